Source: an optimization exercise on an open RTL-to-GDS flow (aim: small area). Production flows keep margins and buffers that such runs may drop. Where RTL was checked, it was by simulation tests only, not by an equivalence proof against the original. The runs stand in the order in which they began. Some may have run side by side, so a run need not build on the results above it, and the first need not be the original design. The series may have gaps, and a smaller design here may also do less where the tests do not look. The RTL of runs 3 to 5 was laid out without a check of its function. Power and IR drop assume default switching activity. No driver is modelled on the clock port, so clocking that relies on it looks cheaper here than on a real chip.

$ cat flow/run.sh
#!/bin/bash
# synth_recipe.tcl (not shown) runs the flow's synth.tcl, then flattens the netlist and writes it again
# the make line also repeats each setting of config.mk as NAME=value (left out here)
make -C /OpenROAD-flow-scripts/flow DESIGN_CONFIG=/design/flow/config.mk WORK_HOME=/design/flow/orfs CLKGATE_MAP_FILE= SYNTH_SCRIPT=/design/flow/synth_recipe.tcl finish
$ cat flow/constraint.sdc
create_clock -name core_clock -period 20.0 [get_ports {clk}]
set_input_delay 4.0000 -clock core_clock [delete_from_list [all_inputs] [get_ports {clk}]]
set_output_delay 4.0000 -clock core_clock [all_outputs]
set_load 0.01 [all_outputs]
$ cat flow/config.mk
export PLATFORM = sky130hd
export DESIGN_NAME = sinc4_decim
export DESIGN_NICKNAME = sinc4_decim
export VERILOG_FILES = /design/flow/design.v
export SDC_FILE = /design/flow/constraint.sdc
export NUM_CORES = 4
export LEC_CHECK = 0
export CAP_MARGIN = 20
export CORE_MARGIN = 2
export CORE_UTILIZATION = 40
export PLACE_DENSITY = 0.6
export SLEW_MARGIN = 20
$ cat flow/design.v
module sinc4_chan (
    input  wire        clk,
    input  wire        rst,
    input  wire  [1:0] osr_sel,     
    input  wire        inv,
    input  wire [31:0] offset,
    input  wire [30:0] ovr_lim,
    input  wire        bit_valid,
    input  wire        bit_in,      
    input  wire        dec,         
    output reg         res_valid,
    output reg  [31:0] res_data,
    output reg         res_ovr
);
    localparam integer W = 26;
    reg  [W-1:0] i1, i2, i3, i4;      
    reg  [W-1:0] d1, d2, d3, d4;      
    reg          comb_go;             
    reg          ovr;
    reg    [1:0] ovr_cnt;
    wire [W-1:0] b  = bit_in ? {{(W-1){1'b0}}, 1'b1} : {W{1'b1}};
    wire [W-1:0] a1 = i1 + b;
    wire [W-1:0] a2 = i2 + a1;
    wire [W-1:0] a3 = i3 + a2;
    wire [W-1:0] a4 = i4 + a3;
    wire [W-1:0] c1 = i4 - d1;
    wire [W-1:0] c2 = c1 - d2;
    wire [W-1:0] c3 = c2 - d3;
    wire [W-1:0] c4 = c3 - d4;
    wire signed [W-1:0] s = c4;
    reg  signed [32:0]  scaled;
    always @(*) begin
        case (osr_sel)
            2'd1:    scaled = {{7{s[W-1]}}, s} <<< 11;
            2'd2:    scaled = {{7{s[W-1]}}, s} <<< 15;
            default: scaled = {{7{s[W-1]}}, s} <<< 7;
        endcase
    end
    wire signed [32:0] x0 = (scaled > 33'sd2147483647) ? 33'sd2147483647 : scaled;
    wire signed [32:0] neg = -x0;
    wire signed [32:0] x1  = !inv ? x0 :
                             (neg > 33'sd2147483647) ? 33'sd2147483647 : neg;
    wire signed [33:0] diff = {x1[32], x1} - {{2{offset[31]}}, offset};
    wire        [31:0] x    = (diff > 34'sd2147483647)  ? 32'h7FFF_FFFF :
                              (diff < -34'sd2147483648) ? 32'h8000_0000 :
                              diff[31:0];
    wire        [32:0] mag   = x0[32] ? -x0 : x0;
    wire               above = (mag >= {2'b00, ovr_lim});
    reg       ovr_next;
    reg [1:0] cnt_next;
    always @(*) begin
        ovr_next = ovr;
        cnt_next = 2'd0;
        if (above != ovr) begin
            if (ovr_cnt == 2'd3)
                ovr_next = ~ovr;
            else
                cnt_next = ovr_cnt + 2'd1;
        end
    end
    always @(posedge clk) begin
        if (rst) begin
            i1 <= {W{1'b0}}; i2 <= {W{1'b0}}; i3 <= {W{1'b0}}; i4 <= {W{1'b0}};
            d1 <= {W{1'b0}}; d2 <= {W{1'b0}}; d3 <= {W{1'b0}}; d4 <= {W{1'b0}};
            comb_go   <= 1'b0;
            ovr       <= 1'b0;
            ovr_cnt   <= 2'd0;
            res_valid <= 1'b0;
            res_data  <= 32'd0;
            res_ovr   <= 1'b0;
        end else begin
            res_valid <= 1'b0;
            comb_go   <= 1'b0;
            if (bit_valid) begin
                i1 <= a1; i2 <= a2; i3 <= a3; i4 <= a4;
                comb_go <= dec;
            end
            if (comb_go) begin
                d1 <= i4; d2 <= c1; d3 <= c2; d4 <= c3;
                res_valid <= 1'b1;
                res_data  <= x;
                ovr       <= ovr_next;
                ovr_cnt   <= cnt_next;
                res_ovr   <= ovr_next;
            end
        end
    end
endmodule
module sinc4_decim (
    input  wire         clk,
    input  wire         rst,
    input  wire   [1:0] osr_sel,
    input  wire   [7:0] inv,
    input  wire [255:0] offset,      
    input  wire  [30:0] ovr_lim,
    input  wire         bit_valid,
    input  wire   [7:0] bits,
    output reg          out_valid,
    output reg    [2:0] out_ch,
    output reg   [31:0] out_data,
    output reg          out_ovr
);
    reg  [5:0] bit_cnt;
    wire [5:0] osr_m1 = (osr_sel == 2'd1) ? 6'd31 :
                        (osr_sel == 2'd2) ? 6'd15 : 6'd63;
    wire       dec    = (bit_cnt == osr_m1 - 6'd1);
    always @(posedge clk) begin
        if (rst)
            bit_cnt <= 6'd0;
        else if (bit_valid)
            bit_cnt <= (bit_cnt == osr_m1) ? 6'd0 : bit_cnt + 6'd1;
    end
    wire [7:0]  rv;
    wire [31:0] rd [0:7];
    wire [7:0]  ro;
    genvar g;
    generate
        for (g = 0; g < 8; g = g + 1) begin : g_ch
            sinc4_chan u_ch (
                .clk(clk), .rst(rst), .osr_sel(osr_sel), .inv(inv[g]),
                .offset(offset[32*g +: 32]), .ovr_lim(ovr_lim),
                .bit_valid(bit_valid), .bit_in(bits[g]), .dec(dec),
                .res_valid(rv[g]), .res_data(rd[g]), .res_ovr(ro[g]));
        end
    endgenerate
    reg [31:0] buf_data [0:7];
    reg  [7:0] buf_ovr;
    reg        sending;
    reg  [2:0] idx;
    integer i;
    always @(posedge clk) begin
        if (rst) begin
            for (i = 0; i < 8; i = i + 1)
                buf_data[i] <= 32'd0;
            buf_ovr   <= 8'd0;
            sending   <= 1'b0;
            idx       <= 3'd0;
            out_valid <= 1'b0;
            out_ch    <= 3'd0;
            out_data  <= 32'd0;
            out_ovr   <= 1'b0;
        end else begin
            out_valid <= 1'b0;
            if (rv[0]) begin
                for (i = 0; i < 8; i = i + 1)
                    buf_data[i] <= rd[i];
                buf_ovr <= ro;
                sending <= 1'b1;
                idx     <= 3'd0;
            end else if (sending) begin
                out_valid <= 1'b1;
                out_ch    <= idx;
                out_data  <= buf_data[idx];
                out_ovr   <= buf_ovr[idx];
                idx       <= idx + 3'd1;
                if (idx == 3'd7)
                    sending <= 1'b0;
            end
        end
    end
endmodule
==> summary.md, run 1 <==
| Metric | Value |
|---|---|
| Post-CTS Resized | `0` |
| CTS buffer count | `between 200 and 300` |
| Tcrit/Tclk final | `between 70% and 80%` |
| Detailed-router iteration count before antenna repair | `6` |
| Slowest stage delay, CP | `between 0.6 and 0.7 ns` |
| Die ar. | `approximately 470000 um2` |
| Area growth syn-to-layout | `10.3%` |
| Overall die height | `slightly below 700 um` |
| Post-synth top cells | `3329 x nor2_1, 2257 x dfxtp_1, 2130 x ha_1, 1719 x inv_1, 1672 x mux2i_1` |
| Required time of the worst setup path | `around 21 ns` |
| Crit path time final | `15.82 ns` |
| Cell mode on critical path | `o21ai_0` |
| GRT overflow | `0` |
| Biggest regs | `buf_data: 256 flops, g_ch.u_ch.res_data: 256 flops` |
| Reg2reg start | `g_ch[1].u_ch.i4[0]` |
| First-pass GRT wire length | `between 800 and 900 mm` |
| Max_cap viols | `0` |
| Final setup vio count | `0` |
| Vias in the first global route | `146566` |
| CTS Sinks | `roughly 2300` |
| Ys flop type | `dfxtp_1` |
| Final Max Tran Viols | `0` |
| IO Port Bufs | `about 340` |
| Filler instances | `between 40000 and 50000` |
| Warnings, synthesis | `4` |
| Register area | `45200 um2` |
| Multi-input gate area | `130000 um2` |
| Wirelength per Cell | `around 19 um` |
| Met2 wire len | `roughly 220 mm` |
| Worst setup path start | `g_ch[1].u_ch.i4[0]` |
| Mapped cell area | `184000 um2` |
| Post-Syn Nets | `25534` |
| Number of flops mapped to enable cells by yosys | `0` |
| Critical path type | `register to register` |
| RSZ-0062 raised after global routing | `no` |
| Sequential share of the synthesized area | `between 20% and 30%` |
| Post-synth cell types | `around 110` |
| Ys async rst share | `0%` |
| Post-synth top area cell | `dfxtp_1` |
| Clock Path Buffers | `4` |
| Uppermost layer routed | `met5` |
| WL met1 | `271 mm` |
| Share of cells above drive strength 1 | `under 10%` |
| Mean Syn Cell Area | `roughly 8 um2` |
| Starting DRC count in detailed routing | `~13000` |
| Slowest cell on crit path | `a31o_2` |
| # hold bufs at CTS | `0` |
| Setup crit end kind | `register` |
| Top-area cell type share of the netlist area | `about a quarter` |
| Htree depth | `5` |
| Synth Register Bits | `between 2000 and 2500` |
| Met3 routed WL | `between 30 and 40 mm` |
| Hold path startpoint | `buf_data[0][27]` |
| Initial antenna violation count | `37` |
| Clock Latency Late Sink | `~0.96 ns` |
| HPWL Detailed | `between 400 and 500 mm` |
| Overall routed net length | `about 550 mm` |
| Detail Route Antenna Nets | `0` |
| Worst-path clk slew | `about 0.060 ns` |
| Worst-path fanout max | `38` |
| Routability Congestion | `0.964` |
| Syn Inst Count | `roughly 23000` |
| Gr usage total | `approximately 22%` |
| Die width | `683 um` |
| Slew at the pin closest to its max-slew limit | `~1.2 ns` |
| Most frequent cell after synthesis | `nor2_1` |
| Area of the core | `around 460000 um2` |
| CTS tree | `done` |
| Worst Setup Start Kind | `register` |
| Sum Neg Setup Slack | `0 ns` |
| Vias per cell | `approximately 5.5` |
| Synth top area cells | `dfxtp_1 25%, ha_1 14%, mux2i_1 9.1%` |
| Final hold vios | `0` |
| Initial core utilization | `between 40% and 50%` |
| Outcome | `finished clean` |
| Final #Nets | `around 25000` |
| Worst Clk Skew | `a little over 0.05 ns` |
| Slew Limit Headroom | `approximately 17%` |
| Setup bufs post-CTS | `0` |
| Fmax | `roughly 63 MHz` |
| CTS root buf | `clkbuf_16` |
| Cell row count | `around 250` |
| Vias | `162262` |
| CP arrival | `about 17 ns` |
| Residual DRC | `0` |
| Hold WC Path Type | `register to register` |
| Maximum number of pins on one net before global-route repair | `around 190` |
| # IOs | `roughly 350` |
## critical path: cells and delay by family (launching register included)
kind                       cells  cell delay [ns]
buffers and inverters          4             1.01
DFF                            1             0.37
and+or+nand+nor               14             2.57
AOI/OAI and AO/OA             36             8.88
xor gates and xnor gates       3             0.59
adders and majority gates      7             2.32
## final timing paths
check,end,slack [ns],cells after the start
setup / recovery,g_ch[1].u_ch.res_data[11],4.18,64
hold / removal,out_data[27],0.46,2
setup reg to reg,g_ch[1].u_ch.res_data[11],4.18,64
hold reg to reg,out_data[27],0.46,2
## kinds of logic after synthesis
| group | synth area share, % |
|---|---|
| simple gates | 16.3 |
| compound gates | 21.3 |
| buf+inv | 5.27 |
| flops | 24.5 |
| fa+ha+maj | 15.2 |
| mux | 9.41 |
| xor+xnor | 8.03 |
## area by class of cell
type,count,share of cell area [%]
clock inverter,104,0.607
antenna,22,0.0271
sequential,2257,22.2
clock buffer,392,3.99
timing repair buffer,520,2.41
inverter,1731,3.20
multi-input combinational,18197,63.8
tap,6149,3.78
## metal layers
metal  global-route usage, %  vias to the layer above
met4                    7.41                       10
met2                    32.4                     4402
met5                       0                        -
met1                    33.0                    75240
li1                        -                    81910
met3                    3.38                      700
## cells in the final DEF (no fill, tap or decap), drive strengths merged, types with 51 or more instances in the layout
cell | netlist | layout
a31oi | 259 | 259
a21oi | 1661 | 1661
nand2b | 305 | 305
a211oi | 300 | 300
nand4 | 144 | 144
inv | 1721 | 1735
xor2 | 443 | 443
o21bai | 216 | 216
a221o | 131 | 131
xnor2 | 1216 | 1216
or2 | 95 | 95
or3 | 115 | 115
nor2b | 270 | 270
a221oi | 115 | 115
nand2 | 1150 | 1150
nor2 | 3331 | 3331
nor4 | 53 | 53
clkinv | 10 | 71
o22ai | 94 | 94
a21o | 583 | 583
and3 | 149 | 149
mux2i | 1672 | 1672
nand3 | 289 | 289
clkbuf | 637 | 392
a22oi | 109 | 109
o31a | 70 | 70
a22o | 104 | 104
buf | 202 | 178
o21a | 341 | 341
a21boi | 104 | 104
o211ai | 85 | 85
clkdlybuf4s50 | 0 | 342
fa | 72 | 72
and2 | 135 | 135
dfxtp | 2257 | 2257
o21ai | 1053 | 1053
a2111oi | 51 | 51
ha | 2130 | 2130
nor3 | 425 | 425
o31ai | 72 | 72
## per-stage QoR
step                      cell area [um2]  utilization (%)  std cells  setup WS [ns]  hold WS (ns)
after detailed placement           194000             42.2      28854           3.83         0.454
after floorplan                    184000                -      23024           6.79         0.426
after global placement             194000             42.2      28853           4.14         0.446
after global routing               203000             44.2      29354           2.57         0.478
final                              203000             44.2      29372           4.18         0.458
after CTS                          203000             44.2      29350           4.04         0.457
Power of run 1 is not shown: default switching activity piles up to over one toggle a cycle in this logic, so the estimate is an artifact.
==> run 2: changes to the inputs <==
==> flow/design.v (replaced) <==
module sinc4_chan #(
    parameter integer TAP = 0           
) (
    input  wire        clk,
    input  wire        bit_in,
    input  wire        cap_first,       
    input  wire        cap_pair,        
    input  wire        nofirst,         
    input  wire        clr,
    input  wire [17:0] ca,
    input  wire [17:0] cb,
    input  wire [18:0] cab,
    output wire [24:0] tap
);
    reg        f, a, b;
    reg [24:0] r0, r1, r2, r3;
    wire [18:0] addend = (a & b) ? cab :
                         a       ? {1'b0, ca} :
                         b       ? {1'b0, cb} : 19'd0;
    wire [24:0] base   = clr ? 25'd0 : r0;
    always @(posedge clk) begin
        if (cap_first)
            f <= bit_in;
        if (cap_pair) begin
            a <= f & ~nofirst;
            b <= bit_in;
        end
        r0 <= r1;
        r1 <= r2;
        r2 <= r3;
        r3 <= base + {6'd0, addend};
    end
    assign tap = (TAP == 0) ? r0 : (TAP == 1) ? r1 : (TAP == 2) ? r2 : r3;
endmodule
module sinc4_decim (
    input  wire         clk,
    input  wire         rst,
    input  wire   [1:0] osr_sel,
    input  wire   [7:0] inv,
    input  wire [255:0] offset,      
    input  wire  [30:0] ovr_lim,
    input  wire         bit_valid,
    input  wire   [7:0] bits,
    output reg          out_valid,
    output reg    [2:0] out_ch,
    output wire  [31:0] out_data,
    output wire         out_ovr
);
    wire r64 = (osr_sel == 2'd0) | (osr_sel == 2'd3);
    wire r32 = (osr_sel == 2'd1);
    wire r16 = (osr_sel == 2'd2);
    reg        phase;        
    reg        nofirst;      
    reg  [4:0] pc;           
    reg  [1:0] blk;          
    reg  [2:0] cnt;          
    reg        pr_dec;       
    reg        pr_shift;     
    reg        pr_hi;        
    reg  [1:0] pr_blk;       
    reg  [1:0] ph;           
    reg        init;         
    wire [4:0] pc_last = r64 ? 5'd31 : r32 ? 5'd15 : 5'd7;
    wire       take    = bit_valid & ~rst;
    wire       cap_first = take & ~phase;
    wire       cap_pair  = take & phase;
    wire       consume   = (cnt != 3'd0);
    always @(posedge clk) begin
        if (rst) begin
            phase   <= 1'b1;
            nofirst <= 1'b1;
            pc      <= pc_last - 5'd1;
            blk     <= 2'd0;
            cnt     <= 3'd0;
            ph      <= 2'd0;
            init    <= 1'b1;
            pr_dec  <= 1'b0;
            pr_shift <= 1'b0;
            pr_hi   <= 1'b0;
            pr_blk  <= 2'd0;
        end else begin
            ph <= ph + 2'd1;
            if (ph == 2'd3)
                init <= 1'b0;
            if (consume)
                cnt <= cnt - 3'd1;
            if (take)
                phase <= ~phase;
            if (cap_pair) begin
                nofirst  <= 1'b0;
                cnt      <= 3'd4;
                pr_dec   <= (pc == pc_last - 5'd2);
                pr_shift <= (pc == pc_last);
                pr_hi    <= (pc >= pc_last - 5'd1);
                pr_blk   <= blk;
                pc       <= (pc == pc_last) ? 5'd0 : pc + 5'd1;
                if (pc == pc_last)
                    blk <= blk + 2'd1;
            end
        end
    end
    wire [1:0] role = ph - pr_blk;
    wire [1:0] q    = 2'd3 - role;
    wire       clr  = init | (consume & pr_shift & (role == 2'd0));
    reg [38:0] g0, g1, g2, g3;      
    reg [38:0] g_init;
    always @(*) begin
        case (ph)
            2'd0: g_init = {8'sd0, 13'sd0, 18'd0};
            2'd1: g_init = r64 ? {8'sd64,   -13'sd2080, 18'd45760} :
                           r32 ? {8'sd32,   -13'sd528,  18'd5984}  :
                                 {8'sd16,   -13'sd136,  18'd816};
            2'd2: g_init = r64 ? {-8'sd128, 13'sd64,    18'd174720} :
                           r32 ? {-8'sd64,  13'sd32,    18'd21824}  :
                                 {-8'sd32,  13'sd16,    18'd2720};
            default: g_init = r64 ? {8'sd64, 13'sd2016, 18'd41664} :
                              r32 ? {8'sd32, 13'sd496,  18'd4960}  :
                                    {8'sd16, 13'sd120,  18'd560};
        endcase
    end
    wire [38:0] g_cur = init ? g_init : g0;
    wire [17:0] gc    = g_cur[17:0];
    wire [12:0] gd1   = g_cur[30:18];
    wire  [7:0] gd2   = g_cur[38:31];
    wire [1:0] piece = q + {1'b0, pr_hi};
    wire [3:0] d3 = (piece == 2'd0) ? 4'sd1 : (piece == 2'd1) ? -4'sd3 :
                    (piece == 2'd2) ? 4'sd3 : -4'sd1;
    wire [17:0] nc  = gc + {{4{gd1[12]}}, gd1, 1'b0} + {{10{gd2[7]}}, gd2};
    wire [12:0] nd1 = gd1 + {{4{gd2[7]}}, gd2, 1'b0} + {{9{d3[3]}}, d3};
    wire  [7:0] nd2 = gd2 + {{3{d3[3]}}, d3, 1'b0};
    always @(posedge clk) begin
        g0 <= g1;
        g1 <= g2;
        g2 <= g3;
        g3 <= consume ? {nd2, nd1, nc} : g_cur;
    end
    wire [17:0] cb1 = gc + {{5{gd1[12]}}, gd1};
    wire [17:0] ca  = consume ? gc  : 18'd0;
    wire [17:0] cb  = consume ? cb1 : 18'd0;
    wire [18:0] cab = consume ? ({1'b0, gc} + {1'b0, cb1}) : 19'd0;
    wire [24:0] tap [0:7];
    genvar g;
    generate
        for (g = 0; g < 8; g = g + 1) begin : g_ch
            sinc4_chan #(.TAP(3 - (g % 4))) u_ch (
                .clk(clk), .bit_in(bits[g]), .cap_first(cap_first),
                .cap_pair(cap_pair), .nofirst(nofirst), .clr(clr),
                .ca(ca), .cb(cb), .cab(cab), .tap(tap[g]));
        end
    endgenerate
    reg [1:0] m;      
    always @(posedge clk) begin
        if (rst) begin
            out_valid <= 1'b0;
            out_ch    <= 3'd0;
            m         <= 2'd0;
        end else if (consume & pr_dec & (role == 2'd0)) begin
            out_valid <= 1'b1;
            out_ch    <= 3'd0;
        end else if (out_valid) begin
            out_ch <= out_ch + 3'd1;
            if (out_ch == 3'd7) begin
                out_valid <= 1'b0;
                if (m != 2'd3)
                    m <= m + 2'd1;
            end
        end
    end
    wire [24:0] v = tap[out_ch];
    reg [24:0] csum;
    always @(*) begin
        case (m)
            2'd0:    csum = r64 ? 25'd720720   : r32 ? 25'd46376   : 25'd3060;
            2'd1:    csum = r64 ? 25'd8476000  : r32 ? 25'd535216  : 25'd34136;
            2'd2:    csum = r64 ? 25'd16100176 : r32 ? 25'd1007656 : 25'd63156;
            default: csum = r64 ? 25'd16777216 : r32 ? 25'd1048576 : 25'd65536;
        endcase
    end
    wire signed [25:0] s = {v, 1'b0} - {1'b0, csum};
    reg  signed [32:0]  scaled;
    always @(*) begin
        case (osr_sel)
            2'd1:    scaled = {{7{s[25]}}, s} <<< 11;
            2'd2:    scaled = {{7{s[25]}}, s} <<< 15;
            default: scaled = {{7{s[25]}}, s} <<< 7;
        endcase
    end
    wire signed [32:0] x0 = (scaled > 33'sd2147483647) ? 33'sd2147483647 : scaled;
    wire               inv_k = inv[out_ch];
    wire        [31:0] off_k = offset[32*out_ch +: 32];
    wire signed [32:0] neg = -x0;
    wire signed [32:0] x1  = !inv_k ? x0 :
                             (neg > 33'sd2147483647) ? 33'sd2147483647 : neg;
    wire signed [33:0] diff = {x1[32], x1} - {{2{off_k[31]}}, off_k};
    assign out_data = (diff > 34'sd2147483647)  ? 32'h7FFF_FFFF :
                      (diff < -34'sd2147483648) ? 32'h8000_0000 :
                      diff[31:0];
    wire        [32:0] mag   = x0[32] ? -x0 : x0;
    wire               above = (mag >= {2'b00, ovr_lim});
    reg [2:0] os [0:7];             
    wire      ovr     = os[0][0];
    wire [1:0] ovr_cnt = os[0][2:1];
    reg       ovr_next;
    reg [1:0] cnt_next;
    always @(*) begin
        ovr_next = ovr;
        cnt_next = 2'd0;
        if (above != ovr) begin
            if (ovr_cnt == 2'd3)
                ovr_next = ~ovr;
            else
                cnt_next = ovr_cnt + 2'd1;
        end
    end
    assign out_ovr = ovr_next;
    integer i;
    always @(posedge clk) begin
        if (rst) begin
            for (i = 0; i < 8; i = i + 1)
                os[i] <= 3'd0;
        end else if (out_valid) begin
            for (i = 0; i < 7; i = i + 1)
                os[i] <= os[i + 1];
            os[7] <= {cnt_next, ovr_next};
        end
    end
endmodule
==> summary.md, run 2 <==
| Metric | Value |
|---|---|
| Outcome | `finished clean` |
| Detail Route Antenna Nets | `0 (unchanged)` |
| Required time of the worst setup path | `16.00 ns (-4.85 ns)` |
| Filler instances | `10832 (-76%)` |
| Hold WC Path Type | `register to register` |
| Initial core utilization | `40.3% (+0.17 points)` |
| # IOs | `345 (unchanged)` |
| Fmax | `52.6 MHz (-17%)` |
| HPWL Detailed | `104 mm (-75%)` |
| Critical path type | `primary input to output pin` |
| CTS Sinks | `1030 (-54%)` |
| Finished Layout Cells | `6793 (-77%)` |
| CTS root buf | `clkbuf_16` |
| Die width | `346 um (-49%)` |
| Starting DRC count in detailed routing | `2981 (-77%)` |
| Slowest stage delay, CP | `0.52 ns (-0.10 ns)` |
| Residual DRC | `0 (unchanged)` |
| Sum Neg Setup Slack | `0 ns (unchanged)` |
| CTS buffer count | `101 (-64%)` |
| Gr usage total | `22.4% (+0.13 points)` |
| Register area | `20900 um2 (-54%)` |
| Ys flop type | `dfxtp_1` |
| Worst hold stages | `0 (-2)` |
| Routability Congestion | `0.902 (-6.4%)` |
| Slew at the pin closest to its max-slew limit | `1.22 ns (-0.0161 ns)` |
| First-pass GRT wire length | `209 mm (-75%)` |
| Number of flops mapped to enable cells by yosys | `29 (+29)` |
| Setup bufs post-CTS | `0 (unchanged)` |
| Setup crit end kind | `output pin` |
| Most frequent cell after synthesis | `dfxtp_1` |
| R2r worst-path depth | `38 (-41%)` |
| Post-Syn Nets | `5564 (-78%)` |
| Final setup vio count | `0 (unchanged)` |
| Post-synth top area cell | `dfxtp_1` |
| Area growth syn-to-layout | `18.3%` |
| Peak supply drop | `around 0.072 mV` |
| Die ar. | `120000 um2 (-74%)` |
| IO Port Bufs | `344 (unchanged)` |
| Wirelength per Cell | `20.2 um (+8.6%)` |
| Worst-path fanout max | `21 (-45%)` |
| Vias in the first global route | `35218 (-76%)` |
| Overall routed net length | `137 mm (-75%)` |
| Placed Cells incl. Taps | `6605 (-77%)` |
| Multi-input gate area | `24000 um2 (-81%)` |
| Slowest cell on crit path | `clkdlybuf4s50_1` |
| CTS tree | `done` |
| N_diodes | `0 (-100%)` |
| Synth Register Bits | `1030 (-54%)` |
| Worst-path clk slew | `0.06 ns (about the same)` |
| Worst Clk Skew | `0.0455 ns (-0.00486 ns)` |
| Mean Syn Cell Area | `9.59 um2 (+20%)` |
| Warnings, synthesis | `7 (+3)` |
| CP arrival | `15.01 ns (-1.66 ns)` |
| Tot Pwr | `approximately 7.3 mW` |
| GRT overflow | `0 (unchanged)` |
| Post-CTS Resized | `0 (unchanged)` |
| Share of cells above drive strength 1 | `8.10% (+4.1 points)` |
| Final #Nets | `5864 (-77%)` |
| Htree depth | `3 (-2)` |
| Max_cap viols | `0 (unchanged)` |
| Area of the core | `116000 um2 (-75%)` |
| Worst Setup Start Kind | `primary input` |
| Ys async rst share | `0% (unchanged)` |
| Overall die height | `346 um (-49%)` |
| Final Max Tran Viols | `0 (unchanged)` |
| Syn Inst Count | `4884 (-79%)` |
| # hold bufs at CTS | `0 (unchanged)` |
| Mapped cell area | `46800 um2 (-75%)` |
| Commonest non-fill, non-tap cell in the layout | `dfxtp_1` |
| Top-area cell type share of the netlist area | `42.8% (+18 points)` |
| Initial antenna violation count | `4 (-89%)` |
| Most frequent cells in the layout | `997 x dfxtp_1, 436 x nor2_1, 402 x a21oi_1` |
| Clock Latency Late Sink | `0.69 ns (-0.27 ns)` |
| Slew Limit Headroom | `18.5% (+1.1 points)` |
| Cell row count | `125 (-50%)` |
| Vias | `36322 (-78%)` |
| RSZ-0062 raised after global routing | `no` |
| Vias per cell | `5.35 (-3.2%)` |
| Synth top area cells | `dfxtp_1 43%, ha_1 8.8%, a21oi_1 4.3%` |
| Final hold vios | `0 (unchanged)` |
| Pwr per Cell Area | `roughly 130 nW/um2` |
| Crit path time final | `19.01 ns (+3.19 ns)` |
| Post-synth cell types | `101 (-11%)` |
| Tcrit/Tclk final | `95.0% (+16 points)` |
| Detailed-router iteration count before antenna repair | `7 (+1)` |
| Sequential share of the synthesized area | `44.7% (+20 points)` |
| Clock Path Buffers | `3 (-1)` |
| Maximum number of pins on one net before global-route repair | `174 (-8.9%)` |
| P_leak | `~23 nW` |
| Post-synth top cells | `1001 x dfxtp_1, 436 x nor2_1, 403 x a21oi_1, 349 x nand2_1, 331 x ha_1` |
-- run 2: path summary, 6_finish.rpt --
kind / startpoint / end / slack (ns)
setup / recovery: osr_sel[0] / out_data[21] / 0.99
hold reg to reg: g_ch[1].u_ch.r3[16] / g_ch[1].u_ch.r2[16] / 0.30
hold / removal: g_ch[1].u_ch.r3[16] / g_ch[1].u_ch.r2[16] / 0.30
setup reg to reg: out_ch[0] / os[7][1] / 9.63
-- run 2: kinds of logic (layout without fill, tap and decap cells) --
kind of cell	after synthesis	after routing	synth area share, %
AOI/OAI and AO/OA	1264	1264	17.2
muxes	209	209	6.37
and+or+nand+nor	1271	1271	12.7
DFF	1030	1030	44.7
buffers and inverters	512	897	4.25
xor gates and xnor gates	226	226	4.23
adders and majority gates	372	372	10.6
-- run 2: worst max-delay path: cells and delay by family --
kind                       cells  cell delay, ns
and+or+nand+nor               10            2.44
AOI/OAI and AO/OA             14            3.70
muxes                          3            1.01
adders and majority gates      4            1.45
xor gates and xnor gates       1            0.23
buffers and inverters          7            2.15
-- run 2: where the power goes --
| part | leakage, nW | internal, mW | switching (mW) | total, mW |
|---|---|---|---|---|
| clock | 1.71 | 1.15 | 0.825 | 1.98 |
| sequential | 8.47 | 2.60 | 0.151 | 2.75 |
| combinational | 13.3 | 1.02 | 1.56 | 2.58 |
| total | 23.5 | 4.78 | 2.54 | 7.31 |
-- run 2: cell type report --
| class | instances | area share (%) |
|---|---|---|
| clock buffer | 139 | 5.22 |
| clock inverter | 49 | 1.12 |
| inverter | 304 | 2.06 |
| multi-input combinational | 3342 | 43.3 |
| sequential | 1030 | 37.8 |
| tap | 1524 | 3.44 |
| timing repair buffer | 405 | 7.06 |
-- run 2: per-stage QoR --
step                      instance area (um2)  setup slack (ns)  hold slack [ns]  utilization (%)
after floorplan                         46800              2.92            0.310                -
after CTS                               55400              1.07            0.298             47.7
final                                   55400             0.992            0.297             47.7
after global routing                    55400             0.143            0.306             47.7
after global placement                  51900              1.33            0.309             44.6
after detailed placement                51900              1.10            0.312             44.6
-- run 2: per-layer routing --
| metal | part of all wire, % | vias to the layer above | track usage, % |
|---|---|---|---|
| li1 | - | 17735 | - |
| met1 | 47 | 17335 | 31.6 |
| met2 | 44 | 1065 | 35.2 |
| met5 | 0.024 | - | 0 |
| met3 | 6.4 | 181 | 4.18 |
| met4 | 2.1 | 6 | 5.53 |
==> run 3: changes to the inputs <==
==> flow/design.v (replaced) <==
module sinc4_chan #(
    parameter integer TAP = 0           
) (
    input  wire        clk,
    input  wire        bit_in,
    input  wire        cap_first,       
    input  wire        cap_pair,        
    input  wire        nofirst,         
    input  wire        consume,         
    input  wire        clr,
    input  wire [17:0] ca,
    input  wire [17:0] cb,
    input  wire [18:0] cab,
    output wire [24:0] tap
);
    reg        f, a, b;
    reg [24:0] r0, r1, r2, r3;
    wire        s_ab = consume & a & b;
    wire        s_a  = consume & a & ~b;
    wire        s_b  = consume & ~a & b;
    wire [18:0] addend = ({19{s_ab}} & cab) |
                         ({19{s_a}}  & {1'b0, ca}) |
                         ({19{s_b}}  & {1'b0, cb});
    wire [24:0] base   = r0 & {25{~clr}};
    wire [24:0] sum;
    wire [25:0] cy;
    assign cy[0] = 1'b0;
    genvar i;
    generate
        for (i = 0; i < 25; i = i + 1) begin : g_add
            wire ad = (i < 19) ? addend[i] : 1'b0;
            assign sum[i]  = base[i] ^ ad ^ cy[i];
            assign cy[i+1] = (base[i] & ad) | (cy[i] & (base[i] ^ ad));
        end
    endgenerate
    always @(posedge clk) begin
        if (cap_first)
            f <= bit_in;
        if (cap_pair) begin
            a <= f & ~nofirst;
            b <= bit_in;
        end
        r0 <= r1;
        r1 <= r2;
        r2 <= r3;
        r3 <= sum;
    end
    assign tap = (TAP == 0) ? r0 : (TAP == 1) ? r1 : (TAP == 2) ? r2 : r3;
endmodule
module sinc4_add #(
    parameter integer W = 8
) (
    input  wire [W-1:0] a,
    input  wire [W-1:0] b,
    input  wire         ci,
    output wire [W-1:0] s,
    output wire         co
);
    wire [W:0] cy;
    assign cy[0] = ci;
    genvar i;
    generate
        for (i = 0; i < W; i = i + 1) begin : g_bit
            assign s[i]    = a[i] ^ b[i] ^ cy[i];
            assign cy[i+1] = (a[i] & b[i]) | (cy[i] & (a[i] ^ b[i]));
        end
    endgenerate
    assign co = cy[W];
endmodule
module sinc4_decim (
    input  wire         clk,
    input  wire         rst,
    input  wire   [1:0] osr_sel,
    input  wire   [7:0] inv,
    input  wire [255:0] offset,      
    input  wire  [30:0] ovr_lim,
    input  wire         bit_valid,
    input  wire   [7:0] bits,
    output reg          out_valid,
    output reg    [2:0] out_ch,
    output reg   [31:0] out_data,
    output reg          out_ovr
);
    wire r64 = (osr_sel == 2'd0) | (osr_sel == 2'd3);
    wire r32 = (osr_sel == 2'd1);
    reg        phase;        
    reg        nofirst;      
    reg  [4:0] pc;           
    reg  [1:0] blk;          
    reg  [2:0] cnt;          
    reg        pr_dec;       
    reg        pr_shift;     
    reg        pr_hi;        
    reg  [4:0] pr_o2;        
    reg  [1:0] pr_blk;       
    reg  [1:0] ph;           
    reg        init;         
    wire [4:0] pc_last = r64 ? 5'd31 : r32 ? 5'd15 : 5'd7;
    wire       take    = bit_valid & ~rst;
    wire       cap_first = take & ~phase;
    wire       cap_pair  = take & phase;
    wire       consume   = (cnt != 3'd0);
    wire       pc_hi     = (pc >= pc_last - 5'd1);
    always @(posedge clk) begin
        if (rst) begin
            phase    <= 1'b1;
            nofirst  <= 1'b1;
            pc       <= pc_last - 5'd1;
            blk      <= 2'd0;
            cnt      <= 3'd0;
            ph       <= 2'd0;
            init     <= 1'b1;
            pr_dec   <= 1'b0;
            pr_shift <= 1'b0;
            pr_hi    <= 1'b0;
            pr_o2    <= 5'd0;
            pr_blk   <= 2'd0;
        end else begin
            ph <= ph + 2'd1;
            if (ph == 2'd3)
                init <= 1'b0;
            if (consume)
                cnt <= cnt - 3'd1;
            if (take)
                phase <= ~phase;
            if (cap_pair) begin
                nofirst  <= 1'b0;
                cnt      <= 3'd4;
                pr_dec   <= (pc == pc_last - 5'd2);
                pr_shift <= (pc == pc_last);
                pr_hi    <= pc_hi;
                pr_o2    <= pc_hi ? pc - pc_last + 5'd1 : pc + 5'd2;
                pr_blk   <= blk;
                pc       <= (pc == pc_last) ? 5'd0 : pc + 5'd1;
                if (pc == pc_last)
                    blk <= blk + 2'd1;
            end
        end
    end
    wire [1:0] role  = ph - pr_blk;
    wire [1:0] piece = 2'd3 - role + {1'b0, pr_hi};
    wire       clr   = init | (consume & pr_shift & (role == 2'd0));
    reg [30:0] g0, g1, g2, g3;      
    reg [30:0] g_init;
    always @(*) begin
        case (ph)
            2'd0: g_init = {13'sd0, 18'd0};
            2'd1: g_init = r64 ? {-13'sd2080, 18'd45760} :
                           r32 ? {-13'sd528,  18'd5984}  :
                                 {-13'sd136,  18'd816};
            2'd2: g_init = r64 ? {13'sd64,    18'd174720} :
                           r32 ? {13'sd32,    18'd21824}  :
                                 {13'sd16,    18'd2720};
            default: g_init = r64 ? {13'sd2016, 18'd41664} :
                              r32 ? {13'sd496,  18'd4960}  :
                                    {13'sd120,  18'd560};
        endcase
    end
    wire [30:0] g_cur = init ? g_init : g0;
    wire [17:0] gc    = g_cur[17:0];
    wire [12:0] gd1   = g_cur[30:18];
    wire [7:0] o1  = {2'b00, pr_o2, 1'b0};
    wire [7:0] o3;
    sinc4_add #(.W(8)) u_o3 (.a(o1), .b({1'b0, pr_o2, 2'b00}), .ci(1'b0), .s(o3), .co());
    wire [7:0] rr  = r64 ? 8'd64 : r32 ? 8'd32 : 8'd16;
    reg  [7:0] k2, x2;
    reg        n2;
    reg  [3:0] d3;
    always @(*) begin
        case (piece)
            2'd0: begin k2 = 8'd0;        x2 = o1; n2 = 1'b0; d3 = 4'sd1;  end
            2'd1: begin k2 = rr;          x2 = o3; n2 = 1'b1; d3 = -4'sd3; end
            2'd2: begin k2 = -{rr, 1'b0}; x2 = o3; n2 = 1'b0; d3 = 4'sd3;  end
            default: begin k2 = rr;       x2 = o1; n2 = 1'b1; d3 = -4'sd1; end
        endcase
    end
    wire [7:0] gd2;
    sinc4_add #(.W(8)) u_gd2 (.a(k2), .b(x2 ^ {8{n2}}), .ci(n2), .s(gd2), .co());
    wire [12:0] t12;
    wire [17:0] nc;
    wire [12:0] nd1;
    wire  [7:0] d2d3;
    sinc4_add #(.W(13)) u_t12 (.a(gd1), .b({{5{gd2[7]}}, gd2}), .ci(1'b0), .s(t12), .co());
    sinc4_add #(.W(18)) u_nc  (.a(cb), .b({{5{t12[12]}}, t12}), .ci(1'b0), .s(nc), .co());
    sinc4_add #(.W(8))  u_d23 (.a(gd2), .b({{4{d3[3]}}, d3}), .ci(1'b0), .s(d2d3), .co());
    sinc4_add #(.W(13)) u_nd1 (.a(t12), .b({{5{d2d3[7]}}, d2d3}), .ci(1'b0), .s(nd1), .co());
    always @(posedge clk) begin
        g0 <= g1;
        g1 <= g2;
        g2 <= g3;
        g3 <= consume ? {nd1, nc} : g_cur;
    end
    wire [17:0] ca  = gc;
    wire [17:0] cb;
    wire [18:0] cab;
    sinc4_add #(.W(18)) u_cb  (.a(gc), .b({{5{gd1[12]}}, gd1}), .ci(1'b0), .s(cb), .co());
    sinc4_add #(.W(18)) u_cab (.a(gc), .b(cb), .ci(1'b0), .s(cab[17:0]), .co(cab[18]));
    wire [24:0] tap [0:7];
    genvar g;
    generate
        for (g = 0; g < 8; g = g + 1) begin : g_ch
            sinc4_chan #(.TAP(3 - (g % 4))) u_ch (
                .clk(clk), .bit_in(bits[g]), .cap_first(cap_first),
                .cap_pair(cap_pair), .nofirst(nofirst), .consume(consume),
                .clr(clr), .ca(ca), .cb(cb), .cab(cab), .tap(tap[g]));
        end
    endgenerate
    reg       rd_valid;
    reg [2:0] rd_ch;
    reg [1:0] m;      
    always @(posedge clk) begin
        if (rst) begin
            rd_valid <= 1'b0;
            rd_ch    <= 3'd0;
            m        <= 2'd0;
        end else if (consume & pr_dec & (role == 2'd0)) begin
            rd_valid <= 1'b1;
            rd_ch    <= 3'd0;
        end else if (rd_valid) begin
            rd_ch <= rd_ch + 3'd1;
            if (rd_ch == 3'd7) begin
                rd_valid <= 1'b0;
                if (m != 2'd3)
                    m <= m + 2'd1;
            end
        end
    end
    wire [7:0] sel = 8'd1 << rd_ch;
    reg [24:0] v;
    reg [31:0] off_k;
    integer k;
    always @(*) begin
        v = 25'd0;
        off_k = 32'd0;
        for (k = 0; k < 8; k = k + 1) begin
            v     = v | ({25{sel[k]}} & tap[k]);
            off_k = off_k | ({32{sel[k]}} & offset[32*k +: 32]);
        end
    end
    wire inv_k = |(sel & inv);
    wire [24:0] vs = r64 ? v : r32 ? {v[20:0], 4'd0} : {v[16:0], 8'd0};
    reg  [23:0] cs;
    always @(*) begin
        case (m)
            2'd0:    cs = r64 ? 24'd360360  : r32 ? 24'd371008  : 24'd391680;
            2'd1:    cs = r64 ? 24'd4238000 : r32 ? 24'd4281728 : 24'd4369408;
            2'd2:    cs = r64 ? 24'd8050088 : r32 ? 24'd8061248 : 24'd8083968;
            default: cs = 24'd8388608;
        endcase
    end
    wire        pos = vs[24];
    wire        neg = (vs == 25'd0) & (m == 2'd3);
    wire [23:0] pp_, nn_;
    sinc4_add #(.W(24)) u_pp (.a(vs[23:0]), .b(~cs), .ci(~pos), .s(pp_), .co());
    sinc4_add #(.W(24)) u_nn (.a(cs), .b(~vs[23:0]), .ci(~neg), .s(nn_), .co());
    wire [31:0] x1 = inv_k ? {nn_, {7{neg}}, pos | neg} : {pp_, {8{pos}}};
    wire [22:0] mag = pp_[23] ? nn_[22:0] : pp_[22:0];
    wire        ge;
    sinc4_add #(.W(23)) u_cmp (.a(mag), .b(~ovr_lim[30:8]), .ci(ovr_lim[7:0] == 8'd0),
                               .s(), .co(ge));
    wire        above = pos | neg | ge;
    wire [32:0] diff;
    sinc4_add #(.W(33)) u_diff (.a({x1[31], x1}), .b({~off_k[31], ~off_k}), .ci(1'b1),
                                .s(diff), .co());
    wire [31:0] x = (diff[32] == diff[31]) ? diff[31:0] :
                    diff[32] ? 32'h8000_0000 : 32'h7FFF_FFFF;
    reg [2:0] os [0:7];             
    wire      ovr     = os[0][0];
    wire [1:0] ovr_cnt = os[0][2:1];
    reg       ovr_next;
    reg [1:0] cnt_next;
    always @(*) begin
        ovr_next = ovr;
        cnt_next = 2'd0;
        if (above != ovr) begin
            if (ovr_cnt == 2'd3)
                ovr_next = ~ovr;
            else
                cnt_next = ovr_cnt + 2'd1;
        end
    end
    always @(posedge clk) begin
        out_valid <= rd_valid & ~rst;
        out_ch    <= rd_ch;
        out_data  <= x;
        out_ovr   <= ovr_next;
    end
    integer i;
    always @(posedge clk) begin
        if (rst) begin
            for (i = 0; i < 8; i = i + 1)
                os[i] <= 3'd0;
        end else if (rd_valid) begin
            for (i = 0; i < 7; i = i + 1)
                os[i] <= os[i + 1];
            os[7] <= {cnt_next, ovr_next};
        end
    end
endmodule
--- a/flow/config.mk
+++ b/flow/config.mk
@@ -7,6 +7,8 @@
 export LEC_CHECK = 0
 export CAP_MARGIN = 20
 export CORE_MARGIN = 2
-export CORE_UTILIZATION = 40
-export PLACE_DENSITY = 0.6
+export CORE_UTILIZATION = 55
+export CTS_BUF_LIST = sky130_fd_sc_hd__clkbuf_4 sky130_fd_sc_hd__clkbuf_8
+export CTS_CLUSTER_SIZE = 20
+export PLACE_DENSITY = 0.7
 export SLEW_MARGIN = 20
==> summary.md, run 3 <==
| Metric | Value |
|---|---|
| Outcome | `finished clean` |
| Post-synth top cells | `1011 x dfxtp_1, 656 x nand2_1, 312 x inv_1, 297 x fa_1, 296 x o21ai_0` |
| Final hold vios | `0 (unchanged)` |
| Maximum number of pins on one net before global-route repair | `89 (-49%)` |
| Pwr per Cell Area | `141 nW/um2 (+6.8%)` |
| Required time of the worst setup path | `20.67 ns (+4.67 ns)` |
| Max_cap viols | `0 (unchanged)` |
| Routability Congestion | `0.930 (+3.1%)` |
| # hold bufs at CTS | `0 (unchanged)` |
| Gr usage total | `28.6% (+6.2 points)` |
| Setup crit end kind | `register` |
| Share of cells above drive strength 1 | `10.7% (+2.6 points)` |
| Final setup vio count | `0 (unchanged)` |
| Finished Layout Cells | `5247 (-23%)` |
| Clock Latency Late Sink | `0.81 ns (+0.12 ns)` |
| Slowest cell on crit path | `fa_2` |
| Final Max Tran Viols | `0 (unchanged)` |
| Cell row count | `100 (-20%)` |
| Cell mode on critical path | `fa_2` |
| Placed Cells incl. Taps | `4962 (-25%)` |
| Worst-path clk slew | `0.06 ns (about the same)` |
| Worst Setup Start Kind | `primary input` |
| Filler instances | `5757 (-47%)` |
| Synth Register Bits | `1040 (+0.97%)` |
| Mapped cell area | `41200 um2 (-12%)` |
| CTS buffer count | `159 (+57%)` |
| Area of the core | `74300 um2 (-36%)` |
| RSZ-0062 raised after global routing | `no` |
| Worst-path fanout max | `12 (-43%)` |
| Warnings, synthesis | `7 (unchanged)` |
| Sequential share of the synthesized area | `51.2% (+6.6 points)` |
| R2r worst-path depth | `47 (+24%)` |
| Vias in the first global route | `28505 (-19%)` |
| Vias per cell | `5.39 (+0.86%)` |
| Post-Syn Nets | `4520 (-19%)` |
| Overall die height | `278 um (-20%)` |
| Worst Clk Skew | `0.0488 ns (+0.00328 ns)` |
| Starting DRC count in detailed routing | `2760 (-7.4%)` |
| Most frequent cell after synthesis | `dfxtp_1` |
| Top-area cell type share of the netlist area | `49.1% (+6.3 points)` |
| Final #Nets | `4882 (-17%)` |
| # IOs | `345 (unchanged)` |
| HPWL Detailed | `79.3 mm (-24%)` |
| Die width | `278 um (-20%)` |
| Tcrit/Tclk final | `97.4% (+2.3 points)` |
| First-pass GRT wire length | `168 mm (-20%)` |
| Wirelength per Cell | `21.0 um (+4.0%)` |
| Most frequent cells in the layout | `1009 x dfxtp_1, 656 x nand2_1, 343 x clkdlybuf4s50_1` |
| Ys flop type | `dfxtp_1` |
| IO Port Bufs | `344 (unchanged)` |
| Placed Area | `45700 um2 (-12%)` |
| Syn Inst Count | `3793 (-22%)` |
| Post-synth cell types | `72 (-29%)` |
| CTS Sinks | `1040 (+0.97%)` |
| Detail Route Antenna Nets | `0 (unchanged)` |
| Hold_ws | `0.296 ns (-0.000796 ns)` |
| Peak supply drop | `0.227 mV (+210%)` |
| Post-synth top area cell | `dfxtp_1` |
| Sum Neg Setup Slack | `0 ns (unchanged)` |
| Vias | `28298 (-22%)` |
| Hold WC Path Type | `register to register` |
| Area growth syn-to-layout | `19.5%` |
| Commonest non-fill, non-tap cell in the layout | `dfxtp_1` |
| Number of flops mapped to enable cells by yosys | `29 (unchanged)` |
| Initial antenna violation count | `7 (+3)` |
| Htree depth | `4 (+1)` |
| Crit path time final | `19.47 ns (+0.463 ns)` |
| Slew Limit Headroom | `29.5% (+11 points)` |
| Slew at the pin closest to its max-slew limit | `1.03 ns (-0.193 ns)` |
| CP arrival | `20.14 ns (+5.13 ns)` |
| Slowest stage delay, CP | `0.56 ns (+0.04 ns)` |
| Synth top area cells | `dfxtp_1 49%, fa_1 14%, nand2_1 6.0%` |
| Ys async rst share | `0% (unchanged)` |
| Overall routed net length | `110 mm (-20%)` |
| Crit path buffers/inverters | `6 (-1)` |
| Mean Syn Cell Area | `10.9 um2 (+13%)` |
| Critical path's top delay family | `adder cells` |
| Critical path type | `primary input to register` |
| Die ar. | `77100 um2 (-36%)` |
| Crit path depth | `46 (+18%)` |
| P_leak | `20.8 nW (-11%)` |
| Cell area after layout | `49200 um2 (-11%)` |
| Residual DRC | `0 (unchanged)` |
| GRT overflow | `0 (unchanged)` |
| Clock Path Buffers | `3 (unchanged)` |
| Initial core utilization | `55.4% (+15 points)` |
| Fmax | `51.4 MHz (-2.4%)` |
| CTS root buf | `clkbuf_8` |
| CTS tree | `done` |
| Detailed-router iteration count before antenna repair | `10 (+3)` |
| Worst hold stages | `0 (unchanged)` |
## run 3: cell count changes after synthesis, moves of 63 or more
cell      before  now
nor2_1       436   78
a21oi_1      403   46
nand2_1      349  656
fa_1          41  297
ha_1         331  122
xnor2_1      179   32
o22ai_1      125    2
and2_1       170   58
a222oi_1      24   92
mux4_2        66    0
a21o_1        71    8
## run 3: area by class of cell
class | instances | area, um2 | share of cell area, %
clock buffers | 235 | 2980 | 6.06
repair buffers | 439 | 4180 | 8.49
inverters | 320 | 1210 | 2.45
multi-input cells | 2195 | 18100 | 36.7
well taps | 969 | 1210 | 2.46
flip-flops and latches | 1040 | 21100 | 42.9
clock inverters | 43 | 483 | 0.981
diodes | 6 | 15.0 | 0.0305
## run 3: worst paths after layout
kind                                    startpoint                 end  slack, ns
worst max-delay path                    osr_sel[1]         out_data[8]       0.53
worst min-delay path            g_ch[0].u_ch.r2[6]  g_ch[0].u_ch.r1[6]       0.30
worst max register to register            rd_ch[1]         out_data[8]       2.49
worst min register to register  g_ch[0].u_ch.r2[6]  g_ch[0].u_ch.r1[6]       0.30
## run 3: power breakdown
group / internal (mW) / switching, mW
logic: 0.956 / 1.30
clock network: 1.05 / 0.820
registers: 2.64 / 0.172
total: 4.65 / 2.30
## run 3: cell families after synthesis
group,after synthesis,synth area share (%)
compound gates,639,10.6
xor+xnor,44,0.954
fa+ha+maj,421,18.2
buf+inv,558,5.30
flops,1040,51.2
mux,167,4.18
simple gates,924,9.53
## run 3: metal layers
layer	wire (um)	global-route usage, %
met1	46500	38.6
met5	13	0
met4	3610	11.3
met2	50800	45.3
met3	9120	5.88
## run 3: worst register-to-register path, delay by kind of cell (launching register included)
kind / cells / cell delay (ns)
AO/OA/AOI/OAI: 2 / 0.92
adder cells (fa/ha/maj): 34 / 13.92
buffers and inverters: 5 / 0.75
flip-flops: 1 / 0.47
multiplexers: 1 / 0.39
AND/OR/NAND/NOR: 5 / 0.96
## run 3: repair_timing
item,in CTS,in global routing
resized for setup,7,9
endpoints found under the setup margin,31,32
pin swaps,3,3
setup buffers,1,0
## run 3: stage by stage
stage	power (mW)	worst slack [ns]	util [%]
after global routing	7.43	0.0332	66.3
final	6.94	0.529	66.3
after CTS	6.98	0.0333	66.2
after global placement	5.01	-0.849	61.5
after floorplan	4.36	0.00126	-
after detailed placement	5.09	-1.06	61.5
==> run 4: changes to the inputs <==
==> flow/config.mk (replaced) <==
export PLATFORM = sky130hd
export DESIGN_NAME = sinc4_decim
export DESIGN_NICKNAME = sinc4_decim
export VERILOG_FILES = /design/flow/design.v
export SDC_FILE = /design/flow/constraint.sdc
export NUM_CORES = 4
export LEC_CHECK = 0
export CAP_MARGIN = 20
export CORE_MARGIN = 2
export CORE_UTILIZATION = 40
export PLACE_DENSITY = 0.6
export SLEW_MARGIN = 20
==> summary.md, run 4 <==
| Metric | Value |
|---|---|
| CP arrival | `20.02 ns (-0.12 ns)` |
| Final #Nets | `4865 (-0.35%)` |
| # hold bufs at CTS | `0 (unchanged)` |
| Share of cells above drive strength 1 | `10.0% (-0.69 points)` |
| CTS Sinks | `1040 (unchanged)` |
| Final setup vio count | `0 (unchanged)` |
| Worst Clk Skew | `0.0647 ns (+0.0159 ns)` |
| Overall die height | `325 um (+17%)` |
| GRT overflow | `0 (unchanged)` |
| Pwr per Cell Area | `141 nW/um2 (+0.31%)` |
| Maximum number of pins on one net before global-route repair | `71 (-20%)` |
| Fmax | `51.3 MHz (about the same)` |
| Cell mode on critical path | `buf_4` |
| CTS root buf | `clkbuf_16` |
| Max_cap viols | `0 (unchanged)` |
| HPWL Detailed | `83.8 mm (+5.7%)` |
| Vias per cell | `4.99 (-7.4%)` |
| Synth Register Bits | `1040 (unchanged)` |
| Ys flop type | `dfxtp_1` |
| Slew at the pin closest to its max-slew limit | `1.16 ns (+0.133 ns)` |
| CTS tree | `done` |
| Post-synth cell types | `72 (unchanged)` |
| Slowest stage delay, CP | `0.56 ns (about the same)` |
| Worst Setup Start Kind | `primary input` |
| Htree depth | `3 (-1)` |
| IO Port Bufs | `344 (unchanged)` |
| P_leak | `21.0 nW (+0.85%)` |
| Commonest non-fill, non-tap cell in the layout | `dfxtp_1` |
| Cell row count | `117 (+17%)` |
| Post-Syn Nets | `4520 (unchanged)` |
| Warnings, synthesis | `7 (unchanged)` |
| Post-synth top cells | `1011 x dfxtp_1, 656 x nand2_1, 312 x inv_1, 297 x fa_1, 296 x o21ai_0` |
| # IOs | `345 (unchanged)` |
| Worst-path clk slew | `0.07 ns (about the same)` |
| Clock Latency Late Sink | `0.72 ns (-0.09 ns)` |
| Worst reg-to-reg setup slack | `2.36 ns (-0.13 ns)` |
| Slew Limit Headroom | `22.0% (-7.4 points)` |
| Post-synth top area cell | `dfxtp_1` |
| Starting DRC count in detailed routing | `2269 (-18%)` |
| Routability Congestion | `0.927 (-0.39%)` |
| Filler instances | `9201 (+60%)` |
| Most frequent cell after synthesis | `dfxtp_1` |
| Detailed-router iteration count before antenna repair | `10 (unchanged)` |
| Area growth syn-to-layout | `22.3%` |
| Syn Inst Count | `3793 (unchanged)` |
| Ys async rst share | `0% (unchanged)` |
| First-pass GRT wire length | `173 mm (+3.0%)` |
| Top-area cell type share of the netlist area | `49.1% (unchanged)` |
| Most frequent cells in the layout | `1010 x dfxtp_1, 656 x nand2_1, 341 x clkdlybuf4s50_1` |
| Mapped cell area | `41200 um2 (unchanged)` |
| Worst-path fanout max | `7 (-5)` |
| Synth top area cells | `dfxtp_1 49%, fa_1 14%, nand2_1 6.0%` |
| Residual DRC | `0 (unchanged)` |
| Initial antenna violation count | `4 (-3)` |
| Die width | `325 um (+17%)` |
| Critical path type | `primary input to register` |
| Register area | `21100 um2 (about the same)` |
| Clock Path Buffers | `3 (unchanged)` |
| Final Max Tran Viols | `0 (unchanged)` |
| Final hold vios | `0 (unchanged)` |
| Crit path time final | `19.47 ns (+0.00402 ns)` |
| Number of flops mapped to enable cells by yosys | `29 (unchanged)` |
| RSZ-0062 raised after global routing | `no` |
| Final Util | `49.4% (-17 points)` |
| Sum Neg Setup Slack | `0 ns (unchanged)` |
| Mean Syn Cell Area | `10.9 um2 (unchanged)` |
| Die ar. | `106000 um2 (+37%)` |
| Initial core utilization | `40.4% (-15 points)` |
| Vias in the first global route | `27990 (-1.8%)` |
| Vias | `27952 (-1.2%)` |
| Slowest cell on crit path | `fa_2` |
| Outcome | `finished clean` |
| Gr usage total | `21.5% (-7.0 points)` |
| Multi-input gate area | `18100 um2 (+0.39%)` |
| Required time of the worst setup path | `20.54 ns (-0.13 ns)` |
| CTS buffer count | `102 (-36%)` |
| Wirelength per Cell | `20.5 um (-2.4%)` |
| Hold WC Path Type | `register to register` |
| Detail Route Antenna Nets | `0 (unchanged)` |
| Setup crit end kind | `register` |
| Tcrit/Tclk final | `97.4% (about the same)` |
| Sequential share of the synthesized area | `51.2% (unchanged)` |
| Overall routed net length | `115 mm (+4.1%)` |
| Peak supply drop | `0.149 mV (-34%)` |
| Area of the core | `102000 um2 (+37%)` |
==> run 4: changes by cell type in the layout (fill, tap and decap cells not counted), moves of 4 or more <==
cell and change:
clkinv_2 +4, clkbuf_4 -40, fa_2 +15, clkbuf_16 +103
bufinv_16 +6, clkinv_16 +5, inv_12 -6, fa_1 -15
clkinv_1 -4, clkbuf_8 -172, buf_4 +39, clkbuf_1 +11
==> run 4: cell type report <==
type                    count  area share, %
diodes                      3         0.0149
clock buffers             137           5.83
clock inverters            54           1.53
inverters                 320           2.40
multi-input cells        2195           36.0
flip-flops and latches   1040           41.9
well taps                1368           3.40
repair buffers            479           8.92
==> run 4: logic make-up (layout without fill, tap and decap cells) <==
group | Yosys count | in the layout | synth area share [%]
flops | 1040 | 1040 | 51.2
simple gates | 924 | 924 | 9.53
compound gates | 639 | 639 | 10.6
buf+inv | 558 | 990 | 5.30
fa+ha+maj | 421 | 421 | 18.2
mux | 167 | 167 | 4.18
xor+xnor | 44 | 44 | 0.954
other cells | 0 | 3 | 0
==> run 4: routing by layer <==
| metal | up-vias | global-route usage, % | wire (um) |
|---|---|---|---|
| met5 | - | 0 | 7 |
| met4 | 2 | 8.78 | 4670 |
| met3 | 220 | 5.08 | 8150 |
| met2 | 981 | 34.2 | 51800 |
| met1 | 13503 | 28.3 | 50100 |
| li1 | 13246 | - | - |
==> run 4: report_power, final <==
group	internal, mW	total [mW]	switching, mW
sequential	2.64	2.81	0.167
combinational	0.955	2.26	1.30
clock	1.20	2.05	0.850
total	4.80	7.12	2.32
==> run 4: repair_timing <==
action,4_1_cts,5_1_grt
pin swaps,5,2
setup buffers,26,0
setup endpoints to repair,32,36
gates resized for setup,23,20
==> run 4: critical path, delay by kind of cell <==
family,cells,cell delay [ns]
buffers and inverters,34,4.19
adders and majority gates,27,10.73
AOI/OAI and AO/OA,2,0.31
and+or+nand+nor,5,0.73
==> run 4: worst paths after layout <==
kind / startpoint / end / depth (start not counted)
min: g_ch[5].u_ch.r1[23] / g_ch[5].u_ch.r0[23] / 0
max: osr_sel[0] / out_data[8] / 68
min reg2reg: g_ch[5].u_ch.r1[23] / g_ch[5].u_ch.r0[23] / 0
max reg2reg: rd_ch[1] / out_data[8] / 68
==> run 4: per-stage QoR <==
| stage | total power, mW | area, um2 | instances | hold WS [ns] | setup slack (ns) |
|---|---|---|---|---|---|
| 2_1_floorplan | 4.36 | 41200 | 3793 | 0.310 | 0.00126 |
| 3_3_place_gp | 5.04 | 46300 | 5376 | 0.309 | -1.05 |
| 3_5_place_dp | 5.08 | 46300 | 5376 | 0.312 | -1.24 |
| 4_1_cts | 7.17 | 50300 | 5593 | 0.263 | 0.00234 |
| 5_1_grt | 7.62 | 50400 | 5595 | 0.267 | 0.0682 |
| 6_report | 7.12 | 50400 | 5596 | 0.271 | 0.525 |
==> run 5: changes to the inputs <==
==> flow/flow/run.sh (new file) <==
#!/bin/bash
# The standard layout (standard.sh), with two changes: the port buffers are
# the smallest buffer cell, and clock tree synthesis uses small clock
# buffers, larger sink clusters and no dummy loads.
set -euo pipefail
export BUFFER_PORTS_ARGS="-buffer_cell sky130_fd_sc_hd__buf_1"
export CTS_ARGS="-sink_clustering_enable -repair_clock_nets -dont_use_dummy_load -buf_list {sky130_fd_sc_hd__clkbuf_4 sky130_fd_sc_hd__clkbuf_8} -sink_clustering_size 20"
bash standard.sh > standard.log 2>&1
==> flow/standard.sh (new file) <==
#!/bin/bash
# synth_recipe.tcl (not shown) runs the flow's synth.tcl, then flattens the netlist and writes it again
# the make line also repeats each setting of config.mk as NAME=value (left out here)
make -C /OpenROAD-flow-scripts/flow DESIGN_CONFIG=/design/flow/config.mk WORK_HOME=/design/flow/orfs CLKGATE_MAP_FILE= SYNTH_SCRIPT=/design/flow/synth_recipe.tcl "${@:-finish}"
--- a/flow/config.mk
+++ b/flow/config.mk
@@ -7,6 +7,6 @@
 export LEC_CHECK = 0
 export CAP_MARGIN = 20
 export CORE_MARGIN = 2
-export CORE_UTILIZATION = 40
-export PLACE_DENSITY = 0.6
+export CORE_UTILIZATION = 55
+export PLACE_DENSITY = 0.7
 export SLEW_MARGIN = 20
removed: flow/run.sh
==> summary.md, run 5 <==
| Metric | Value |
|---|---|
| Clock Path Buffers | `3 (unchanged)` |
| # IOs | `345 (unchanged)` |
| Worst-path fanout max | `12 (+5)` |
| Ys flop type | `dfxtp_1` |
| Die width | `278 um (-15%)` |
| Tot Pwr | `6.37 mW (-11%)` |
| Post-synth top cells | `1011 x dfxtp_1, 656 x nand2_1, 312 x inv_1, 297 x fa_1, 296 x o21ai_0` |
| P_leak | `19.2 nW (-8.6%)` |
| Vias in the first global route | `27709 (-1.0%)` |
| Critical path type | `primary input to register` |
| Peak supply drop | `0.206 mV (+38%)` |
| GRT overflow | `0 (unchanged)` |
| Sum Neg Setup Slack | `0 ns (unchanged)` |
| Top-area cell type share of the netlist area | `49.1% (unchanged)` |
| Final Max Tran Viols | `0 (unchanged)` |
| Pwr per Cell Area | `139 nW/um2 (-1.6%)` |
| Most frequent cell after synthesis | `dfxtp_1` |
| Mean Syn Cell Area | `10.9 um2 (unchanged)` |
| Most frequent cells in the layout | `1009 x dfxtp_1, 656 x nand2_1, 343 x buf_1` |
| Worst Setup Start Kind | `primary input` |
| Starting DRC count in detailed routing | `2712 (+20%)` |
| Slew Limit Headroom | `23.1% (+1.1 points)` |
| Fmax | `51.7 MHz (+0.65%)` |
| Residual DRC | `0 (unchanged)` |
| Required time of the worst setup path | `20.62 ns (+0.08 ns)` |
| Post-synth cell types | `72 (unchanged)` |
| Commonest non-fill, non-tap cell in the layout | `dfxtp_1` |
| Detail Route Antenna Nets | `0 (unchanged)` |
| Setup crit end kind | `register` |
| CTS Sinks | `1040 (unchanged)` |
| RSZ-0062 raised after global routing | `no` |
| HPWL Detailed | `76.9 mm (-8.2%)` |
| Synth top area cells | `dfxtp_1 49%, fa_1 14%, nand2_1 6.0%` |
| Tcrit/Tclk final | `96.7% (-0.63 points)` |
| Vias | `28149 (+0.70%)` |
| Cell row count | `100 (-15%)` |
| Sequential share of the synthesized area | `51.2% (unchanged)` |
| Final hold vios | `0 (unchanged)` |
| Final setup vio count | `0 (unchanged)` |
| Slew at the pin closest to its max-slew limit | `1.15 ns (-0.00792 ns)` |
| Cell mode on critical path | `fa_1` |
| Wirelength per Cell | `20.7 um (+1.0%)` |
| Maximum number of pins on one net before global-route repair | `155 (+120%)` |
| Overall die height | `278 um (-15%)` |
| CTS tree | `done` |
| Die ar. | `77100 um2 (-27%)` |
| Outcome | `finished clean` |
| Post-Syn Nets | `4520 (unchanged)` |
| Number of flops mapped to enable cells by yosys | `29 (unchanged)` |
| CTS root buf | `clkbuf_8` |
| Syn Inst Count | `3793 (unchanged)` |
| CP arrival | `19.97 ns (-0.05 ns)` |
| Clock Latency Late Sink | `0.82 ns (+0.10 ns)` |
| Worst Clk Skew | `0.0982 ns (+0.0335 ns)` |
| Crit path time final | `19.35 ns (-0.126 ns)` |
| Post-synth top area cell | `dfxtp_1` |
| Mapped cell area | `41200 um2 (unchanged)` |
| Filler instances | `6056 (-34%)` |
| Initial antenna violation count | `4 (unchanged)` |
| Htree depth | `4 (+1)` |
| Initial core utilization | `55.4% (+15 points)` |
| Reg2reg start | `rd_ch[0]` |
| Worst-path clk slew | `0.06 ns (about the same)` |
| Worst setup path start | `osr_sel[1]` |
| Area of the core | `74300 um2 (-27%)` |
| Synth Register Bits | `1040 (unchanged)` |
| Area growth syn-to-layout | `11.2%` |
| Ys async rst share | `0% (unchanged)` |
| Overall routed net length | `106 mm (-7.6%)` |
| Gr usage total | `27.5% (+6.0 points)` |
| Hold WC Path Type | `register to register` |
| Detailed-router iteration count before antenna repair | `11 (+1)` |
| Share of cells above drive strength 1 | `8.08% (-1.9 points)` |
| Max_cap viols | `0 (unchanged)` |
| First-pass GRT wire length | `162 mm (-6.5%)` |
| Slowest cell on crit path | `fa_2` |
| CTS buffer count | `159 (+56%)` |
| Warnings, synthesis | `7 (unchanged)` |
| Routability Congestion | `0.906 (-2.2%)` |
| Hold path startpoint | `g_ch[6].u_ch.r2[12]` |
| Slowest stage delay, CP | `0.56 ns (about the same)` |
| Multi-input gate area | `18100 um2 (-0.40%)` |
| Vias per cell | `5.50 (+10%)` |
| Final #Nets | `4877 (+0.25%)` |
| Register area | `21100 um2 (about the same)` |
| IO Port Bufs | `344 (unchanged)` |
## run 5: cell counts after synthesis
No cell type changed its count.
## run 5: metal layers
| metal | global-route usage, % | wire, um |
|---|---|---|
| met1 | 37.5 | 45400 |
| met2 | 42.5 | 47800 |
| met3 | 6.54 | 9060 |
| met4 | 11.2 | 3660 |
| met5 | 0 | 0 |
## run 5: power by group
part / leakage, nW / total (mW) / internal, mW / switching (mW)
Sequential: 8.55 / 2.81 / 2.65 / 0.169
Clock: 1.14 / 1.39 / 0.698 / 0.694
Combinational: 9.47 / 2.16 / 0.867 / 1.29
Total: 19.2 / 6.37 / 4.21 / 2.16
## run 5: area by class of cell
type	instances	share of cell area (%)
multi-input cells	2195	39.4
diodes	3	0.0164
repair buffers	434	4.39
well taps	969	2.65
clock buffers	159	4.78
inverters	320	2.63
flip-flops and latches	1040	46.1
## run 5: timing repair
item                                    CTS  global route
resized for setup                         0            16
hold buffers                              0             0
setup buffers                             0             0
endpoints found under the hold margin     0             0
endpoints found under the setup margin    0            32
## run 5: per-stage QoR
| step | util [%] | hold WS, ns | worst slack [ns] | cell area (um2) | instances |
|---|---|---|---|---|---|
| finish | 61.6 | 0.271 | 0.652 | 45800 | 5120 |
| global route | 61.6 | 0.265 | 0.0289 | 45800 | 5120 |
| CTS | 61.5 | 0.252 | 0.0789 | 45700 | 5117 |
| detailed placement | 58.6 | 0.312 | -0.723 | 43500 | 4958 |
| global placement | 58.6 | 0.310 | -0.557 | 43500 | 4958 |
| floorplan | - | 0.310 | 0.00126 | 41200 | 3793 |
## run 5: logic make-up (layout without fill, tap and decap cells)
kind of cell	Yosys count	in the layout	synth area share, %
flip-flops	1040	1040	51.2
AND/OR/NAND/NOR	924	924	9.53
AO/OA/AOI/OAI	639	639	10.6
buffers and inverters	558	913	5.30
adder cells (fa/ha/maj)	421	421	18.2
multiplexers	167	167	4.18
XOR/XNOR	44	44	0.954
other	0	3	0
## run 5: worst paths after layout
| kind | endpoint | cells past startpoint | slack [ns] |
|---|---|---|---|
| hold / removal | g_ch[6].u_ch.r1[12] | 0 | 0.27 |
| hold reg to reg | g_ch[6].u_ch.r1[12] | 0 | 0.27 |
| setup reg to reg | out_data[8] | 47 | 2.16 |
| setup / recovery | out_data[8] | 46 | 0.65 |
## run 5: critical path, delay by kind of cell
kind | cells | cell delay (ns)
and+or+nand+nor | 4 | 0.83
AOI/OAI and AO/OA | 2 | 0.53
buffers and inverters | 6 | 0.64
adders and majority gates | 34 | 13.96
==> run 6: changes to the inputs <==
--- a/flow/design.v
+++ b/flow/design.v
@@ -11,23 +11,24 @@
     input  wire [17:0] ca,
     input  wire [17:0] cb,
     input  wire [18:0] cab,
-    output wire [24:0] tap
+    output wire [23:0] tap,
+    output wire        tap_next         
 );
     reg        f, a, b;
-    reg [24:0] r0, r1, r2, r3;
+    reg [23:0] r0, r1, r2, r3;
     wire        s_ab = consume & a & b;
     wire        s_a  = consume & a & ~b;
     wire        s_b  = consume & ~a & b;
     wire [18:0] addend = ({19{s_ab}} & cab) |
                          ({19{s_a}}  & {1'b0, ca}) |
                          ({19{s_b}}  & {1'b0, cb});
-    wire [24:0] base   = r0 & {25{~clr}};
-    wire [24:0] sum;
-    wire [25:0] cy;
+    wire [23:0] base   = r0 & {24{~clr}};
+    wire [23:0] sum;
+    wire [24:0] cy;
     assign cy[0] = 1'b0;
     genvar i;
     generate
-        for (i = 0; i < 25; i = i + 1) begin : g_add
+        for (i = 0; i < 24; i = i + 1) begin : g_add
             wire ad = (i < 19) ? addend[i] : 1'b0;
             assign sum[i]  = base[i] ^ ad ^ cy[i];
             assign cy[i+1] = (base[i] & ad) | (cy[i] & (base[i] ^ ad));
@@ -45,7 +46,8 @@
         r2 <= r3;
         r3 <= sum;
     end
-    assign tap = (TAP == 0) ? r0 : (TAP == 1) ? r1 : (TAP == 2) ? r2 : r3;
+    assign tap      = (TAP == 0) ? r0 : (TAP == 1) ? r1 : (TAP == 2) ? r2 : r3;
+    assign tap_next = (TAP == 0) ? r1[23] : (TAP == 1) ? r2[23] : (TAP == 2) ? r3[23] : r0[23];
 endmodule
 module sinc4_add #(
     parameter integer W = 8
@@ -77,7 +79,7 @@
     input  wire         bit_valid,
     input  wire   [7:0] bits,
     output reg          out_valid,
-    output reg    [2:0] out_ch,
+    output wire   [2:0] out_ch,
     output reg   [31:0] out_data,
     output reg          out_ovr
 );
@@ -176,33 +178,36 @@
     end
     wire [7:0] gd2;
     sinc4_add #(.W(8)) u_gd2 (.a(k2), .b(x2 ^ {8{n2}}), .ci(n2), .s(gd2), .co());
-    wire [12:0] t12;
+    wire [13:0] u1;
+    wire  [8:0] u2;
     wire [17:0] nc;
     wire [12:0] nd1;
-    wire  [7:0] d2d3;
-    sinc4_add #(.W(13)) u_t12 (.a(gd1), .b({{5{gd2[7]}}, gd2}), .ci(1'b0), .s(t12), .co());
-    sinc4_add #(.W(18)) u_nc  (.a(cb), .b({{5{t12[12]}}, t12}), .ci(1'b0), .s(nc), .co());
-    sinc4_add #(.W(8))  u_d23 (.a(gd2), .b({{4{d3[3]}}, d3}), .ci(1'b0), .s(d2d3), .co());
-    sinc4_add #(.W(13)) u_nd1 (.a(t12), .b({{5{d2d3[7]}}, d2d3}), .ci(1'b0), .s(nd1), .co());
+    sinc4_add #(.W(14)) u_u1 (.a({gd1, 1'b0}), .b({{6{gd2[7]}}, gd2}), .ci(1'b0), .s(u1), .co());
+    sinc4_add #(.W(9))  u_u2 (.a({gd2, 1'b0}), .b({{5{d3[3]}}, d3}), .ci(1'b0), .s(u2), .co());
+    wire [13:0] u1g = u1 & {14{consume}};
+    wire  [8:0] u2g = u2 & {9{consume}};
+    sinc4_add #(.W(18)) u_nc  (.a(gc), .b({{4{u1g[13]}}, u1g}), .ci(1'b0), .s(nc), .co());
+    sinc4_add #(.W(13)) u_nd1 (.a(gd1), .b({{4{u2g[8]}}, u2g}), .ci(1'b0), .s(nd1), .co());
     always @(posedge clk) begin
         g0 <= g1;
         g1 <= g2;
         g2 <= g3;
-        g3 <= consume ? {nd1, nc} : g_cur;
+        g3 <= {nd1, nc};
     end
     wire [17:0] ca  = gc;
     wire [17:0] cb;
     wire [18:0] cab;
     sinc4_add #(.W(18)) u_cb  (.a(gc), .b({{5{gd1[12]}}, gd1}), .ci(1'b0), .s(cb), .co());
     sinc4_add #(.W(18)) u_cab (.a(gc), .b(cb), .ci(1'b0), .s(cab[17:0]), .co(cab[18]));
-    wire [24:0] tap [0:7];
+    wire [23:0] tap [0:7];
+    wire  [7:0] tap_next;
     genvar g;
     generate
         for (g = 0; g < 8; g = g + 1) begin : g_ch
             sinc4_chan #(.TAP(3 - (g % 4))) u_ch (
                 .clk(clk), .bit_in(bits[g]), .cap_first(cap_first),
                 .cap_pair(cap_pair), .nofirst(nofirst), .consume(consume),
-                .clr(clr), .ca(ca), .cb(cb), .cab(cab), .tap(tap[g]));
+                .clr(clr), .ca(ca), .cb(cb), .cab(cab), .tap(tap[g]), .tap_next(tap_next[g]));
         end
     endgenerate
     reg       rd_valid;
@@ -226,19 +231,23 @@
         end
     end
     wire [7:0] sel = 8'd1 << rd_ch;
-    reg [24:0] v;
+    assign out_ch = rd_ch - 3'd1;     
+    reg [23:0] v;
     reg [31:0] off_k;
     integer k;
     always @(*) begin
-        v = 25'd0;
+        v = 24'd0;
         off_k = 32'd0;
         for (k = 0; k < 8; k = k + 1) begin
-            v     = v | ({25{sel[k]}} & tap[k]);
+            v     = v | ({24{sel[k]}} & tap[k]);
             off_k = off_k | ({32{sel[k]}} & offset[32*k +: 32]);
         end
     end
-    wire inv_k = |(sel & inv);
-    wire [24:0] vs = r64 ? v : r32 ? {v[20:0], 4'd0} : {v[16:0], 8'd0};
+    wire inv_k  = |(sel & inv);
+    wire next_k = |(sel & tap_next);
+    wire        m3  = (m == 2'd3);
+    wire        pos = r64 ? (m3 & (v == 24'd0) & next_k) : r32 ? v[20] : v[16];
+    wire [23:0] vs  = r64 ? v : r32 ? {v[19:0], 4'd0} : {v[15:0], 8'd0};
     reg  [23:0] cs;
     always @(*) begin
         case (m)
@@ -248,11 +257,10 @@
             default: cs = 24'd8388608;
         endcase
     end
-    wire        pos = vs[24];
-    wire        neg = (vs == 25'd0) & (m == 2'd3);
+    wire        neg = m3 & (vs == 24'd0) & ~pos;
     wire [23:0] pp_, nn_;
-    sinc4_add #(.W(24)) u_pp (.a(vs[23:0]), .b(~cs), .ci(~pos), .s(pp_), .co());
-    sinc4_add #(.W(24)) u_nn (.a(cs), .b(~vs[23:0]), .ci(~neg), .s(nn_), .co());
+    sinc4_add #(.W(24)) u_pp (.a(vs), .b(~cs), .ci(~pos), .s(pp_), .co());
+    sinc4_add #(.W(24)) u_nn (.a(cs), .b(~vs), .ci(~neg), .s(nn_), .co());
     wire [31:0] x1 = inv_k ? {nn_, {7{neg}}, pos | neg} : {pp_, {8{pos}}};
     wire [22:0] mag = pp_[23] ? nn_[22:0] : pp_[22:0];
     wire        ge;
@@ -281,7 +289,6 @@
     end
     always @(posedge clk) begin
         out_valid <= rd_valid & ~rst;
-        out_ch    <= rd_ch;
         out_data  <= x;
         out_ovr   <= ovr_next;
     end
==> flow/run.sh (new file) <==
#!/bin/bash
# synth_recipe.tcl (not shown) runs the flow's synth.tcl, then flattens the netlist and writes it again
# the make line also repeats each setting of config.mk as NAME=value (left out here)
make -C /OpenROAD-flow-scripts/flow DESIGN_CONFIG=/design/flow/config.mk WORK_HOME=/design/flow/orfs CLKGATE_MAP_FILE= SYNTH_SCRIPT=/design/flow/synth_recipe.tcl finish
--- a/flow/config.mk
+++ b/flow/config.mk
@@ -7,6 +7,6 @@
 export LEC_CHECK = 0
 export CAP_MARGIN = 20
 export CORE_MARGIN = 2
-export CORE_UTILIZATION = 55
-export PLACE_DENSITY = 0.7
+export CORE_UTILIZATION = 40
+export PLACE_DENSITY = 0.6
 export SLEW_MARGIN = 20
removed: flow/flow/run.sh
removed: flow/standard.sh
==> summary.md, run 6 <==
| Metric | Value |
|---|---|
| Outcome | `finished clean` |
| Worst-path fanout max | `15 (+3)` |
| Sw Ratio | `31.1% (-2.7 points)` |
| Commonest non-fill, non-tap cell in the layout | `dfxtp_1` |
| Synth top area cells | `dfxtp_1 49%, fa_1 15%, nand2_1 5.5%` |
| HPWL Detailed | `81.1 mm (+5.4%)` |
| Clock Latency Late Sink | `0.66 ns (-0.16 ns)` |
| Logic pwr share | `28.4% (-5.5 points)` |
| Overall die height | `321 um (+16%)` |
| Share of cells above drive strength 1 | `7.95% (-0.12 points)` |
| P_leak | `20.1 nW (+5.0%)` |
| CTS root buf | `clkbuf_16` |
| Htree depth | `3 (-1)` |
| Slew at the pin closest to its max-slew limit | `1.07 ns (-0.0828 ns)` |
| Final #Nets | `4679 (-4.1%)` |
| Fmax | `52.0 MHz (+0.53%)` |
| Top-area cell type share of the netlist area | `48.6% (-0.55 points)` |
| # hold bufs at CTS | `0 (unchanged)` |
| CTS tree | `done` |
| Hold WC Path Type | `register to register` |
| Hold path startpoint | `g_ch[3].u_ch.r3[20]` |
| Wirelength per Cell | `21.0 um (+1.4%)` |
| Clock share of power | `28.9% (+7.0 points)` |
| Maximum number of pins on one net before global-route repair | `160 (+3.2%)` |
| Internal power | `4.42 mW (+5.0%)` |
| Crit path buffers/inverters | `8 (+2)` |
| Residual DRC | `0 (unchanged)` |
| Post-synth top cells | `976 x dfxtp_1, 586 x nand2_1, 319 x inv_1, 297 x fa_1, 225 x o21ai_0` |
| Cell row count | `116 (+16%)` |
| Starting DRC count in detailed routing | `2517 (-7.2%)` |
| Max_cap viols | `0 (unchanged)` |
| Final hold vios | `0 (unchanged)` |
| Hold_ws | `0.302 ns (+0.0307 ns)` |
| Pwr per Cell Area | `133 nW/um2 (-4.6%)` |
| Post-Syn Nets | `4370 (-3.3%)` |
| First-pass GRT wire length | `168 mm (+3.7%)` |
| Peak supply drop | `0.129 mV (-37%)` |
| Sequential power share | `42.7% (-1.5 points)` |
| Clock Path Buffers | `3 (unchanged)` |
| GRT overflow | `0 (unchanged)` |
| Post-synth top area cell | `dfxtp_1` |
| Worst Clk Skew | `0.0424 ns (-0.0558 ns)` |
| Vias | `27140 (-3.6%)` |
| Crit path time final | `19.25 ns (-0.102 ns)` |
| Sequential share of the synthesized area | `50.7% (-0.50 points)` |
| Routability Congestion | `0.891 (-1.7%)` |
| Tcrit/Tclk final | `96.2% (-0.51 points)` |
| Vias in the first global route | `26826 (-3.2%)` |
| Number of flops mapped to enable cells by yosys | `29 (unchanged)` |
| Worst setup path start | `osr_sel[0]` |
| Ys flop type | `dfxtp_1` |
| Setup crit end kind | `register` |
| Post-synth cell types | `72 (unchanged)` |
| Initial core utilization | `40.3% (-15 points)` |
| Slowest stage delay, CP | `0.60 ns (+0.04 ns)` |
| FF-to-FF End | `out_data[0]` |
| Required time of the worst setup path | `20.48 ns (-0.14 ns)` |
| Area growth syn-to-layout | `20.3%` |
| Die ar. | `103000 um2 (+34%)` |
| CTS Sinks | `1005 (-3.4%)` |
| Reg2reg start | `rd_ch[2]` |
| Final Max Tran Viols | `0 (unchanged)` |
| Detailed-router iteration count before antenna repair | `10 (-1)` |
| Ys async rst share | `0% (unchanged)` |
| Psw | `2.00 mW (-7.4%)` |
| R2r worst-path depth | `49 (+4.3%)` |
| # IOs | `345 (unchanged)` |
| IO Port Bufs | `344 (unchanged)` |
| Initial antenna violation count | `4 (unchanged)` |
| Critical path type | `primary input to register` |
| Gr usage total | `21.5% (-6.0 points)` |
| Final setup vio count | `0 (unchanged)` |
| Worst reg-to-reg setup slack | `2.59 ns (+0.43 ns)` |
| Area of the core | `99900 um2 (+34%)` |
| Most frequent cell after synthesis | `dfxtp_1` |
| Mean Syn Cell Area | `11.0 um2 (+1.5%)` |
| Synth Register Bits | `1005 (-3.4%)` |
| CP arrival | `19.73 ns (-0.24 ns)` |
| Crit path depth | `49 (+6.5%)` |
| Syn Inst Count | `3648 (-3.8%)` |
| Die width | `321 um (+16%)` |
| CTS buffer count | `98 (-38%)` |
| Critical path's top delay family | `adder cells` |
| Warnings, synthesis | `7 (unchanged)` |
| Most frequent cells in the layout | `974 x dfxtp_1, 586 x nand2_1, 343 x clkdlybuf4s50_1` |
| RSZ-0062 raised after global routing | `no` |
| Overall routed net length | `112 mm (+5.7%)` |
| Cell mode on critical path | `fa_1` |
| Crit path to | `out_data[0]` |
| Tot Pwr | `6.42 mW (+0.78%)` |
| Slowest cell on crit path | `fa_1` |
| Slew Limit Headroom | `26.6% (+3.5 points)` |
| Vias per cell | `5.09 (-7.5%)` |
| Worst Setup Start Kind | `primary input` |
| Detail Route Antenna Nets | `0 (unchanged)` |
| Worst-path clk slew | `0.06 ns (about the same)` |
| Mapped cell area | `40200 um2 (-2.4%)` |
==> run 6: how the worst min path moves through the flow <==
stage	end	slack [ns]	cells past startpoint
4_1_cts	g_ch[7].u_ch.r2[20]	0.30	0
2_1_floorplan	g0[0]	0.31	0
3_3_place_gp	g2[11]	0.31	0
5_1_grt	g_ch[3].u_ch.r2[20]	0.31	0
3_5_place_dp	g_ch[6].u_ch.r2[21]	0.31	0
6_report	g_ch[3].u_ch.r2[20]	0.30	0
==> run 6: area by class of cell <==
cell class                 instances  area [um2]
antenna                            2        5.00
tap                             1298        1620
clock buffer                     139        2840
sequential                      1005       20400
timing repair buffer             423        4060
fill                            9183       51500
clock inverter                    40         448
inverter                         323        1220
multi-input combinational       2106       17800
==> run 6: logic make-up after synthesis <==
family | share of synthesized area [%]
buf+inv | 5.22
fa+ha+maj | 18.6
simple gates | 9.62
flops | 50.7
mux | 4.95
compound gates | 9.82
xor+xnor | 1.00
==> run 6: layer usage <==
| metal | share of wire (%) | routed length [um] | vias to the layer above | track usage [%] |
|---|---|---|---|---|
| met2 | 45 | 50800 | 988 | 34.3 |
| li1 | - | - | 12707 | - |
| met3 | 7.5 | 8450 | 167 | 4.29 |
| met5 | 0 | 0 | - | 0 |
| met4 | 2.6 | 2860 | 0 | 6.03 |
| met1 | 44 | 49800 | 13278 | 29.7 |
==> run 6: power groups by stage <==
stage               logic (mW)  registers [mW]  clock network [mW]
floorplan                 1.20            2.74                   0
global placement          1.78            2.77                   0
detailed placement        1.81            2.78                   0
CTS                       1.82            2.75                1.89
global route              2.05            2.80                1.97
finish                    1.82            2.74                1.85
==> run 6: through the flow <==
step	instances	area, um2	setup TNS (ns)	utilization [%]	worst slack [ns]
2_1_floorplan	3648	40200	0	-	1.00
3_3_place_gp	5149	45000	0	45.1	0.207
3_5_place_dp	5149	45000	-1.22	45.1	-0.0887
4_1_cts	5328	48300	0	48.4	0.524
5_1_grt	5335	48400	0	48.4	0.00733
6_report	5336	48400	0	48.4	0.754
==> run 6: what timing repair did <==
action / in CTS / in global routing
setup buffers: 0 / 6
endpoints found under the setup margin: 0 / 24
gates resized for setup: 0 / 2
endpoints found under the hold margin: 0 / 0
==> run 7: changes to the inputs <==
==> flow/flow/run.sh (new file) <==
#!/bin/bash
# The standard layout (standard.sh), with two changes: the port buffers are
# the smallest buffer cell, and clock tree synthesis uses small clock
# buffers, larger sink clusters and no dummy loads.
set -euo pipefail
export BUFFER_PORTS_ARGS="-buffer_cell sky130_fd_sc_hd__buf_1"
export CTS_ARGS="-sink_clustering_enable -repair_clock_nets -dont_use_dummy_load -buf_list {sky130_fd_sc_hd__clkbuf_4 sky130_fd_sc_hd__clkbuf_8} -sink_clustering_size 20"
bash standard.sh > standard.log 2>&1
==> flow/standard.sh (new file) <==
#!/bin/bash
# synth_recipe.tcl (not shown) runs the flow's synth.tcl, then flattens the netlist and writes it again
# the make line also repeats each setting of config.mk as NAME=value (left out here)
make -C /OpenROAD-flow-scripts/flow DESIGN_CONFIG=/design/flow/config.mk WORK_HOME=/design/flow/orfs CLKGATE_MAP_FILE= SYNTH_SCRIPT=/design/flow/synth_recipe.tcl "${@:-finish}"
--- a/flow/config.mk
+++ b/flow/config.mk
@@ -7,6 +7,6 @@
 export LEC_CHECK = 0
 export CAP_MARGIN = 20
 export CORE_MARGIN = 2
-export CORE_UTILIZATION = 40
-export PLACE_DENSITY = 0.6
+export CORE_UTILIZATION = 55
+export PLACE_DENSITY = 0.7
 export SLEW_MARGIN = 20
removed: flow/run.sh
==> summary.md, run 7 <==
| Metric | Value |
|---|---|
| Outcome | `finished clean` |
| Vias in the first global route | `26713 (-0.42%)` |
| Cell area after layout | `44600 um2 (-7.9%)` |
| Slew at the pin closest to its max-slew limit | `1.21 ns (+0.142 ns)` |
| Area of the core | `72700 um2 (-27%)` |
| Final Util | `61.3% (+13 points)` |
| CTS buffer count | `156 (+59%)` |
| Final WS setup | `1.14 ns (+0.382 ns)` |
| Worst-path clk slew | `0.06 ns (about the same)` |
| Gr usage total | `28.7% (+7.2 points)` |
| Commonest non-fill, non-tap cell in the layout | `dfxtp_1` |
| # hold bufs at CTS | `0 (unchanged)` |
| # IOs | `345 (unchanged)` |
| CP arrival | `19.52 ns (-0.21 ns)` |
| Placed Area | `42400 um2 (-5.8%)` |
| Starting DRC count in detailed routing | `2881 (+14%)` |
| Post-Syn Nets | `4370 (unchanged)` |
| Final setup vio count | `0 (unchanged)` |
| Filler instances | `5974 (-35%)` |
| First-pass GRT wire length | `161 mm (-4.3%)` |
| Sum Neg Setup Slack | `0 ns (unchanged)` |
| Routability Congestion | `0.925 (+3.8%)` |
| Worst Clk Skew | `0.0811 ns (+0.0388 ns)` |
| Tot Pwr | `5.84 mW (-9.0%)` |
| Pre-CTS setup slack | `0.314 ns (+0.403 ns)` |
| Post-synth top area cell | `dfxtp_1` |
| Hold WC Path Type | `register to register` |
| Share of cells above drive strength 1 | `7.47% (-0.48 points)` |
| Slew Limit Headroom | `19.2% (-7.4 points)` |
| Setup bufs post-CTS | `0 (unchanged)` |
| Slowest stage delay, CP | `0.50 ns (-0.10 ns)` |
| Area growth syn-to-layout | `10.8%` |
| Mapped cell area | `40200 um2 (unchanged)` |
| Die ar. | `75300 um2 (-27%)` |
| Required time of the worst setup path | `20.66 ns (+0.18 ns)` |
| Syn Inst Count | `3648 (unchanged)` |
| Wirelength per Cell | `21.9 um (+4.2%)` |
| Mean Syn Cell Area | `11.0 um2 (unchanged)` |
| Detailed-router iteration count before antenna repair | `9 (-1)` |
| Htree depth | `4 (+1)` |
| HPWL Detailed | `77.3 mm (-4.6%)` |
| Initial antenna violation count | `3 (-1)` |
| Slowest cell on crit path | `fa_1` |
| Maximum number of pins on one net before global-route repair | `147 (-8.1%)` |
| Finished Layout Cells | `4962 (-7.0%)` |
| Pwr per Cell Area | `131 nW/um2 (-1.2%)` |
| Ys flop type | `dfxtp_1` |
| Detail Route Antenna Nets | `0 (unchanged)` |
| Hold_ws | `0.283 ns (-0.0191 ns)` |
| CTS root buf | `clkbuf_8` |
| P_leak | `18.6 nW (-7.4%)` |
| Most frequent cells in the layout | `975 x dfxtp_1, 586 x nand2_1, 343 x buf_1` |
| Setup crit end kind | `register` |
| Fmax | `53.0 MHz (+2.0%)` |
| Vias | `27588 (+1.7%)` |
| Final hold vios | `0 (unchanged)` |
| Clock Latency Late Sink | `0.81 ns (+0.15 ns)` |
| Residual DRC | `0 (unchanged)` |
| Initial core utilization | `55.3% (+15 points)` |
| CTS Sinks | `1005 (unchanged)` |
| Sequential share of the synthesized area | `50.7% (unchanged)` |
| CTS tree | `done` |
| Clock Path Buffers | `3 (unchanged)` |
| Max_cap viols | `0 (unchanged)` |
| Post-CTS Resized | `0 (unchanged)` |
| Synth top area cells | `dfxtp_1 49%, fa_1 15%, nand2_1 5.5%` |
| Vias per cell | `5.56 (+9.3%)` |
| Die width | `274 um (-15%)` |
| Critical path type | `primary input to register` |
| Cell mode on critical path | `fa_1` |
| GRT overflow | `0 (unchanged)` |
| Peak supply drop | `0.0914 mV (-29%)` |
| Final Max Tran Viols | `0 (unchanged)` |
| Most frequent cell after synthesis | `dfxtp_1` |
| Top-area cell type share of the netlist area | `48.6% (unchanged)` |
| Post-synth top cells | `976 x dfxtp_1, 586 x nand2_1, 319 x inv_1, 297 x fa_1, 225 x o21ai_0` |
| Worst-path fanout max | `22 (+7)` |
| Final #Nets | `4725 (+0.98%)` |
| RSZ-0062 raised after global routing | `no` |
| Overall die height | `274 um (-15%)` |
| Tcrit/Tclk final | `94.3% (-1.9 points)` |
| Cell row count | `99 (-15%)` |
| Number of flops mapped to enable cells by yosys | `29 (unchanged)` |
| Crit path time final | `18.86 ns (-0.382 ns)` |
| Post-synth cell types | `72 (unchanged)` |
| Ys async rst share | `0% (unchanged)` |
| Overall routed net length | `109 mm (-3.1%)` |
| IO Port Bufs | `344 (unchanged)` |
| Warnings, synthesis | `7 (unchanged)` |
| Placed Cells incl. Taps | `4804 (-6.7%)` |
| Synth Register Bits | `1005 (unchanged)` |
| Worst Setup Start Kind | `primary input` |
[run 7: metal layers]
metal	share of wire [%]	vias to the layer above	track usage (%)	routed length [um]
met1	42	13332	39.1	46100
met3	8.9	209	6.32	9660
li1	-	12713	-	-
met5	0.012	-	0	13
met2	45	1332	44.5	49100
met4	3.4	2	12.1	3720
[run 7: critical path: cells and delay by family]
kind | cells | cell delay (ns)
and+or+nand+nor | 4 | 0.56
AOI/OAI and AO/OA | 5 | 1.00
buffers and inverters | 8 | 1.45
adders and majority gates | 33 | 12.49
[run 7: path summary, 6_finish.rpt]
path	from	end	slack, ns	depth (start not counted)
hold / removal	g_ch[7].u_ch.r3[7]	g_ch[7].u_ch.r2[7]	0.28	0
hold reg to reg	g_ch[7].u_ch.r3[7]	g_ch[7].u_ch.r2[7]	0.28	0
setup / recovery	osr_sel[1]	out_data[11]	1.14	50
setup reg to reg	rd_ch[0]	out_data[11]	2.69	50
[run 7: where the power goes]
group	leakage [nW]	total [mW]	switching [mW]	internal [mW]
Clock	1.12	1.37	0.682	0.685
Combinational	9.23	1.72	1.05	0.662
Sequential	8.27	2.75	0.175	2.58
Total	18.6	5.84	1.91	3.93
[run 7: area by class of cell]
type	count	area (um2)	share of cell area [%]
clock buffer	156	2150	4.82
inverter	323	1210	2.73
tap	959	1200	2.69
timing repair buffer	411	1810	4.06
multi-input combinational	2106	17800	39.9
antenna	2	5.00	0.0112
sequential	1005	20400	45.8
[run 7: cell families after synthesis]
family                     Yosys count  synth area share (%)
DFF                               1005                  50.7
and+or+nand+nor                    883                  9.62
xor gates and xnor gates            43                  1.00
adders and majority gates          423                  18.6
AOI/OAI and AO/OA                  565                  9.82
buffers and inverters              537                  5.22
muxes                              192                  4.95
==> run 8: changes to the inputs <==
==> flow/flow/run.sh (replaced) <==
#!/bin/bash
# The standard layout (standard.sh), with two changes: the port buffers are
# the smallest buffer cell, and clock tree synthesis uses small clock
# buffers, larger sink clusters and no dummy loads.
set -euo pipefail
export BUFFER_PORTS_ARGS="-buffer_cell sky130_fd_sc_hd__buf_1"
export CTS_ARGS="-sink_clustering_enable -repair_clock_nets -dont_use_dummy_load -buf_list {sky130_fd_sc_hd__clkbuf_16} -sink_clustering_size 30 -sink_clustering_max_diameter 100"
bash standard.sh > standard.log 2>&1
--- a/flow/config.mk
+++ b/flow/config.mk
@@ -7,6 +7,6 @@
 export LEC_CHECK = 0
 export CAP_MARGIN = 20
 export CORE_MARGIN = 2
-export CORE_UTILIZATION = 55
-export PLACE_DENSITY = 0.7
+export CORE_UTILIZATION = 65
+export PLACE_DENSITY = 0.8
 export SLEW_MARGIN = 20
==> summary.md, run 8 <==
| Metric | Value |
|---|---|
| Critical path type | `primary input to register` |
| FF-to-FF End | `out_data[9]` |
| Ys flop type | `dfxtp_1` |
| RSZ-0062 raised after global routing | `no` |
| Vias in the first global route | `26494 (-0.82%)` |
| Vias | `27553 (-0.13%)` |
| Slew Limit Headroom | `14.7% (-4.4 points)` |
| Pwr per Cell Area | `126 nW/um2 (-3.8%)` |
| Setup bufs post-CTS | `0 (unchanged)` |
| CP arrival | `19.63 ns (+0.11 ns)` |
| Commonest non-fill, non-tap cell in the layout | `dfxtp_1` |
| Starting DRC count in detailed routing | `3393 (+18%)` |
| Initial antenna violation count | `6 (+3)` |
| Cell row count | `91 (-8.1%)` |
| Detail Route Antenna Nets | `0 (unchanged)` |
| Area growth syn-to-layout | `7.53%` |
| Sequential share of the synthesized area | `50.7% (unchanged)` |
| Final setup vio count | `0 (unchanged)` |
| Outcome | `finished clean` |
| Worst Clk Skew | `0.101 ns (+0.0199 ns)` |
| Post-synth top area cell | `dfxtp_1` |
| Cell area after layout | `43300 um2 (-2.9%)` |
| GRT overflow | `0 (unchanged)` |
| Worst Setup Start Kind | `primary input` |
| Hold path startpoint | `g_ch[6].u_ch.r3[2]` |
| Placed Area | `42200 um2 (-0.47%)` |
| Mapped cell area | `40200 um2 (unchanged)` |
| Filler instances | `4429 (-26%)` |
| Top-area cell type share of the netlist area | `48.6% (unchanged)` |
| Sum Neg Setup Slack | `0 ns (unchanged)` |
| CTS Sinks | `1005 (unchanged)` |
| P_leak | `18.0 nW (-3.3%)` |
| Worst-path fanout max | `16 (-27%)` |
| Crit path time final | `19.17 ns (+0.306 ns)` |
| Most frequent cell after synthesis | `dfxtp_1` |
| Worst setup path start | `osr_sel[1]` |
| Gr usage total | `33.8% (+5.0 points)` |
| Final hold vios | `0 (unchanged)` |
| Reg2reg start | `rd_ch[0]` |
| Htree depth | `2 (-2)` |
| CTS root buf | `clkbuf_16` |
| Hold WC Path Type | `register to register` |
| Clock Path Buffers | `3 (unchanged)` |
| Syn Inst Count | `3648 (unchanged)` |
| Hold_ws | `0.278 ns (-0.00483 ns)` |
| Share of cells above drive strength 1 | `4.93% (-2.5 points)` |
| Wirelength per Cell | `23.1 um (+5.8%)` |
| Maximum number of pins on one net before global-route repair | `78 (-47%)` |
| Cell mode on critical path | `fa_1` |
| Fmax | `52.2 MHz (-1.6%)` |
| Setup crit end kind | `register` |
| Overall routed net length | `108 mm (about the same)` |
| Synth top area cells | `dfxtp_1 49%, fa_1 15%, nand2_1 5.5%` |
| Most frequent cells in the layout | `975 x dfxtp_1, 586 x nand2_1, 343 x buf_1` |
| Initial core utilization | `65.4% (+10 points)` |
| Detailed-router iteration count before antenna repair | `10 (+1)` |
| Final Max Tran Viols | `0 (unchanged)` |
| Die width | `253 um (-7.9%)` |
| Tcrit/Tclk final | `95.9% (+1.5 points)` |
| Area of the core | `61500 um2 (-15%)` |
| Post-synth top cells | `976 x dfxtp_1, 586 x nand2_1, 319 x inv_1, 297 x fa_1, 225 x o21ai_0` |
| Post-Syn Nets | `4370 (unchanged)` |
| Die ar. | `63900 um2 (-15%)` |
| Worst Hold End | `g_ch[6].u_ch.r2[2]` |
| Worst hold stages | `0 (unchanged)` |
| Final #Nets | `4616 (-2.3%)` |
| Residual DRC | `0 (unchanged)` |
| Worst-path clk slew | `0.11 ns (+0.05 ns)` |
| Vias per cell | `5.88 (+5.7%)` |
| Slowest stage delay, CP | `0.65 ns (+0.15 ns)` |
| Placed Cells incl. Taps | `4639 (-3.4%)` |
| Warnings, synthesis | `7 (unchanged)` |
| Number of flops mapped to enable cells by yosys | `29 (unchanged)` |
| First-pass GRT wire length | `161 mm (about the same)` |
| Ys async rst share | `0% (unchanged)` |
| Clock Latency Late Sink | `0.64 ns (-0.17 ns)` |
| Overall die height | `253 um (-7.9%)` |
| Synth Register Bits | `1005 (unchanged)` |
| Finished Layout Cells | `4688 (-5.5%)` |
| IO Port Bufs | `344 (unchanged)` |
| R2r worst-path depth | `48 (-4.0%)` |
| CTS buffer count | `40 (-74%)` |
| Slowest cell on crit path | `fa_2` |
| Required time of the worst setup path | `20.46 ns (-0.20 ns)` |
| Max_cap viols | `0 (unchanged)` |
| # IOs | `345 (unchanged)` |
| CTS tree | `done` |
| Peak supply drop | `0.0898 mV (-1.8%)` |
| Slew at the pin closest to its max-slew limit | `1.28 ns (+0.0666 ns)` |
| Mean Syn Cell Area | `11.0 um2 (unchanged)` |
| HPWL Detailed | `77.8 mm (+0.54%)` |
| Routability Congestion | `0.948 (+2.6%)` |
| Worst reg-to-reg setup slack | `2.71 ns (+0.02 ns)` |
| Post-synth cell types | `72 (unchanged)` |
-- run 8: changes by cell type in the layout (fill, tap and decap cells not counted), sizes merged --
| cell | before | now |
|---|---|---|
| clkinv | 2 | 3 |
| inv | 321 | 319 |
| clkinvlp | 0 | 2 |
| buf | 410 | 415 |
| clkbuf | 157 | 42 |
| diode | 2 | 6 |
-- run 8: how the worst max path moves through the flow --
| stage | slack [ns] | cells after the start | endpoint |
|---|---|---|---|
| after floorplan | 1.00 | 46 | out_data[2] |
| after global placement | 0.29 | 47 | out_data[3] |
| after detailed placement | 0.11 | 46 | out_data[8] |
| after CTS | 0.69 | 46 | out_data[8] |
| after global routing | 0.05 | 47 | out_data[9] |
| final | 0.83 | 47 | out_data[9] |
-- run 8: worst max-delay path: cells and delay by family --
kind	cells	cell delay, ns
fa+ha+maj	33	12.99
simple gates	4	0.87
compound gates	3	0.65
buf+inv	7	1.13
-- run 8: logic make-up after synthesis --
group	Yosys count	share of synthesized area, %
muxes	192	4.95
adders and majority gates	423	18.6
DFF	1005	50.7
xor gates and xnor gates	43	1.00
buffers and inverters	537	5.22
AOI/OAI and AO/OA	565	9.82
and+or+nand+nor	883	9.62
-- run 8: timing repair --
action                                  4_1_cts  5_1_grt
hold buffers                                  0        0
endpoints found under the setup margin        0        7
resized for setup                             0        2
-- run 8: routing by layer --
metal  part of all wire [%]  track usage [%]
met1                     41             45.2
met2                     45             51.7
met3                    9.6             8.05
met4                    5.2             16.9
met5                  0.037                0
-- run 8: layout make-up --
class | count | area [um2] | area share (%)
repair inverters | 1 | 7.51 | 0.0174
clock buffers | 40 | 1000 | 2.31
diodes | 6 | 15.0 | 0.0347
well taps | 790 | 988 | 2.29
flip-flops and latches | 1005 | 20400 | 47.2
multi-input cells | 2106 | 17800 | 41.1
inverters | 323 | 1220 | 2.82
repair buffers | 417 | 1840 | 4.25
-- run 8: per-stage QoR --
step                      setup slack (ns)  total power [mW]  util, %
after floorplan                       1.00              3.94        -
after global placement               0.293              4.42     68.6
after detailed placement             0.107              4.50     68.7
after CTS                            0.692              5.43     70.3
after global routing                0.0493              5.77     70.3
final                                0.829              5.45     70.3
-- run 8: report_power, final --
group	internal, mW	switching (mW)
clock	0.362	0.581
sequential	2.57	0.177
combinational	0.671	1.09
total	3.61	1.85
==> run 9: changes to the inputs <==
==> flow/flow/run.sh (replaced) <==
#!/bin/bash
# The standard layout (standard.sh), with two changes: the port buffers are
# the smallest buffer cell, and clock tree synthesis uses small clock
# buffers, larger sink clusters and no dummy loads.
set -euo pipefail
export BUFFER_PORTS_ARGS="-buffer_cell sky130_fd_sc_hd__buf_1"
export CTS_ARGS="-sink_clustering_enable -repair_clock_nets -dont_use_dummy_load -buf_list {sky130_fd_sc_hd__clkbuf_8} -sink_clustering_size 18 -sink_clustering_max_diameter 100"
bash standard.sh > standard.log 2>&1
--- a/flow/config.mk
+++ b/flow/config.mk
@@ -5,8 +5,8 @@
 export SDC_FILE = /design/flow/constraint.sdc
 export NUM_CORES = 4
 export LEC_CHECK = 0
-export CAP_MARGIN = 20
+export CAP_MARGIN = 10
 export CORE_MARGIN = 2
 export CORE_UTILIZATION = 65
 export PLACE_DENSITY = 0.8
-export SLEW_MARGIN = 20
+export SLEW_MARGIN = 10
==> summary.md, run 9 <==
| Metric | Value |
|---|---|
| Outcome | `finished clean` |
| Routability Congestion | `0.948 (unchanged)` |
| Overall routed net length | `108 mm (-0.57%)` |
| CTS root buf | `clkbuf_8` |
| Clock Latency Late Sink | `0.75 ns (+0.11 ns)` |
| Final hold vios | `0 (unchanged)` |
| Initial antenna violation count | `4 (-2)` |
| Ys async rst share | `0% (unchanged)` |
| Die ar. | `63900 um2 (unchanged)` |
| FF-to-FF End | `out_data[2]` |
| Hold path startpoint | `g_ch[0].u_ch.r1[5]` |
| Htree depth | `2 (unchanged)` |
| Peak supply drop | `0.0847 mV (-5.6%)` |
| CTS buffer count | `61 (+53%)` |
| Cell area after layout | `43100 um2 (-0.43%)` |
| Starting DRC count in detailed routing | `3160 (-6.9%)` |
| Max_cap viols | `0 (unchanged)` |
| Slew at the pin closest to its max-slew limit | `1.24 ns (-0.0397 ns)` |
| Reg2reg start | `rd_ch[0]` |
| Maximum number of pins on one net before global-route repair | `78 (unchanged)` |
| Clock Path Buffers | `3 (unchanged)` |
| Syn Inst Count | `3648 (unchanged)` |
| Worst Clk Skew | `0.0866 ns (-0.0145 ns)` |
| Worst Setup Start Kind | `primary input` |
| Post-synth top area cell | `dfxtp_1` |
| Final Util | `70.0% (-0.30 points)` |
| Worst hold stages | `0 (unchanged)` |
| Synth Register Bits | `1005 (unchanged)` |
| Mean Syn Cell Area | `11.0 um2 (unchanged)` |
| Wirelength per Cell | `22.9 um (-0.95%)` |
| Initial core utilization | `65.4% (unchanged)` |
| Post-synth top cells | `976 x dfxtp_1, 586 x nand2_1, 319 x inv_1, 297 x fa_1, 225 x o21ai_0` |
| Area growth syn-to-layout | `7.08%` |
| Final setup vio count | `0 (unchanged)` |
| Sequential share of the synthesized area | `50.7% (unchanged)` |
| Gr usage total | `33.6% (-0.16 points)` |
| Worst-path fanout max | `31 (+15)` |
| Area of the core | `61500 um2 (unchanged)` |
| Most frequent cells in the layout | `975 x dfxtp_1, 586 x nand2_1, 343 x buf_1` |
| Tcrit/Tclk final | `95.7% (-0.12 points)` |
| Worst-path clk slew | `0.11 ns (about the same)` |
| GRT overflow | `0 (unchanged)` |
| Slowest stage delay, CP | `0.57 ns (-0.08 ns)` |
| Cell row count | `91 (unchanged)` |
| Number of flops mapped to enable cells by yosys | `29 (unchanged)` |
| Ys flop type | `dfxtp_1` |
| Share of cells above drive strength 1 | `5.34% (+0.41 points)` |
| Cell mode on critical path | `fa_1` |
| HPWL Detailed | `77.8 mm (about the same)` |
| Commonest non-fill, non-tap cell in the layout | `dfxtp_1` |
| Post-Syn Nets | `4370 (unchanged)` |
| CTS tree | `done` |
| CTS Sinks | `1005 (unchanged)` |
| Hold WC Path Type | `register to register` |
| Required time of the worst setup path | `20.60 ns (+0.14 ns)` |
| # hold bufs at CTS | `0 (unchanged)` |
| Residual DRC | `0 (unchanged)` |
| Pwr per Cell Area | `124 nW/um2 (-1.7%)` |
| Vias per cell | `5.85 (-0.42%)` |
| Post-CTS Resized | `0 (unchanged)` |
| Final Max Tran Viols | `0 (unchanged)` |
| Setup crit end kind | `register` |
| Slowest cell on crit path | `fa_2` |
| Hold_ws | `0.267 ns (-0.0111 ns)` |
| Post-synth cell types | `72 (unchanged)` |
| Synth top area cells | `dfxtp_1 49%, fa_1 15%, nand2_1 5.5%` |
| Worst reg-to-reg setup slack | `2.64 ns (-0.07 ns)` |
| R2r worst-path depth | `48 (unchanged)` |
| P_leak | `18.0 nW (-0.23%)` |
| Filler instances | `4481 (+1.2%)` |
| Die width | `253 um (unchanged)` |
| Slew Limit Headroom | `15.0% (+0.28 points)` |
| Sum Neg Setup Slack | `0 ns (unchanged)` |
| RSZ-0062 raised after global routing | `no` |
| Critical path type | `primary input to register` |
| Final #Nets | `4635 (+0.41%)` |
| Most frequent cell after synthesis | `dfxtp_1` |
| Detail Route Antenna Nets | `0 (unchanged)` |
| Fmax | `52.2 MHz (+0.13%)` |
| CP arrival | `19.75 ns (+0.12 ns)` |
| Top-area cell type share of the netlist area | `48.6% (unchanged)` |
| Warnings, synthesis | `7 (unchanged)` |
| Vias | `27543 (-0.036%)` |
| First-pass GRT wire length | `160 mm (-0.12%)` |
| Vias in the first global route | `26717 (+0.84%)` |
| Worst Hold End | `g_ch[0].u_ch.r0[5]` |
| Mapped cell area | `40200 um2 (unchanged)` |
| # IOs | `345 (unchanged)` |
| IO Port Bufs | `344 (unchanged)` |
| Tot Pwr | `5.34 mW (-2.1%)` |
| Setup bufs post-CTS | `0 (unchanged)` |
| Crit path time final | `19.15 ns (-0.0243 ns)` |
| Detailed-router iteration count before antenna repair | `12 (+2)` |
| Placed Area | `42200 um2 (about the same)` |
| Overall die height | `253 um (unchanged)` |
run 9: cell counts after synthesis:
No cell type changed its count.
run 9: worst max path at each step:
stage,depth (start not counted),slack (ns),endpoint,from
finish,47,0.85,out_data[2],osr_sel[1]
global route,46,0.12,out_data[9],osr_sel[0]
CTS,47,0.87,out_data[2],osr_sel[1]
detailed placement,47,0.14,out_data[2],osr_sel[1]
global placement,47,0.29,out_data[3],osr_sel[1]
floorplan,46,1.00,out_data[2],osr_sel[0]
run 9: area by class of cell:
type / count / area [um2] / area share, %
repair buffers: 416 / 1830 / 4.26
multi-input cells: 2106 / 17800 / 41.3
well taps: 790 / 988 / 2.30
flip-flops and latches: 1005 / 20400 / 47.4
diodes: 5 / 12.5 / 0.0291
inverters: 323 / 1210 / 2.82
clock buffers: 61 / 840 / 1.95
run 9: routing by layer:
layer,share of wire [%],GRT usage [%],vias to the layer above
met2,44,51.4,1403
met4,5.6,17.2,2
met5,0.017,0,-
li1,-,-,12519
met1,41,45.1,13338
met3,9.5,7.66,281
run 9: cell families (layout without fill, tap and decap cells):
| logic type | count (synthesis) | after routing | synth area share, % |
|---|---|---|---|
| buffers and inverters | 537 | 800 | 5.22 |
| adder cells (fa/ha/maj) | 423 | 423 | 18.6 |
| AND/OR/NAND/NOR | 883 | 883 | 9.62 |
| XOR/XNOR | 43 | 43 | 1.00 |
| other | 0 | 5 | 0 |
| AO/OA/AOI/OAI | 565 | 565 | 9.82 |
| flip-flops | 1005 | 1005 | 50.7 |
| multiplexers | 192 | 192 | 4.95 |
run 9: through the flow:
step,worst slack (ns),instances
2_1_floorplan,1.00,3648
3_3_place_gp,0.293,4639
3_5_place_dp,0.137,4639
4_1_cts,0.871,4700
5_1_grt,0.124,4704
6_report,0.854,4706
run 9: power by group:
group	leakage (nW)	switching, mW	internal (mW)
combinational	9.25	1.08	0.666
sequential	8.27	0.175	2.57
clock	0.439	0.578	0.273
total	18.0	1.83	3.51
run 9: critical path: cells and delay by family:
family          cells  cell delay, ns
simple gates        4            0.88
buf+inv             7            1.22
fa+ha+maj          33           12.98
compound gates      3            0.66
==> run 10: changes to the inputs <==
--- a/flow/design.v
+++ b/flow/design.v
@@ -260,7 +260,7 @@
     wire        neg = m3 & (vs == 24'd0) & ~pos;
     wire [23:0] pp_, nn_;
     sinc4_add #(.W(24)) u_pp (.a(vs), .b(~cs), .ci(~pos), .s(pp_), .co());
-    sinc4_add #(.W(24)) u_nn (.a(cs), .b(~vs), .ci(~neg), .s(nn_), .co());
+    sinc4_add #(.W(24)) u_nn (.a(~pp_), .b(24'd0), .ci(~(pos | neg)), .s(nn_), .co());
     wire [31:0] x1 = inv_k ? {nn_, {7{neg}}, pos | neg} : {pp_, {8{pos}}};
     wire [22:0] mag = pp_[23] ? nn_[22:0] : pp_[22:0];
     wire        ge;
@@ -273,8 +273,9 @@
     wire [31:0] x = (diff[32] == diff[31]) ? diff[31:0] :
                     diff[32] ? 32'h8000_0000 : 32'h7FFF_FFFF;
     reg [2:0] os [0:7];             
-    wire      ovr     = os[0][0];
-    wire [1:0] ovr_cnt = os[0][2:1];
+    wire      first   = (m == 2'd0);
+    wire      ovr     = os[0][0] & ~first;
+    wire [1:0] ovr_cnt = os[0][2:1] & {2{~first}};
     reg       ovr_next;
     reg [1:0] cnt_next;
     always @(*) begin
@@ -294,10 +295,7 @@
     end
     integer i;
     always @(posedge clk) begin
-        if (rst) begin
-            for (i = 0; i < 8; i = i + 1)
-                os[i] <= 3'd0;
-        end else if (rd_valid) begin
+        if (rd_valid) begin
             for (i = 0; i < 7; i = i + 1)
                 os[i] <= os[i + 1];
             os[7] <= {cnt_next, ovr_next};
==> flow/flow/run.sh (replaced) <==
#!/bin/bash
# The standard layout (standard.sh), with two changes: the port buffers are
# the smallest buffer cell, and clock tree synthesis uses small clock
# buffers, larger sink clusters and no dummy loads.
set -euo pipefail
export BUFFER_PORTS_ARGS="-buffer_cell sky130_fd_sc_hd__buf_1"
export CTS_ARGS="-sink_clustering_enable -repair_clock_nets -dont_use_dummy_load -buf_list {sky130_fd_sc_hd__clkbuf_8} -sink_clustering_size 16 -sink_clustering_max_diameter 100"
bash standard.sh > standard.log 2>&1
==> summary.md, run 10 <==
| Metric | Value |
|---|---|
| Outcome | `finished clean` |
| Slowest cell on crit path | `ha_1` |
| Overall die height | `252 um (-0.41%)` |
| Worst Setup Start Kind | `primary input` |
| CTS buffer count | `72 (+18%)` |
| Cell mode on critical path | `fa_1` |
| Area growth syn-to-layout | `7.38%` |
| Post-synth top cells | `952 x dfxtp_1, 572 x nand2_1, 305 x inv_1, 277 x fa_1, 228 x o21ai_0` |
| Reg2reg start | `rd_ch[0]` |
| Final setup vio count | `0 (unchanged)` |
| FF-to-FF End | `out_data[7]` |
| Largest family of logic cells by synthesized area | `adder cells` |
| Wirelength per Cell | `23.1 um (+0.98%)` |
| Routability Congestion | `0.994 (+4.8%)` |
| Slew Limit Headroom | `12.1% (-2.9 points)` |
| Worst Hold End | `g0[8]` |
| GRT overflow | `0 (unchanged)` |
| Vias | `27636 (+0.34%)` |
| Synth Register Bits | `1005 (unchanged)` |
| Sum Neg Setup Slack | `0 ns (unchanged)` |
| Commonest non-fill, non-tap cell in the layout | `dfxtp_1` |
| Detailed-router iteration count before antenna repair | `11 (-1)` |
| Sequential share of the synthesized area | `51.8% (+1.0 points)` |
| Tcrit/Tclk final | `94.8% (-0.94 points)` |
| Ys async rst share | `0% (unchanged)` |
| Mean Syn Cell Area | `11.1 um2 (+0.63%)` |
| Max_cap viols | `0 (unchanged)` |
| Setup bufs post-CTS | `0 (unchanged)` |
| CTS root buf | `clkbuf_8` |
| Syn Inst Count | `3595 (-1.5%)` |
| Initial core utilization | `66.0% (+0.54 points)` |
| Mapped cell area | `39900 um2 (-0.83%)` |
| Post-synthesis compound-gate area fraction | `10.2% (+0.37 points)` |
| CTS Sinks | `1005 (unchanged)` |
| Vias per cell | `5.94 (+1.5%)` |
| RSZ-0062 raised after global routing | `no` |
| Crit path time final | `18.96 ns (-0.188 ns)` |
| Overall routed net length | `108 mm (-0.16%)` |
| Clock Latency Late Sink | `0.71 ns (-0.04 ns)` |
| Final #Nets | `4587 (-1.0%)` |
| Fmax | `52.7 MHz (+0.99%)` |
| Post-synthesis mux area share | `4.06% (-0.89 points)` |
| Clock Path Buffers | `3 (unchanged)` |
| CP arrival | `19.50 ns (-0.25 ns)` |
| Required time of the worst setup path | `20.54 ns (-0.06 ns)` |
| Worst-path clk slew | `0.10 ns (about the same)` |
| Setup crit end kind | `register` |
| Maximum number of pins on one net before global-route repair | `72 (-7.7%)` |
| Area share of and/or/nand/nor cells after synthesis | `9.54% (-0.079 points)` |
| Die ar. | `63400 um2 (-0.82%)` |
| Worst Clk Skew | `0.0513 ns (-0.0353 ns)` |
| Hold path startpoint | `g1[8]` |
| Residual DRC | `0 (unchanged)` |
| Htree depth | `3 (+1)` |
| First-pass GRT wire length | `160 mm (-0.28%)` |
| Worst-path fanout max | `31 (unchanged)` |
| Xor/xnor share of the synthesized area | `0.922% (-0.079 points)` |
| Vias in the first global route | `26758 (+0.15%)` |
| Warnings, synthesis | `7 (unchanged)` |
| Ys flop type | `dfxtp_1` |
| Gr usage total | `33.9% (+0.28 points)` |
| Top-area cell type share of the netlist area | `47.8% (-0.80 points)` |
| Most frequent cell after synthesis | `dfxtp_1` |
| Post-Syn Nets | `4313 (-1.3%)` |
| Area of the core | `60500 um2 (-1.6%)` |
| Final Max Tran Viols | `0 (unchanged)` |
| Slowest stage delay, CP | `0.58 ns (about the same)` |
| Worst reg-to-reg setup slack | `2.63 ns (about the same)` |
| Cell row count | `90 (-1.1%)` |
| Starting DRC count in detailed routing | `3407 (+7.8%)` |
| HPWL Detailed | `77.6 mm (-0.25%)` |
| IO Port Bufs | `344 (unchanged)` |
| Number of flops mapped to enable cells by yosys | `53 (+83%)` |
| Slew at the pin closest to its max-slew limit | `1.31 ns (+0.0741 ns)` |
| Pwr per Cell Area | `128 nW/um2 (+3.6%)` |
| # IOs | `345 (unchanged)` |
| # hold bufs at CTS | `0 (unchanged)` |
| Worst hold stages | `0 (unchanged)` |
| Share of cells above drive strength 1 | `5.61% (+0.27 points)` |
| Critical path type | `primary input to register` |
| Detail Route Antenna Nets | `0 (unchanged)` |
| Hold WC Path Type | `register to register` |
| Tot Pwr | `5.50 mW (+3.1%)` |
| R2r worst-path depth | `46 (-4.2%)` |
| Post-synth cell types | `74 (+2.8%)` |
| Post-synth top area cell | `dfxtp_1` |
| P_leak | `18.0 nW (+0.11%)` |
| CTS tree | `done` |
| Synth top area cells | `dfxtp_1 48%, fa_1 14%, nand2_1 5.4%` |
| Initial antenna violation count | `7 (+3)` |
| Peak supply drop | `0.112 mV (+32%)` |
| Die width | `252 um (-0.41%)` |
| Post-CTS Resized | `0 (unchanged)` |
| Most frequent cells in the layout | `951 x dfxtp_1, 572 x nand2_1, 344 x buf_1` |
| Adder-cell share of the synthesized area | `18.3% (-0.32 points)` |
| Final hold vios | `0 (unchanged)` |
[run 10: cell types whose count changed in the layout (fill, tap and decap cells not counted), moves of 14 or more]
cell      previous run  this run
mux2i_1            138       101
nand2_1            586       572
fa_1               296       277
edfxtp_1            29        53
a21oi_1             44        62
a22oi_1             42        25
ha_1               112       128
dfxtp_1            975       951
[run 10: final cells by class]
type | count | area [um2]
Antenna cell | 4 | 10.0
Clock buffer | 72 | 991
Fill cell | 4329 | 17600
Inverter | 311 | 1170
Multi-Input combinational cell | 2068 | 17200
Sequential cell | 1005 | 20700
Tap cell | 782 | 978
Timing Repair Buffer | 411 | 1790
[run 10: metrics by stage]
step / hold WS (ns) / util (%) / cells / setup slack (ns) / cell area, um2
finish: 0.311 / 70.8 / 4653 / 1.04 / 42800
detailed placement: 0.312 / 69.2 / 4577 / 0.415 / 41800
CTS: 0.301 / 70.8 / 4649 / 1.09 / 42800
global route: 0.304 / 70.8 / 4653 / 0.303 / 42800
global placement: 0.310 / 69.2 / 4577 / 0.550 / 41800
floorplan: 0.310 / - / 3595 / 1.15 / 39900
[run 10: metal layers]
| metal | routed length [um] | GRT usage, % | part of all wire (%) |
|---|---|---|---|
| met1 | 43000 | 45.9 | 40 |
| met2 | 47000 | 51.0 | 44 |
| met5 | 27 | 0 | 0.025 |
| met3 | 11400 | 8.27 | 11 |
| met4 | 6190 | 17.4 | 5.7 |
[run 10: logic make-up after synthesis]
group           count (synthesis)
fa+ha+maj                     420
xor+xnor                       42
compound gates                581
simple gates                  870
flops                        1005
mux                           155
buf+inv                       522
[run 10: where the power goes]
group / leakage (nW) / internal, mW / switching [mW]
sequential: 8.30 / 2.58 / 0.182
combinational: 9.17 / 0.687 / 1.13
clock: 0.518 / 0.325 / 0.600
total: 18.0 / 3.59 / 1.91
[run 10: worst max path at each step]
| stage | startpoint | to | slack, ns | cells past startpoint |
|---|---|---|---|---|
| after CTS | osr_sel[0] | out_data[7] | 1.09 | 46 |
| after global placement | osr_sel[0] | out_data[3] | 0.55 | 46 |
| after floorplan | osr_sel[0] | out_data[10] | 1.15 | 44 |
| final | osr_sel[0] | out_data[7] | 1.04 | 46 |
| after global routing | osr_sel[0] | out_data[10] | 0.30 | 46 |
| after detailed placement | osr_sel[0] | out_data[7] | 0.42 | 46 |
[run 10: critical path: cells and delay by family]
family / cells / cell delay [ns]
buf+inv: 7 / 1.17
simple gates: 1 / 0.29
fa+ha+maj: 34 / 13.12
compound gates: 4 / 0.92
==> run 11: changes to the inputs <==
--- a/flow/config.mk
+++ b/flow/config.mk
@@ -5,6 +5,7 @@
 export SDC_FILE = /design/flow/constraint.sdc
 export NUM_CORES = 4
 export LEC_CHECK = 0
+export ABC_AREA = 1
 export CAP_MARGIN = 10
 export CORE_MARGIN = 2
 export CORE_UTILIZATION = 65
==> summary.md, run 11 <==
| Metric | Value |
|---|---|
| Gr usage total | `36.7% (+2.8 points)` |
| CTS buffer count | `72 (unchanged)` |
| Mapped cell area | `38100 um2 (-4.4%)` |
| Synth Register Bits | `1005 (unchanged)` |
| Hold path startpoint | `g_ch[7].u_ch.r1[19]` |
| Final Util | `71.7% (+0.82 points)` |
| Clock Path Buffers | `3 (unchanged)` |
| R2r worst-path depth | `51 (+11%)` |
| RSZ-0062 raised after global routing | `no` |
| Synth top area cells | `dfxtp_1 50%, fa_1 15%, nand2_1 6.5%` |
| Worst-path clk slew | `0.09 ns (about the same)` |
| CP arrival | `19.56 ns (+0.06 ns)` |
| Final setup vio count | `0 (unchanged)` |
| Critical path's top delay family | `adder cells` |
| # IOs | `345 (unchanged)` |
| Slowest cell on crit path | `fa_1` |
| Crit path buffers/inverters | `5 (-2)` |
| Initial core utilization | `66.0% (about the same)` |
| Initial antenna violation count | `10 (+3)` |
| P_leak | `17.2 nW (-4.1%)` |
| Hold_ws | `0.306 ns (-0.00453 ns)` |
| Final #Nets | `4667 (+1.7%)` |
| Final hold vios | `0 (unchanged)` |
| Most frequent cells in the layout | `952 x dfxtp_1, 663 x nand2_1, 507 x inv_1` |
| Finished Layout Cells | `4721 (+1.5%)` |
| Detailed-router iteration count before antenna repair | `6 (-5)` |
| Vias | `27142 (-1.8%)` |
| Starting DRC count in detailed routing | `2877 (-16%)` |
| Post-synth top area cell | `dfxtp_1` |
| Crit path time final | `19.05 ns (+0.0891 ns)` |
| GRT overflow | `0 (unchanged)` |
| Die ar. | `60600 um2 (-4.3%)` |
| Sequential share of the synthesized area | `54.2% (+2.4 points)` |
| Ys async rst share | `0% (unchanged)` |
| Worst Setup Start Kind | `primary input` |
| Warnings, synthesis | `7 (unchanged)` |
| Number of flops mapped to enable cells by yosys | `53 (unchanged)` |
| Most frequent cell after synthesis | `dfxtp_1` |
| Cell mode on critical path | `fa_1` |
| FF-to-FF End | `out_data[11]` |
| Maximum number of pins on one net before global-route repair | `91 (+26%)` |
| Pwr per Cell Area | `128 nW/um2 (-0.37%)` |
| Syn Inst Count | `3610 (+0.42%)` |
| Post-synth top cells | `952 x dfxtp_1, 665 x nand2_1, 514 x inv_1, 277 x fa_1, 169 x nor2_1` |
| Required time of the worst setup path | `20.51 ns (-0.03 ns)` |
| Die width | `246 um (-2.2%)` |
| Top-area cell type share of the netlist area | `50.0% (+2.2 points)` |
| Worst setup path start | `osr_sel[0]` |
| Slew at the pin closest to its max-slew limit | `1.31 ns (-0.000805 ns)` |
| Cell row count | `88 (-2.2%)` |
| Slew Limit Headroom | `12.5% (+0.39 points)` |
| Worst Clk Skew | `0.0542 ns (+0.00293 ns)` |
| Tcrit/Tclk final | `95.2% (+0.45 points)` |
| Outcome | `finished clean` |
| Final Max Tran Viols | `0 (unchanged)` |
| Htree depth | `3 (unchanged)` |
| Wirelength per Cell | `23.7 um (+2.2%)` |
| Routability Congestion | `0.981 (-1.3%)` |
| Worst hold stages | `0 (unchanged)` |
| Vias in the first global route | `25986 (-2.9%)` |
| Worst Hold End | `g_ch[7].u_ch.r0[19]` |
| Ys flop type | `dfxtp_1` |
| CTS root buf | `clkbuf_8` |
| Slowest stage delay, CP | `0.58 ns (about the same)` |
| Sum Neg Setup Slack | `0 ns (unchanged)` |
| Max_cap viols | `0 (unchanged)` |
| Clock Latency Late Sink | `0.70 ns (about the same)` |
| CTS tree | `done` |
| Share of cells above drive strength 1 | `4.66% (-0.95 points)` |
| Placed Cells incl. Taps | `4639 (+1.4%)` |
| Critical path type | `primary input to register` |
| Area growth syn-to-layout | `8.62%` |
| Post-Syn Nets | `4328 (+0.35%)` |
| Residual DRC | `0 (unchanged)` |
| Overall routed net length | `112 mm (+3.7%)` |
| CTS Sinks | `1005 (unchanged)` |
| Mean Syn Cell Area | `10.6 um2 (-4.8%)` |
| IO Port Bufs | `344 (unchanged)` |
| Hold WC Path Type | `register to register` |
| Commonest non-fill, non-tap cell in the layout | `dfxtp_1` |
| Peak supply drop | `0.132 mV (+18%)` |
| Area of the core | `57800 um2 (-4.4%)` |
| # hold bufs at CTS | `0 (unchanged)` |
| Detail Route Antenna Nets | `0 (unchanged)` |
| Vias per cell | `5.75 (-3.2%)` |
| Post-synth cell types | `46 (-38%)` |
| Worst-path fanout max | `31 (unchanged)` |
| HPWL Detailed | `82.0 mm (+5.7%)` |
| Fmax | `52.5 MHz (-0.47%)` |
| Setup crit end kind | `register` |
| Reg2reg start | `rd_ch[0]` |
| Overall die height | `246 um (-2.2%)` |
| First-pass GRT wire length | `161 mm (+0.60%)` |
| Worst reg-to-reg setup slack | `2.61 ns (-0.02 ns)` |
[run 11: per-stage QoR]
stage	setup slack, ns	cell area, um2	power [mW]
after floorplan	1.23	38100	3.79
after global placement	0.272	40400	4.31
after detailed placement	-0.0509	40400	4.38
after CTS	0.633	41400	5.26
after global routing	0.0476	41400	5.61
final	0.953	41400	5.30
[run 11: timing repair]
action,4_1_cts,5_1_grt
resized for setup,0,7
setup endpoints to repair,0,21
setup buffers,0,0
hold endpoints to repair,0,0
[run 11: kinds of logic (layout without fill, tap and decap cells)]
group,count (synthesis),in the layout,share of synthesized area [%]
adders and majority gates,410,410,18.9
buffers and inverters,680,1017,6.71
other,0,9,0
and+or+nand+nor,987,987,10.5
DFF,1005,1005,54.2
xor gates and xnor gates,34,34,0.781
AOI/OAI and AO/OA,494,494,8.93
[run 11: where the power goes]
part           switching, mW  leakage, nW  internal (mW)
Clock                  0.589        0.518          0.325
Combinational           1.07         8.43          0.557
Sequential             0.175         8.30           2.58
Total                   1.84         17.2           3.47
[run 11: final cells by class]
cell class	instances	area (um2)
Timing Repair Buffer	402	1730
Timing Repair inverter	1	7.51
Antenna cell	9	22.5
Multi-Input combinational cell	1925	15000
Tap cell	765	957
Inverter	542	2050
Fill cell	4153	16400
Clock buffer	72	991
Sequential cell	1005	20600
[run 11: layer usage]
layer	up-vias	part of all wire [%]	GRT usage, %
met1	12907	38	46.9
met2	1646	43	55.0
met4	2	7.5	23.4
li1	12193	-	-
met5	-	0.012	0
met3	394	12	10.4
[run 11: worst max path at each step]
stage	endpoint	slack (ns)	cells past startpoint
after floorplan	out_data[10]	1.23	50
after global placement	out_data[25]	0.27	48
after detailed placement	out_data[12]	-0.05	48
after CTS	out_data[11]	0.63	48
after global routing	out_data[21]	0.05	50
final	out_data[11]	0.95	47
==> run 12: changes to the inputs <==
--- a/flow/config.mk
+++ b/flow/config.mk
@@ -8,6 +8,6 @@
 export ABC_AREA = 1
 export CAP_MARGIN = 10
 export CORE_MARGIN = 2
-export CORE_UTILIZATION = 65
-export PLACE_DENSITY = 0.8
+export CORE_UTILIZATION = 72
+export PLACE_DENSITY = 0.86
 export SLEW_MARGIN = 10
==> summary.md, run 12 <==
| Metric | Value |
|---|---|
| Outcome | `finished clean` |
| WL met1 | `42.0 mm (-0.88%)` |
| Worst Clk Skew | `0.0924 ns (+0.0382 ns)` |
| Post-synth top area cell | `dfxtp_1` |
| CP arrival | `19.71 ns (+0.15 ns)` |
| Gr usage total | `43.2% (+6.5 points)` |
| Warnings, synthesis | `7 (unchanged)` |
| Cell area after layout | `41300 um2 (-0.24%)` |
| Die ar. | `54800 um2 (-9.6%)` |
| Vias | `28257 (+4.1%)` |
| Htree depth | `3 (unchanged)` |
| Post-synth cell types | `46 (unchanged)` |
| Most frequent cell after synthesis | `dfxtp_1` |
| Vias per cell | `6.08 (+5.7%)` |
| Wirelength per Cell | `25.4 um (+7.4%)` |
| Share of cells above drive strength 1 | `4.56% (-0.099 points)` |
| Cell row count | `84 (-4.5%)` |
| Worst-path clk slew | `0.10 ns (about the same)` |
| Top-area cell type share of the netlist area | `50.0% (unchanged)` |
| Area growth syn-to-layout | `8.35%` |
| Synth Register Bits | `1005 (unchanged)` |
| Routability Congestion | `1.03 (+5.0%)` |
| Die width | `234 um (-4.9%)` |
| Tot Pwr | `5.37 mW (+1.3%)` |
| Uppermost layer routed | `met5` |
| Starting DRC count in detailed routing | `3311 (+15%)` |
| Filler instances | `3230 (-22%)` |
| P_leak | `17.2 nW (about the same)` |
| Slew Limit Headroom | `6.67% (-5.8 points)` |
| Detail Route Antenna Nets | `0 (unchanged)` |
| Ys flop type | `dfxtp_1` |
| Met3 routed WL | `15.4 mm (+20%)` |
| Post-Syn Nets | `4328 (unchanged)` |
| Met2 wire len | `50.4 mm (+5.0%)` |
| Final setup vio count | `0 (unchanged)` |
| Mapped cell area | `38100 um2 (unchanged)` |
| Residual DRC | `0 (unchanged)` |
| Final Max Tran Viols | `0 (unchanged)` |
| Syn Inst Count | `3610 (unchanged)` |
| Pre-CTS setup slack | `-0.115 ns (-0.0642 ns)` |
| Ys async rst share | `0% (unchanged)` |
| Fmax | `52.2 MHz (-0.58%)` |
| RSZ-0062 raised after global routing | `no` |
| Maximum number of pins on one net before global-route repair | `88 (-3.3%)` |
| Clock Path Buffers | `3 (unchanged)` |
| Max_cap viols | `0 (unchanged)` |
| Clock Latency Late Sink | `0.73 ns (+0.03 ns)` |
| Setup crit end kind | `register` |
| Synth top area cells | `dfxtp_1 50%, fa_1 15%, nand2_1 6.5%` |
| Cell mode on critical path | `fa_1` |
| Most frequent cells in the layout | `952 x dfxtp_1, 663 x nand2_1, 509 x inv_1` |
| Initial antenna violation count | `14 (+4)` |
| Hold WC Path Type | `register to register` |
| Final #Nets | `4665 (-0.043%)` |
| Final WS setup | `0.842 ns (-0.111 ns)` |
| Crit path buffers/inverters | `7 (+2)` |
| Overall routed net length | `118 mm (+5.7%)` |
| # hold bufs at CTS | `0 (unchanged)` |
| Worst-path fanout max | `14 (-55%)` |
| CTS buffer count | `72 (unchanged)` |
| Post-CTS Resized | `0 (unchanged)` |
| First-pass GRT wire length | `169 mm (+4.9%)` |
| # IOs | `345 (unchanged)` |
| Peak supply drop | `0.148 mV (+12%)` |
| Overall die height | `234 um (-4.9%)` |
| Initial core utilization | `72.7% (+6.7 points)` |
| HPWL Detailed | `84.0 mm (+2.3%)` |
| Placed Area | `40300 um2 (-0.26%)` |
| Pwr per Cell Area | `130 nW/um2 (+1.5%)` |
| Post-synth top cells | `952 x dfxtp_1, 665 x nand2_1, 514 x inv_1, 277 x fa_1, 169 x nor2_1` |
| Setup bufs post-CTS | `0 (unchanged)` |
| CTS tree | `done` |
| Slowest stage delay, CP | `0.55 ns (-0.03 ns)` |
| Critical path type | `primary input to register` |
| Critical path's top delay family | `adder cells` |
| Slew at the pin closest to its max-slew limit | `1.40 ns (+0.0875 ns)` |
| IO Port Bufs | `344 (unchanged)` |
| Number of flops mapped to enable cells by yosys | `53 (unchanged)` |
| Mean Syn Cell Area | `10.6 um2 (unchanged)` |
| Final hold vios | `0 (unchanged)` |
| CTS Sinks | `1005 (unchanged)` |
| Worst Setup Start Kind | `primary input` |
| Commonest non-fill, non-tap cell in the layout | `dfxtp_1` |
| Sequential share of the synthesized area | `54.2% (unchanged)` |
| Final Util | `78.8% (+7.1 points)` |
| Tcrit/Tclk final | `95.8% (+0.55 points)` |
| CTS root buf | `clkbuf_8` |
| Area of the core | `52400 um2 (-9.3%)` |
| Sum Neg Setup Slack | `0 ns (unchanged)` |
| GRT overflow | `0 (unchanged)` |
| Crit path time final | `19.16 ns (+0.111 ns)` |
| Required time of the worst setup path | `20.56 ns (+0.05 ns)` |
| Slowest cell on crit path | `fa_1` |
| Vias in the first global route | `27417 (+5.5%)` |
| Detailed-router iteration count before antenna repair | `15 (+9)` |
[run 12: worst reg2reg max path: cells and delay by family, from the launching register on]
family	cells	cell delay, ns
DFF	1	0.40
AOI/OAI and AO/OA	5	1.09
adders and majority gates	32	12.35
and+or+nand+nor	9	2.04
buffers and inverters	7	1.39
[run 12: logic make-up after synthesis]
family / synth area share (%)
adders and majority gates: 18.9
buffers and inverters: 6.71
DFF: 54.2
and+or+nand+nor: 10.5
AOI/OAI and AO/OA: 8.93
xor gates and xnor gates: 0.781
[run 12: final timing paths]
check	end	startpoint	depth (start not counted)	slack, ns
setup / recovery	out_data[20]	osr_sel[0]	50	0.84
hold reg to reg	g_ch[5].u_ch.r0[7]	g_ch[5].u_ch.r1[7]	0	0.27
setup reg to reg	out_data[20]	rd_ch[0]	53	2.59
hold / removal	g_ch[5].u_ch.r0[7]	g_ch[5].u_ch.r1[7]	0	0.27
[run 12: per-stage QoR]
| stage | hold WS (ns) | std cells |
|---|---|---|
| global placement | 0.309 | 4560 |
| floorplan | 0.310 | 3610 |
| finish | 0.274 | 4650 |
| detailed placement | 0.312 | 4560 |
| global route | 0.293 | 4643 |
| CTS | 0.281 | 4632 |
[run 12: power by group]
part           internal, mW  total, mW  switching (mW)  leakage (nW)
Combinational         0.563       1.68            1.11          8.42
Sequential             2.59       2.77           0.187          8.30
Clock                 0.325      0.922           0.597         0.518
[run 12: cell type report]
class	instances	area (um2)	share of cell area (%)
Multi-Input combinational cell	1925	15000	36.3
Clock buffer	72	991	2.40
Timing Repair inverter	1	7.51	0.0182
Timing Repair Buffer	400	1710	4.14
Antenna cell	17	42.5	0.103
Tap cell	688	861	2.08
Inverter	542	2040	4.94
Sequential cell	1005	20600	50.0
[run 12: layer usage]
layer	global-route usage (%)	up-vias
met2	62.2	1982
met5	1.34	-
met1	52.7	13471
li1	-	12228
met3	17.1	570
met4	31.5	6

afterwards: timing with drivers on the ports:
The flow's constraints put no driver on any port. The routed layouts listed below were extracted and timed again, unchanged, in two steps. Step 1 (the two cells are an assumption about what drives the block):
set clk [get_ports {clk}]
set_driving_cell -lib_cell sky130_fd_sc_hd__clkbuf_16 $clk
set_driving_cell -lib_cell sky130_fd_sc_hd__buf_2 [delete_from_list [all_inputs] $clk]
Step 2 adds t to the input delays and takes it off the output delays; t is the mean of the earliest and latest rising clock arrival at the registers after step 1. Input paths then give back, and output paths get back, about the clock's delay inside the block. Slacks: ideal ports / drivers / drivers and shift; pairs: ideal ports / drivers.
run	shift t [ns]	slack for setup (ns)	worst slew at a driven data input, ns
run 1	1.035	4.179 / 4.179 / 3.800	0.28
run 2	0.734	0.992 / 0.937 / 0.937	0.13
run 3	0.859	0.529 / 0.526 / -0.334	0.14
run 4	0.752	0.525 / 0.574 / -0.178	0.13
run 5	0.831	0.652 / 0.691 / -0.140	0.14
run 6	0.711	0.754 / 0.745 / 0.034	0.12
run 7	0.833	1.135 / 1.162 / 0.329	0.13
run 8	0.654	0.829 / 0.831 / 0.176	0.15
run 9	0.767	0.854 / 0.857 / 0.090	0.15
run 10	0.736	1.042 / 1.070 / 0.334	0.20
run 11	0.736	0.953 / 0.972 / 0.236	0.17
run 12	0.742	0.842 / 0.869 / 0.126	0.19
With both steps, setup timing fails in run 3, run 4 and run 5, where it was met with ideal ports. The setup slack of run 3, which loses most, moves by -0.003 ns with the drivers and by -0.863 ns with both steps.
